From an optimization exercise on the open Yosys and OpenROAD flow, aimed at small area; shortcuts taken in it are not production practice.
Only simulation tests tie the RTL to the original design; equivalence was not proved.
Order is by start time. A run may have started before the one above it ended, and the first run may already hold edits.
Not every run is shown, and edits may drop behaviour that the tests do not exercise.
Power figures rest on the tool's default switching activity, not on a simulated workload.

==> flow/design.v <==
module camp_watch (
    input  wire        clk,
    input  wire        rst,           
    input  wire        tick,
    output wire        busy,
    input  wire        cfg_req,
    input  wire        cfg_we,
    input  wire        cfg_secure,
    input  wire [11:0] cfg_addr,
    input  wire [31:0] cfg_wdata,
    output reg         cfg_ack,
    output reg  [31:0] cfg_rdata,
    input  wire [7:0]  wpin,
    input  wire [31:0] tbase,
    output reg         rd_req,
    output reg         rd_kind,
    output wire [31:0] rd_src,
    output wire        rd_world,
    input  wire        rd_ack,
    input  wire        rd_ok,
    input  wire [31:0] rd_data,
    output reg         act_req,
    output reg  [2:0]  act_code,
    output wire [2:0]  act_entry,
    output reg  [31:0] act_arg,
    output wire [31:0] act_src,
    output wire [31:0] act_sample,
    output wire [15:0] act_match,
    output wire        act_world,
    input  wire        act_ack,
    input  wire        act_ok
);
    localparam [21:0] PERIOD_MAX = 22'd3600000;
    reg [8*1-1:0]  en_r;
    reg [8*2-1:0]  kind_r;
    reg [8*3-1:0]  op_r;
    reg [8*3-1:0]  action_r;
    reg [8*1-1:0]  oneshot_r;
    reg [8*1-1:0]  world_r;
    reg [8*1-1:0]  fired_r;
    reg [8*22-1:0] period_r;
    reg [8*32-1:0] src_r;
    reg [8*32-1:0] mask_r;
    reg [8*32-1:0] value_r;
    reg [8*32-1:0] arg_r;
    reg [8*32-1:0] last_r;
    reg [8*12-1:0] match_r;
    reg [8*12-1:0] skip_r;
    reg [8*22-1:0] rem_r;      
    reg [8*1-1:0]  havem_r;    
    reg  [2:0] ptr;            
    reg        sweep;          
    wire        en_e      = sweep ? 1'b0         : en_r[0];
    wire [1:0]  kind_e    = sweep ? 2'd0         : kind_r[1:0];
    wire [2:0]  op_e      = sweep ? 3'd0         : op_r[2:0];
    wire [2:0]  action_e  = sweep ? 3'd0         : action_r[2:0];
    wire        oneshot_e = sweep ? 1'b0         : oneshot_r[0];
    wire        world_e   = sweep ? 1'b0         : world_r[0];
    wire        fired_e   = sweep ? 1'b0         : fired_r[0];
    wire [21:0] period_e  = sweep ? 22'd1000     : period_r[21:0];
    wire [31:0] src_e     = sweep ? 32'd0        : src_r[31:0];
    wire [31:0] mask_e    = sweep ? 32'hFFFFFFFF : mask_r[31:0];
    wire [31:0] value_e   = sweep ? 32'd0        : value_r[31:0];
    wire [31:0] arg_e     = sweep ? 32'd0        : arg_r[31:0];
    wire [31:0] last_e    = sweep ? 32'd0        : last_r[31:0];
    wire [11:0] match_e   = sweep ? 12'd0        : match_r[11:0];
    wire [11:0] skip_e    = sweep ? 12'd0        : skip_r[11:0];
    wire [21:0] rem_e     = sweep ? 22'd0        : rem_r[21:0];
    wire        havem_e   = sweep ? 1'b0         : havem_r[0];
    reg        g_en;
    reg        cfgerr;
    localparam S_IDLE = 3'd0, S_SCAN = 3'd1, S_READ = 3'd2, S_EVAL = 3'd3,
               S_ACT  = 3'd4, S_FIX  = 3'd5, S_DONE = 3'd6;
    reg [2:0]  state;
    reg [2:0]  idx;
    reg        s_ok;
    reg [31:0] s_val;
    reg [31:0] h_src;
    reg        h_world;
    reg [11:0] h_match;
    assign busy       = (state != S_IDLE);
    assign rd_src     = h_src;
    assign rd_world   = h_world;
    assign act_src    = h_src;
    assign act_world  = h_world;
    assign act_entry  = idx;
    assign act_sample = s_val;
    assign act_match  = {4'd0, h_match};
    wire        is_g0   = (cfg_addr[11:2] == 10'd0);
    wire        is_g1   = (cfg_addr[11:2] == 10'd1);
    wire        is_ent  = (cfg_addr[11:8] == 4'h1) || (cfg_addr[11:8] == 4'h2);
    wire [2:0]  c_ent   = cfg_addr[8:6];
    wire [3:0]  c_off   = cfg_addr[5:2];
    wire [2:0]  w_op     = (cfg_wdata[5:3] == 3'd7) ? 3'd6 : cfg_wdata[5:3];
    wire [2:0]  w_action = (cfg_wdata[8:6] == 3'd7) ? 3'd0 : cfg_wdata[8:6];
    wire [21:0] w_period = (cfg_wdata[21:0] == 22'd0) ? 22'd1 :
                           (cfg_wdata[21:0] > PERIOD_MAX) ? PERIOD_MAX : cfg_wdata[21:0];
    wire        c_go    = cfg_req && !cfg_ack && !busy && (!is_ent || (c_ent == ptr));
    wire        hd_cfg  = c_go && cfg_we && is_ent && !(world_e && !cfg_secure);
    wire        w_ctl   = hd_cfg && (c_off == 4'd0);
    wire        w_keep  = w_ctl && en_e && cfg_wdata[0];           
    wire        w_apply = w_ctl && !(en_e && cfg_wdata[0]);        
    wire        w_new   = w_apply && cfg_wdata[0];                 
    wire        w_fld   = hd_cfg && !en_e;
    wire        w_err   = (w_keep && (cfg_wdata[2:1] != kind_e || w_op != op_e ||
                                      w_action != action_e || cfg_wdata[9] != oneshot_e)) ||
                          (hd_cfg && en_e && c_off != 4'd0 && c_off <= 4'd5);
    wire        at_idx  = (ptr == idx);
    wire        hd_scan = (state == S_SCAN) && at_idx;
    wire        hd_eval = (state == S_EVAL) && at_idx;
    wire        hd_fix  = (state == S_FIX)  && at_idx;
    wire        rem_le1 = (rem_e[21:1] == 21'd0);
    wire        due     = g_en && en_e && rem_le1;
    wire        direct  = hd_scan && due && kind_e[1];             
    wire [31:0] s_cur   = (state == S_EVAL) ? s_val : (kind_e[0] ? tbase : {24'd0, wpin});
    wire        ev      = hd_eval || direct;
    wire        ev_ok   = ev && ((state == S_EVAL) ? s_ok : 1'b1);
    wire        ev_fail = hd_eval && !s_ok;
    wire [31:0] cur_m   = s_cur & mask_e;
    wire [31:0] cur_prv = last_e & mask_e;
    reg         cur_hit;
    always @(*) begin
        case (op_e)
            3'd0: cur_hit = (cur_m == value_e);
            3'd1: cur_hit = (cur_m != value_e);
            3'd2: cur_hit = (cur_m <  value_e);
            3'd3: cur_hit = (cur_m >= value_e);
            3'd4: cur_hit = havem_e && (cur_m != cur_prv);
            3'd5: cur_hit = havem_e && (cur_m == value_e) && (cur_prv != value_e);
            default: cur_hit = 1'b1;
        endcase
    end
    wire        hit      = ev_ok && cur_hit;
    wire        refuse   = (action_e == 3'd3) && (arg_e[1:0] == 2'd3);
    wire        do_act   = hit && !refuse && (action_e != 3'd0);
    wire [11:0] match_inc = (match_e == 12'hFFF) ? 12'hFFF : match_e + 12'd1;
    wire [11:0] skip_inc  = (skip_e  == 12'hFFF) ? 12'hFFF : skip_e  + 12'd1;
    wire        skip_up   = ev_fail || (hit && refuse) || hd_fix;
    wire        en_d      = w_apply ? cfg_wdata[0] : ((hit && oneshot_e) ? 1'b0 : en_e);
    wire [1:0]  kind_d    = w_apply ? cfg_wdata[2:1] : kind_e;
    wire [2:0]  op_d      = w_apply ? w_op : op_e;
    wire [2:0]  action_d  = w_apply ? w_action : action_e;
    wire        oneshot_d = w_apply ? cfg_wdata[9] : oneshot_e;
    wire        world_d   = w_apply ? cfg_secure : world_e;
    wire        fired_d   = (w_ctl && cfg_wdata[11]) ? 1'b0 : (hit ? 1'b1 : fired_e);
    wire [21:0] period_d  = (w_fld && c_off == 4'd1) ? w_period  : period_e;
    wire [31:0] src_d     = (w_fld && c_off == 4'd2) ? cfg_wdata : src_e;
    wire [31:0] mask_d    = (w_fld && c_off == 4'd3) ? cfg_wdata : mask_e;
    wire [31:0] value_d   = (w_fld && c_off == 4'd4) ? cfg_wdata : value_e;
    wire [31:0] arg_d     = (w_fld && c_off == 4'd5) ? cfg_wdata : arg_e;
    wire [31:0] last_d    = ev_ok ? s_cur : last_e;
    wire [11:0] match_d   = hit ? match_inc : match_e;
    wire [11:0] skip_d    = skip_up ? skip_inc : skip_e;
    wire [21:0] rem_d     = w_new ? 22'd0 :
                            hd_scan ? (due ? period_e : (rem_le1 ? 22'd0 : rem_e - 22'd1)) :
                            rem_e;
    wire        havem_d   = ev_ok ? 1'b1 : (w_new ? 1'b0 : havem_e);
    always @(posedge clk) begin
        en_r      <= {en_d,      en_r[7:1]};
        kind_r    <= {kind_d,    kind_r[15:2]};
        op_r      <= {op_d,      op_r[23:3]};
        action_r  <= {action_d,  action_r[23:3]};
        oneshot_r <= {oneshot_d, oneshot_r[7:1]};
        world_r   <= {world_d,   world_r[7:1]};
        fired_r   <= {fired_d,   fired_r[7:1]};
        period_r  <= {period_d,  period_r[8*22-1:22]};
        src_r     <= {src_d,     src_r[8*32-1:32]};
        mask_r    <= {mask_d,    mask_r[8*32-1:32]};
        value_r   <= {value_d,   value_r[8*32-1:32]};
        arg_r     <= {arg_d,     arg_r[8*32-1:32]};
        last_r    <= {last_d,    last_r[8*32-1:32]};
        match_r   <= {match_d,   match_r[8*12-1:12]};
        skip_r    <= {skip_d,    skip_r[8*12-1:12]};
        rem_r     <= {rem_d,     rem_r[8*22-1:22]};
        havem_r   <= {havem_d,   havem_r[7:1]};
    end
    reg [31:0] rdata_next;
    always @(*) begin
        rdata_next = 32'd0;
        if (is_g0)
            rdata_next = {16'd0, 8'd8, 7'd0, g_en};
        else if (is_g1)
            rdata_next = {29'd0, cfgerr, 1'b0, busy};
        else if (is_ent) begin
            case (c_off)
                4'd0: rdata_next = {20'd0, fired_e, world_e, oneshot_e, action_e, op_e, kind_e, en_e};
                4'd1: rdata_next = {10'd0, period_e};
                4'd2: rdata_next = src_e;
                4'd3: rdata_next = mask_e;
                4'd4: rdata_next = value_e;
                4'd5: rdata_next = arg_e;
                4'd6: rdata_next = last_e;
                4'd7: rdata_next = {20'd0, match_e};
                4'd8: rdata_next = {20'd0, skip_e};
                default: rdata_next = 32'd0;
            endcase
        end
    end
    always @(posedge clk)
        cfg_rdata <= rdata_next;
    reg  [31:0] i3c_keep;
    always @(*) begin
        case (h_src[17:16])
            2'd0: i3c_keep = 32'h0000_00FF;
            2'd1: i3c_keep = 32'h0000_FFFF;
            2'd2: i3c_keep = 32'h00FF_FFFF;
            default: i3c_keep = 32'hFFFF_FFFF;
        endcase
    end
    wire last_idx = (idx == 3'd7);
    always @(posedge clk) begin
        if (hd_scan && due) begin
            h_src    <= src_e;
            h_world  <= world_e;
            rd_kind  <= kind_e[0];
            act_code <= action_e;
            act_arg  <= arg_e;
        end
        if (direct)
            s_val <= s_cur;
        else if (state == S_READ && rd_ack)
            s_val <= rd_kind ? (rd_data & i3c_keep) : rd_data;
        if (state == S_READ && rd_ack)
            s_ok <= rd_ok;
        if (ev)
            h_match <= match_inc;
        if (rst) begin
            ptr     <= 3'd0;
            sweep   <= 1'b1;
            g_en    <= 1'b0;
            cfgerr  <= 1'b0;
            cfg_ack <= 1'b0;
            state   <= S_IDLE;
            idx     <= 3'd0;
            rd_req  <= 1'b0;
            act_req <= 1'b0;
        end else begin
            ptr   <= ptr + 3'd1;
            if (ptr == 3'd7)
                sweep <= 1'b0;
            cfg_ack <= c_go;
            if (c_go && cfg_we) begin
                if (is_g0 && cfg_secure)
                    g_en <= cfg_wdata[0];
                if (is_g1 && cfg_wdata[2])
                    cfgerr <= 1'b0;
            end
            if (w_err)
                cfgerr <= 1'b1;
            case (state)
                S_IDLE: begin
                    if (tick) begin
                        idx   <= 3'd0;
                        state <= S_SCAN;
                    end
                end
                S_SCAN: begin
                    if (at_idx) begin
                        if (due && !kind_e[1]) begin
                            rd_req <= 1'b1;
                            state  <= S_READ;
                        end else if (do_act) begin
                            act_req <= 1'b1;
                            state   <= S_ACT;
                        end else begin
                            idx <= idx + 3'd1;
                            if (last_idx) state <= S_IDLE;
                        end
                    end
                end
                S_READ: begin
                    if (rd_ack) begin
                        rd_req <= 1'b0;
                        state  <= S_EVAL;
                    end
                end
                S_EVAL: begin
                    if (at_idx) begin
                        if (do_act) begin
                            act_req <= 1'b1;
                            state   <= S_ACT;
                        end else begin
                            idx   <= idx + 3'd1;
                            state <= last_idx ? S_IDLE : S_SCAN;
                        end
                    end
                end
                S_ACT: begin
                    if (act_ack) begin
                        act_req <= 1'b0;
                        if (!act_ok)
                            state <= S_FIX;
                        else begin
                            idx   <= idx + 3'd1;
                            state <= last_idx ? S_DONE : S_SCAN;
                        end
                    end
                end
                S_DONE: state <= S_IDLE;
                default: begin    
                    if (at_idx) begin
                        idx   <= idx + 3'd1;
                        state <= last_idx ? S_IDLE : S_SCAN;
                    end
                end
            endcase
        end
    end
endmodule
==> flow/run.sh <==
#!/bin/bash
# synth_recipe.tcl (not shown) runs the flow's synth.tcl, then flattens the netlist and writes it again
# the make line also repeats each setting of config.mk as NAME=value (left out here)
make -C /OpenROAD-flow-scripts/flow DESIGN_CONFIG=/design/flow/config.mk WORK_HOME=/design/flow/orfs CLKGATE_MAP_FILE= SYNTH_SCRIPT=/design/flow/synth_recipe.tcl finish
==> flow/config.mk <==
export PLATFORM = sky130hd
export DESIGN_NAME = camp_watch
export DESIGN_NICKNAME = camp_watch
export VERILOG_FILES = /design/flow/design.v
export SDC_FILE = /design/flow/constraint.sdc
export NUM_CORES = 4
export LEC_CHECK = 0
export CAP_MARGIN = 20
export CORE_MARGIN = 2
export CORE_UTILIZATION = 45
export PLACE_DENSITY = 0.6
export SLEW_MARGIN = 20
==> flow/constraint.sdc <==
create_clock -name core_clock -period 10.0 [get_ports {clk}]
set_input_delay 2.0000 -clock core_clock [delete_from_list [all_inputs] [get_ports {clk}]]
set_output_delay 2.0000 -clock core_clock [all_outputs]
set_load 0.01 [all_outputs]
==> summary.txt, run 1 <==
status=complete, no violations; GP Congestion=0.940; DR pass1 iterations=6; H-tree level count=4; final wirelength=145 mm; crit-path max FO=30; CTS Sinks=2089; Clock Tree Buf Depth=3; GR peak layer=met2; drt wl/cell=23.5 um; commonest non-fill, non-tap cell in the layout=dfxtp_1; postcts setup bufs=0; post-synthesis sequential area ratio=0.792; core area=120000 sq um; Fmax achieved=158 MHz; Worst Path Required=10.66 ns; share of layout cells above drive strength 1=0.105; DRT iter0 DRCs=3017; final setup margin=3.68 ns; Setup WS pre-CTS=3.25 ns; Critical Path Start=kind_r[0]$_DFF_P_; Switching Power=3.46 mW; vias in the first global route=29.0k; initial core utilization=0.453; Clock Latency Late Sink=0.80 ns; switching share of power=0.211; Post-Syn Area=54300 sq um; fill count=9985; Hold Path Class=reg2reg; share of power burned in the clock network=0.447; max-cap viol count=0; Die Span Y=351 um; GRT Residual Overflow=0; Tot Pwr=16.4 mW; grt met2 use=0.346; Slew Viols, Final=0; CP peak stage delay=0.75 ns; most frequent cells in the layout=dfxtp_1, clkdlybuf4s50_1, nand2_1, nor2_1, clkbuf_16; total number of vias=31.0k; I/O Pins=315; Netlist cell types=88; PwrDens=251 nW/um^2; Comb pwr share=0.030; HPWL after DPL=101 mm; synthesized netlist cell count=4015; Leak=25.2 nW; Synth-to-Final Area Change=20.7%; XOR/XNOR share of the synthesized area=0.00888; Die Area=123000 sq um; Ys Warns=1; global-route wire length before repair=203 mm; Synth area leader=dfxtp_1; post-synth top area share=0.729; Root Buffer=clkbuf_16; met1 Resource Use GR=0.321; largest family of logic cells by synthesized area=simple AND/OR/NAND/NOR gates; Clock Skew=0.0504 ns; TritonCTS Buffers=190; post-synthesis mux area share=0.0199; GRT Total Usage=0.231; main area contributors after synthesis=dfxtp_1, edfxtp_1, nand2_1, nor2_1, o21ai_0; RSZ-0062 raised after global routing=no; crit path capture type=flip-flop; top_reg_cell synth=dfxtp_1; Site Rows=127; Relative slew margins=0.144; Max IR drop VDD=0.187 mV; CTS tree=done; fin cells=6159; most used cell, CP=mux2i_1; R2R Path End=skip_r[95]$_DFF_P_; Compound-Gate Fraction of Synth Area=0.0696; crit path DAT=6.98 ns; TNS Setup=0 ns; number of synthesized flops with an enable pin=114; cells on worst reg2reg path=18; Synth Register Bits=2089; Hold WS=0.293 ns; Post-CTS Hold Buffers=0; Worst Path Class, Setup=reg2reg; final instance area=65500 sq um; Clock Pin Slew Worst Setup and Hold Paths=0.06 ns; Final period util=0.632; Startpoint Class=flip-flop; final hold violation count=0; initial antenna violation count=14; asr flop ratio synth=0; Remaining DRCs=0; dpl cell area=58900 sq um; crit path cell chain=buf_4 -> nand2b_4 -> inv_2 -> mux2_2 -> mux2i_1 -> nor2_1 -> ha_1 -> nand4_1 -> nor3_1 -> a21boi_0 -> or4_1 -> a21oi_1 -> mux2i_1 -> a221oi_1 -> o31ai_2 -> nand2_1 -> and3_1 -> a311oi_2; input/output buffers=308; syn avg cell area=13.5 sq um; min Tclk post-route=6.32 ns; final core occ=0.547; die width=351 um; GR Util met3=0.0520; post_cts resized=0; Final setup viols=0; Detail Route Antenna Nets=0; largest net degree at the start of global routing=70; P_int=13.0 mW; simple-gate share of the synthesized area=0.0808; Max stage delay cell, worst path=inv_2; Inst Count DP=5802; end point of the critical path=skip_r[95]$_DFF_P_; routed vias/inst=5.03; Seq pwr share=0.524; r2r setup slk=3.68 ns; worst-margin pin slew=1.25 ns; adder-cell share of the synthesized area=0.00899; fin nets=4547; Worst R2R Start=kind_r[0]$_DFF_P_
[critical path, delay by kind of cell (launching register included)]
kind / cells / cell delay [ns]
buffers and inverters: 2 / 1.13
DFF: 1 / 0.32
adders and majority gates: 1 / 0.32
AOI/OAI and AO/OA: 5 / 1.24
and+or+nand+nor: 7 / 1.91
muxes: 3 / 1.23
[synthesized netlist by cell type, drive strengths merged, types with 48 or more instances]
| cell type | n |
|---|---|
| mux2 | 72 |
| dfxtp | 1975 |
| nor2 | 259 |
| a21oi | 135 |
| buf | 90 |
| nor2b | 104 |
| edfxtp | 114 |
| clkbuf | 101 |
| nor3 | 48 |
| nand3 | 90 |
| o21ai | 187 |
| nand2 | 262 |
[final cells by class]
| type | instances | area (sq um) | area share |
|---|---|---|---|
| Sequential cell | 2089 | 43000 | 0.656 |
| Multi-Input combinational cell | 1697 | 10300 | 0.158 |
| Clock buffer | 278 | 5700 | 0.0870 |
| Timing Repair Buffer | 363 | 3500 | 0.0534 |
| Tap cell | 1612 | 2020 | 0.0308 |
| Clock inverter | 73 | 831 | 0.0127 |
| Inverter | 41 | 156 | 0.00239 |
| Antenna cell | 6 | 15.0 | 0.000229 |
[metal layers]
metal / part of all wire / vias up / wire length (um)
met2: 0.43 / 1242 / 62200
met4: 0.042 / 12 / 6110
met3: 0.078 / 293 / 11200
met5: 0.00049 / - / 71
li1: - / 14400 / -
met1: 0.45 / 15100 / 65000
[state kept, by name, summed over array words and instances, names as in the netlist, 12 cells and up]
signal	flops
kind_r	16
value_r	256
match_r	96
s_val	32
cfg_rdata	32
act_arg	32
action_r	24
src_r	256
mask_r	256
op_r	24
h_match	12
rem_r	176
arg_r	256
skip_r	96
period_r	176
last_r	256
h_src	32
[power groups by stage]
stage	combinational [mW]	clock (mW)	sequential, mW
floorplan	0.230	0	8.76
global placement	0.475	0	8.77
detailed placement	0.478	0	8.78
CTS	0.481	7.45	8.59
global route	0.517	7.79	8.60
finish	0.489	7.33	8.59
[how the worst min path moves through the flow]
stage	cells past startpoint	from	slack (ns)	end
floorplan	0	action_r[3]$_DFF_P_	0.31	action_r[0]$_DFF_P_
global placement	0	rem_r[92]$_DFF_P_	0.31	rem_r[70]$_DFF_P_
detailed placement	0	havem_r[1]$_DFF_P_	0.31	havem_r[0]$_DFF_P_
CTS	0	skip_r[32]$_DFF_P_	0.29	skip_r[20]$_DFF_P_
global route	0	skip_r[32]$_DFF_P_	0.30	skip_r[20]$_DFF_P_
finish	0	skip_r[58]$_DFF_P_	0.29	skip_r[46]$_DFF_P_
[cell families (layout without fill, tap and decap cells)]
family | after synthesis | count (layout)
DFF | 2089 | 2089
and+or+nand+nor | 913 | 913
AOI/OAI and AO/OA | 588 | 588
buffers and inverters | 232 | 755
muxes | 98 | 98
xor gates and xnor gates | 55 | 55
adders and majority gates | 39 | 39
other | 1 | 10
==> inputs of run 2 (changes only) <==
--- a/flow/config.mk
+++ b/flow/config.mk
@@ -9,4 +9,4 @@
 export CORE_MARGIN = 2
-export CORE_UTILIZATION = 45
-export PLACE_DENSITY = 0.6
+export CORE_UTILIZATION = 65
+export PLACE_DENSITY = 0.75
 export SLEW_MARGIN = 20
==> run 2 against run 1 <==
  * Still clean
  * Power is 2.9% lower
  * Global-route usage is 9.0 points higher
  * Maximum frequency is 1.2% lower
  * Critical path depth stayed put
  * Area after synthesis stayed put
  * Register-to-register slack worse by 0.07 ns
  * Clock-buffer cell count is 4 lower
  * Worst setup slack worse by 0.074 ns
  * Critical path type unchanged
  * Critical endpoint is now idx[0]$_SDFFE_PP0P_
==> summary.txt, run 2 <==
Final setup viols=0 (unchanged); Clock Skew=0.0264 ns (-0.0239 ns); worst-margin pin slew=1.17 ns (-0.0823 ns); Inst Count DP=5250 (-9.5%); Post-CTS Hold Buffers=0 (unchanged); cells on worst reg2reg path=18 (unchanged); GRT Total Usage=0.321 (+0.0897); RSZ-0062 raised after global routing=no; CTS tree=done; total number of vias=31.8k (+2.6%); core area=82400 sq um (-31%); Tot Pwr=15.9 mW (-2.9%); Max Used Layer=met5; initial antenna violation count=12 (-2); GRT Residual Overflow=0 (unchanged); Root Buffer=clkbuf_16; r2r setup slk=3.61 ns (-0.07 ns); fin cells=5586 (-9.3%); syn avg cell area=13.5 sq um (unchanged); dpl cell area=58200 sq um (-1.3%); post-synth top area share=0.729 (unchanged); Synth top cells by count=dfxtp_1, nand2_1, nor2_1; main area contributors after synthesis=dfxtp_1, edfxtp_1, nand2_1, nor2_1, o21ai_0; postcts setup bufs=0 (unchanged); H-tree level count=4 (unchanged); asr flop ratio synth=0 (unchanged); GP Congestion=0.975 (+3.6%); Hold Startpoint=arg_r[72]$_DFF_P_; top_reg_cell synth=dfxtp_1; Die Area=85800 sq um (-30%); final hold violation count=0 (unchanged); TritonCTS Buffers=179 (-5.8%); DR pass1 iterations=7 (+1); fin nets=4526 (-0.46%); met1 WL=56.6 mm (-13%); Ys Warns=1 (unchanged); Site Rows=105 (-17%); global-route wire length before repair=200 mm (-1.2%); cell depth of the worst min-delay path=0 (unchanged); Synth area leader=dfxtp_1; Leak=24.8 nW (-1.3%); Clock Pin Slew Worst Setup and Hold Paths=0.06 ns (about the same); Final period util=0.639 (+0.00744); HPWL after DPL=91.8 mm (-8.8%); Hold Path Class=reg2reg; min Tclk post-route=6.39 ns (+0.0744 ns); number of synthesized flops with an enable pin=114 (unchanged); crit path DAT=7.01 ns (+0.03 ns); post_cts resized=0 (unchanged); Clock Latency Late Sink=0.77 ns (-0.03 ns); max-cap viol count=0 (unchanged); met2 WL=63.3 mm (+1.9%); commonest non-fill, non-tap cell in the layout=dfxtp_1; routed vias/inst=5.69 (+13%); input/output buffers=308 (unchanged); drt wl/cell=25.0 um (+6.4%); most frequent cells in the layout=dfxtp_1, clkdlybuf4s50_1, nand2_1, nor2_1, clkbuf_16; CTS Sinks=2089 (unchanged); TNS Setup=0 ns (unchanged); PwrDens=248 nW/um^2 (-0.90%); crit-path max FO=43 (+43%); final instance area=64200 sq um (-2.0%); Worst R2R Start=state[2]$_SDFFE_PP0P_; R2R Path End=idx[0]$_SDFFE_PP0P_; status=complete, no violations; synthesized netlist cell count=4015 (unchanged); Hold EP=arg_r[40]$_DFF_P_; share of layout cells above drive strength 1=0.0945 (-0.0108); DRT iter0 DRCs=3309 (+9.7%); I/O Pins=315 (unchanged); Worst Path Required=10.62 ns (-0.04 ns); final wirelength=139 mm (-3.5%); Netlist cell types=88 (unchanged); Synth Register Bits=2089 (unchanged); post-synthesis sequential area ratio=0.792 (unchanged); Fmax achieved=156 MHz (-1.2%); Slew Viols, Final=0 (unchanged); largest net degree at the start of global routing=69 (-1.4%); Post-Syn Area=54300 sq um (unchanged); crit path capture type=flip-flop; Clock Tree Buf Depth=3 (unchanged); Hold WS=0.311 ns (+0.0176 ns); die width=293 um (-17%); vias in the first global route=31.5k (+8.4%); metal3 WL=12.9 mm (+15%); initial core utilization=0.659 (+0.206); Detail Route Antenna Nets=0 (unchanged); Die Span Y=293 um (-17%); most frequent cell after synthesis=dfxtp_1; Remaining DRCs=0 (unchanged); Max IR drop VDD=0.190 mV (+1.6%); Startpoint Class=flip-flop; Relative slew margins=0.200 (+0.0563); Synth-to-Final Area Change=18.3%; Worst Path Class, Setup=reg2reg
-- run 2: cell count changes in the layout (fill, tap and decap cells not counted), sizes merged --
cell	change
inv	-8
diode	+2
clkinvlp	-3
buf	-10
clkbuf	-4
clkinv	-2
bufinv	-6
-- run 2: critical path: stages, from the launching register on --
cell	delay, ns
dfxtp_1	0.31
buf_4	0.32
and3b_2	0.25
buf_4	0.28
nor2_1	0.90
a22oi_1	0.53
nor2_1	0.23
ha_1	0.26
nand4_1	0.12
nor3_1	0.08
a21boi_0	0.13
or4_1	0.48
a21oi_1	0.19
mux2i_1	0.11
a221oi_1	0.64
nor3_1	0.31
o31ai_1	0.69
mux2i_1	0.27
nor2_1	0.05
-- run 2: final cells by class --
type                            instances  area, sq um
Fill cell                            4779        18200
Tap cell                             1070         1340
Antenna cell                            8         20.0
Sequential cell                      2089        43000
Clock inverter                         54          569
Inverter                               41          156
Clock buffer                          274         5410
Multi-Input combinational cell       1697        10300
Timing Repair Buffer                  353         3420
-- run 2: worst max path at each step --
stage / start / end / slack (ns)
6_report: state[2]$_SDFFE_PP0P_ / idx[0]$_SDFFE_PP0P_ / 3.61
5_1_grt: state[2]$_SDFFE_PP0P_ / idx[0]$_SDFFE_PP0P_ / 3.51
2_1_floorplan: sweep$_SDFFE_PP1N_ / idx[0]$_SDFFE_PP0P_ / 4.64
3_3_place_gp: wpin[3] / idx[1]$_SDFFE_PP0P_ / 3.45
4_1_cts: state[2]$_SDFFE_PP0P_ / idx[0]$_SDFFE_PP0P_ / 3.93
3_5_place_dp: wpin[3] / idx[0]$_SDFFE_PP0P_ / 3.36
-- run 2: metal layers --
layer / vias up / global-route usage
li1: 14300 / -
met1: 15500 / 0.420
met2: 1638 / 0.503
met3: 374 / 0.0830
met4: 8 / 0.152
met5: - / 0
-- run 2: cells by family after synthesis --
logic type | synth area share
compound gates | 0.0696
xor+xnor | 0.00888
fa+ha+maj | 0.00899
buf+inv | 0.0200
flops | 0.792
mux | 0.0199
other cells | 0.0000691
simple gates | 0.0808
-- run 2: power breakdown --
group / switching [mW] / internal (mW) / leakage (nW)
logic: 0.302 / 0.173 / 5.01
registers: 0.0640 / 8.53 / 16.9
clock network: 3.01 / 3.86 / 2.94
-- run 2: per-stage QoR --
stage          setup WS (ns)  utilization
2_1_floorplan           4.64            -
3_3_place_gp            3.45        0.706
3_5_place_dp            3.36        0.706
4_1_cts                 3.93        0.779
5_1_grt                 3.51        0.779
6_report                3.61        0.779
==> inputs of run 3 (changes only) <==
--- a/flow/design.v
+++ b/flow/design.v
@@ -67,4 +67,4 @@
     wire [11:0] skip_e    = sweep ? 12'd0        : skip_r[11:0];
-    wire [21:0] rem_e     = sweep ? 22'd0        : rem_r[21:0];
-    wire        havem_e   = sweep ? 1'b0         : havem_r[0];
+    wire [21:0] rem_e     = rem_r[21:0];        
+    wire        havem_e   = havem_r[0];         
     reg        g_en;
@@ -176,21 +176,29 @@
     end
-    reg [31:0] rdata_next;
+    reg        rs_g0, rs_g1, rs_ent;
+    reg  [3:0] rs_off;
+    always @(posedge clk) begin
+        rs_g0  <= is_g0;
+        rs_g1  <= is_g1;
+        rs_ent <= is_ent;
+        rs_off <= c_off;
+    end
     always @(*) begin
-        rdata_next = 32'd0;
-        if (is_g0)
-            rdata_next = {16'd0, 8'd8, 7'd0, g_en};
-        else if (is_g1)
-            rdata_next = {29'd0, cfgerr, 1'b0, busy};
-        else if (is_ent) begin
-            case (c_off)
-                4'd0: rdata_next = {20'd0, fired_e, world_e, oneshot_e, action_e, op_e, kind_e, en_e};
-                4'd1: rdata_next = {10'd0, period_e};
-                4'd2: rdata_next = src_e;
-                4'd3: rdata_next = mask_e;
-                4'd4: rdata_next = value_e;
-                4'd5: rdata_next = arg_e;
-                4'd6: rdata_next = last_e;
-                4'd7: rdata_next = {20'd0, match_e};
-                4'd8: rdata_next = {20'd0, skip_e};
-                default: rdata_next = 32'd0;
+        cfg_rdata = 32'd0;
+        if (rs_g0)
+            cfg_rdata = {16'd0, 8'd8, 7'd0, g_en};
+        else if (rs_g1)
+            cfg_rdata = {29'd0, cfgerr, 1'b0, busy};
+        else if (rs_ent) begin
+            case (rs_off)
+                4'd0: cfg_rdata = {20'd0, fired_r[7], world_r[7], oneshot_r[7], action_r[23:21],
+                                   op_r[23:21], kind_r[15:14], en_r[7]};
+                4'd1: cfg_rdata = {10'd0, period_r[8*22-1 -: 22]};
+                4'd2: cfg_rdata = src_r[8*32-1 -: 32];
+                4'd3: cfg_rdata = mask_r[8*32-1 -: 32];
+                4'd4: cfg_rdata = value_r[8*32-1 -: 32];
+                4'd5: cfg_rdata = arg_r[8*32-1 -: 32];
+                4'd6: cfg_rdata = last_r[8*32-1 -: 32];
+                4'd7: cfg_rdata = {20'd0, match_r[8*12-1 -: 12]};
+                4'd8: cfg_rdata = {20'd0, skip_r[8*12-1 -: 12]};
+                default: cfg_rdata = 32'd0;
             endcase
@@ -198,4 +206,2 @@
     end
-    always @(posedge clk)
-        cfg_rdata <= rdata_next;
     reg  [31:0] i3c_keep;
==> flow/flow/run.sh (new file) <==
#!/bin/bash
# The standard layout (standard.sh, unchanged synthesis, floorplan, power grid and
# routing) with two settings of its own:
#  - ports are buffered with the smallest buffer, sky130_fd_sc_hd__buf_1;
#  - clock tree synthesis builds small clusters of clkbuf_4 leaf buffers and
#    inserts no dummy loads.
# The make output goes to flow_make.log in this folder; ORFS keeps each tool's own
# log under orfs/logs/.
set -euo pipefail
export BUFFER_PORTS_ARGS="-buffer_cell sky130_fd_sc_hd__buf_1"
export CTS_ARGS="-sink_clustering_enable -repair_clock_nets -dont_use_dummy_load -buf_list sky130_fd_sc_hd__clkbuf_4 -sink_clustering_size 10 -sink_clustering_max_diameter 40"
bash standard.sh finish > flow_make.log 2>&1
==> flow/standard.sh (new file) <==
#!/bin/bash
# synth_recipe.tcl (not shown) runs the flow's synth.tcl, then flattens the netlist and writes it again
# the make line also repeats each setting of config.mk as NAME=value (left out here)
make -C /OpenROAD-flow-scripts/flow DESIGN_CONFIG=/design/flow/config.mk WORK_HOME=/design/flow/orfs CLKGATE_MAP_FILE= SYNTH_SCRIPT=/design/flow/synth_recipe.tcl "${@:-finish}"
removed: flow/run.sh
==> run 3 against run 2 <==
  * Core utilization fell by 7.8 points
  * Worst setup slack got worse by 0.11 ns
  * Die area fell by 1.4%
  * Final cell count fell by 4.3%
  * Maximum frequency fell by 1.7%
  * First-iteration DRC count fell by 8.3%
  * Critical endpoint is now skip_r[94]$_DFF_P_
  * Clock-buffer cell count fell by 41
  * Sequential power rose by 2%
==> summary.txt, run 3 <==
status=complete, no violations; HPWL after DPL=85.7 mm (-6.6%); post-synthesis sequential area ratio=0.794 (+0.00187); Fmax achieved=154 MHz (-1.7%); Switching Power=2.95 mW (-12%); crit path buf inv count=1 (-1); Relative slew margins=0.252 (+0.0526); asr flop ratio synth=0 (unchanged); met1 Resource Use GR=0.441 (+0.0211); postcts setup bufs=0 (unchanged); Detail Route Antenna Nets=0 (unchanged); Clock Skew=0.143 ns (+0.117 ns); Hold Path Class=reg2reg; Synth-to-Final Area Change=7.30%; DR pass1 iterations=9 (+2); post_cts resized=0 (unchanged); Max stage delay cell, worst path=nor4_1; drt wl/cell=23.0 um (-8.1%); Hold EP=arg_r[23]$_DFF_P_; min Tclk post-route=6.50 ns (+0.109 ns); Clock Pin Slew Worst Setup and Hold Paths=0.11 ns (+0.05 ns); Worst Path Required=10.98 ns (+0.36 ns); Seq pwr share=0.677 (+0.138); DRT iter0 DRCs=3034 (-8.3%); routed vias/inst=5.63 (-1.0%); number of synthesized flops with an enable pin=114 (unchanged); final hold violation count=0 (unchanged); most frequent cells in the layout=dfxtp_1, buf_1, clkbuf_4, nand2_1, nor2_1; CTS tree=done; commonest non-fill, non-tap cell in the layout=dfxtp_1; cell depth of the worst min-delay path=0 (unchanged); Final period util=0.650 (+0.0109); crit path DAT=7.49 ns (+0.48 ns); grt met2 use=0.407 (-0.0953); GP Congestion=0.935 (-4.0%); initial antenna violation count=11 (-1); largest net degree at the start of global routing=67 (-2.9%); GRT Residual Overflow=0 (unchanged); Slew Viols, Final=0 (unchanged); Hold Startpoint=arg_r[55]$_DFF_P_; RSZ-0062 raised after global routing=no; Post-CTS Hold Buffers=0 (unchanged); most frequent cell after synthesis=dfxtp_1; final core occ=0.701 (-0.0777); I/O Pins=315 (unchanged); Ys Warns=1 (unchanged); Clock Tree Buf Depth=3 (unchanged); Leak=22.2 nW (-10%); top_reg_cell synth=dfxtp_1; Die Span Y=291 um (-0.69%); Final setup viols=0 (unchanged); post-synth top area share=0.730 (+0.000972); switching share of power=0.229 (+0.0177); initial core utilization=0.654 (-0.00503); CP peak stage delay=0.91 ns (about the same); TritonCTS Buffers=233 (+30%); Site Rows=105 (unchanged); CTS Sinks=2064 (-1.2%); Comb pwr share=0.061 (+0.031); Netlist cell types=101 (+15%); Remaining DRCs=0 (unchanged); input/output buffers=308 (unchanged); PwrDens=224 nW/um^2 (-9.7%); synthesized netlist cell count=3857 (-3.9%); vias in the first global route=28.3k (-10%); Die Area=84600 sq um (-1.4%); Synth Register Bits=2064 (-1.2%); global-route wire length before repair=178 mm (-11%); crit path capture type=flip-flop; P_int=9.93 mW (-21%); Clock Latency Late Sink=1.12 ns (+0.35 ns); Startpoint Class=flip-flop; GR peak layer=met1; worst-margin pin slew=1.12 ns (-0.0486 ns); Worst Path Class, Setup=reg2reg; Post-Syn Area=53500 sq um (-1.4%); r2r setup slk=3.50 ns (-0.11 ns); main area contributors after synthesis=dfxtp_1, edfxtp_1, mux2_2, a21oi_1, nor2_1; Synth area leader=dfxtp_1; cell family with most CP delay=simple AND/OR/NAND/NOR gates; Max IR drop VDD=0.133 mV (-30%); syn avg cell area=13.9 sq um (+2.6%); cells on worst reg2reg path=15 (-3); Levels on crit path=15 (-3); most used cell, CP=nand3_1; total number of vias=30.1k (-5.3%); core area=81800 sq um (-0.64%); GRT Total Usage=0.288 (-0.0332); max-cap viol count=0 (unchanged); fin nets=4438 (-1.9%); H-tree level count=4 (unchanged); crit path cell chain=nand2b_2 -> inv_2 -> a31oi_1 -> nor2_1 -> ha_1 -> nand4_1 -> nor4_1 -> nand3_1 -> or4b_2 -> o221ai_1 -> nand3_1 -> a21oi_2 -> o21ai_4 -> or4b_1 -> nand2_1; crit-path max FO=28 (-35%); share of power burned in the clock network=0.262 (-0.169); R2R Path End=skip_r[94]$_DFF_P_; share of layout cells above drive strength 1=0.0969 (+0.00243); Worst R2R Start=sweep$_SDFFE_PP1N_; Root Buffer=clkbuf_4; TNS Setup=0 ns (unchanged); die width=291 um (-0.69%); final wirelength=123 mm (-12%); GR Util met3=0.0611 (-0.0219); Synth top cells by count=dfxtp_1, nor2_1, nand2_1
==> run 3: cell type report <==
| type | count | area, sq um |
|---|---|---|
| Tap cell | 1070 | 1340 |
| Inverter | 39 | 148 |
| Fill cell | 5632 | 24400 |
| Antenna cell | 7 | 17.5 |
| Multi-Input combinational cell | 1578 | 10200 |
| Timing Repair Buffer | 357 | 1520 |
| Sequential cell | 2064 | 42500 |
| Clock buffer | 233 | 1750 |
==> run 3: kinds of logic (layout without fill, tap and decap cells) <==
kind of cell | Yosys count | count (layout) | share of synthesized area
flip-flops | 2064 | 2064 | 0.794
AND/OR/NAND/NOR | 792 | 792 | 0.0772
AO/OA/AOI/OAI | 597 | 597 | 0.0734
buffers and inverters | 218 | 629 | 0.0185
multiplexers | 103 | 103 | 0.0211
XOR/XNOR | 43 | 43 | 0.00704
adder cells (fa/ha/maj) | 39 | 39 | 0.00912
other | 1 | 11 | 0.0000701
==> run 3: power by group through the flow <==
stage	logic (mW)	clock network (mW)	registers, mW
after global routing	0.844	3.79	8.75
after detailed placement	0.768	0	8.91
after floorplan	0.478	0	8.87
after global placement	0.758	0	8.89
final	0.784	3.37	8.72
after CTS	0.773	3.45	8.72
==> run 3: worst max path at each step <==
| stage | start | end | slack [ns] |
|---|---|---|---|
| CTS | sweep$_SDFFE_PP1N_ | skip_r[94]$_DFF_P_ | 3.70 |
| global route | sweep$_SDFFE_PP1N_ | skip_r[94]$_DFF_P_ | 3.38 |
| finish | sweep$_SDFFE_PP1N_ | skip_r[94]$_DFF_P_ | 3.50 |
| detailed placement | tbase[31] | skip_r[94]$_DFF_P_ | 3.17 |
| global placement | tbase[31] | skip_r[94]$_DFF_P_ | 3.18 |
| floorplan | rem_r[6]$_DFF_P_ | s_val[0]$_DFFE_PP_ | 2.90 |
==> run 3: layer usage <==
| layer | vias up | share of wire |
|---|---|---|
| li1 | 14000 | - |
| met1 | 14500 | 0.46 |
| met2 | 1415 | 0.42 |
| met3 | 206 | 0.091 |
| met4 | 0 | 0.026 |
| met5 | - | 0 |
==> run 3: stage by stage <==
stage	std cells	setup slack, ns	total power [mW]	area, sq um	hold WS, ns
2_1_floorplan	3860	2.90	9.35	53500	0.310
3_3_place_gp	5108	3.18	9.65	55600	0.310
3_5_place_dp	5108	3.17	9.68	55600	0.312
4_1_cts	5341	3.70	12.9	57400	0.240
5_1_grt	5347	3.38	13.4	57400	0.256
6_report	5348	3.50	12.9	57400	0.247
==> inputs of run 4 (changes only) <==
--- a/flow/design.v
+++ b/flow/design.v
@@ -50,21 +50,23 @@
     reg [8*1-1:0]  havem_r;    
+    reg [8*1-1:0]  peq_r;      
+    wire        en_e      = en_r[0];
+    wire [1:0]  kind_e    = kind_r[1:0];
+    wire [2:0]  op_e      = op_r[2:0];
+    wire [2:0]  action_e  = action_r[2:0];
+    wire        oneshot_e = oneshot_r[0];
+    wire        world_e   = world_r[0];
+    wire        fired_e   = fired_r[0];
+    wire [21:0] period_e  = period_r[21:0];
+    wire [31:0] src_e     = src_r[31:0];
+    wire [31:0] mask_e    = mask_r[31:0];
+    wire [31:0] value_e   = value_r[31:0];
+    wire [31:0] arg_e     = arg_r[31:0];
+    wire [31:0] last_e    = last_r[31:0];
+    wire [11:0] match_e   = match_r[11:0];
+    wire [11:0] skip_e    = skip_r[11:0];
+    wire [21:0] rem_e     = rem_r[21:0];
+    wire        havem_e   = havem_r[0];
+    wire        peq_e     = peq_r[0];
     reg  [2:0] ptr;            
     reg        sweep;          
-    wire        en_e      = sweep ? 1'b0         : en_r[0];
-    wire [1:0]  kind_e    = sweep ? 2'd0         : kind_r[1:0];
-    wire [2:0]  op_e      = sweep ? 3'd0         : op_r[2:0];
-    wire [2:0]  action_e  = sweep ? 3'd0         : action_r[2:0];
-    wire        oneshot_e = sweep ? 1'b0         : oneshot_r[0];
-    wire        world_e   = sweep ? 1'b0         : world_r[0];
-    wire        fired_e   = sweep ? 1'b0         : fired_r[0];
-    wire [21:0] period_e  = sweep ? 22'd1000     : period_r[21:0];
-    wire [31:0] src_e     = sweep ? 32'd0        : src_r[31:0];
-    wire [31:0] mask_e    = sweep ? 32'hFFFFFFFF : mask_r[31:0];
-    wire [31:0] value_e   = sweep ? 32'd0        : value_r[31:0];
-    wire [31:0] arg_e     = sweep ? 32'd0        : arg_r[31:0];
-    wire [31:0] last_e    = sweep ? 32'd0        : last_r[31:0];
-    wire [11:0] match_e   = sweep ? 12'd0        : match_r[11:0];
-    wire [11:0] skip_e    = sweep ? 12'd0        : skip_r[11:0];
-    wire [21:0] rem_e     = rem_r[21:0];        
-    wire        havem_e   = havem_r[0];         
     reg        g_en;
@@ -97,3 +99,3 @@
                            (cfg_wdata[21:0] > PERIOD_MAX) ? PERIOD_MAX : cfg_wdata[21:0];
-    wire        c_go    = cfg_req && !cfg_ack && !busy && (!is_ent || (c_ent == ptr));
+    wire        c_go    = cfg_req && !cfg_ack && !busy && !sweep && (!is_ent || (c_ent == ptr));
     wire        hd_cfg  = c_go && cfg_we && is_ent && !(world_e && !cfg_secure);
@@ -107,3 +109,3 @@
                           (hd_cfg && en_e && c_off != 4'd0 && c_off <= 4'd5);
-    wire        at_idx  = (ptr == idx);
+    wire        at_idx  = (ptr == idx) && !sweep;
     wire        hd_scan = (state == S_SCAN) && at_idx;
@@ -113,9 +115,7 @@
     wire        due     = g_en && en_e && rem_le1;
-    wire        direct  = hd_scan && due && kind_e[1];             
-    wire [31:0] s_cur   = (state == S_EVAL) ? s_val : (kind_e[0] ? tbase : {24'd0, wpin});
-    wire        ev      = hd_eval || direct;
-    wire        ev_ok   = ev && ((state == S_EVAL) ? s_ok : 1'b1);
+    wire        ev_ok   = hd_eval && s_ok;
     wire        ev_fail = hd_eval && !s_ok;
-    wire [31:0] cur_m   = s_cur & mask_e;
+    wire [31:0] cur_m   = s_val & mask_e;
     wire [31:0] cur_prv = last_e & mask_e;
+    wire        cur_eq  = (cur_m == value_e);
     reg         cur_hit;
@@ -123,4 +123,4 @@
         case (op_e)
-            3'd0: cur_hit = (cur_m == value_e);
-            3'd1: cur_hit = (cur_m != value_e);
+            3'd0: cur_hit = cur_eq;
+            3'd1: cur_hit = !cur_eq;
             3'd2: cur_hit = (cur_m <  value_e);
@@ -128,3 +128,3 @@
             3'd4: cur_hit = havem_e && (cur_m != cur_prv);
-            3'd5: cur_hit = havem_e && (cur_m == value_e) && (cur_prv != value_e);
+            3'd5: cur_hit = havem_e && cur_eq && !peq_e;
             default: cur_hit = 1'b1;
@@ -138,17 +138,26 @@
     wire        skip_up   = ev_fail || (hit && refuse) || hd_fix;
-    wire        en_d      = w_apply ? cfg_wdata[0] : ((hit && oneshot_e) ? 1'b0 : en_e);
-    wire [1:0]  kind_d    = w_apply ? cfg_wdata[2:1] : kind_e;
-    wire [2:0]  op_d      = w_apply ? w_op : op_e;
-    wire [2:0]  action_d  = w_apply ? w_action : action_e;
-    wire        oneshot_d = w_apply ? cfg_wdata[9] : oneshot_e;
-    wire        world_d   = w_apply ? cfg_secure : world_e;
-    wire        fired_d   = (w_ctl && cfg_wdata[11]) ? 1'b0 : (hit ? 1'b1 : fired_e);
-    wire [21:0] period_d  = (w_fld && c_off == 4'd1) ? w_period  : period_e;
-    wire [31:0] src_d     = (w_fld && c_off == 4'd2) ? cfg_wdata : src_e;
-    wire [31:0] mask_d    = (w_fld && c_off == 4'd3) ? cfg_wdata : mask_e;
-    wire [31:0] value_d   = (w_fld && c_off == 4'd4) ? cfg_wdata : value_e;
-    wire [31:0] arg_d     = (w_fld && c_off == 4'd5) ? cfg_wdata : arg_e;
-    wire [31:0] last_d    = ev_ok ? s_cur : last_e;
-    wire [11:0] match_d   = hit ? match_inc : match_e;
-    wire [11:0] skip_d    = skip_up ? skip_inc : skip_e;
+    wire [31:0] wd_0     = sweep ? 32'd0 : cfg_wdata;
+    wire [31:0] wd_1     = sweep ? 32'hFFFF_FFFF : cfg_wdata;
+    wire [21:0] wd_per   = sweep ? 22'd1000 : w_period;
+    wire        ld_ctl   = w_apply || sweep;
+    wire        ld_per   = (w_fld && c_off == 4'd1) || sweep;
+    wire        ld_src   = (w_fld && c_off == 4'd2) || sweep;
+    wire        ld_mask  = (w_fld && c_off == 4'd3) || sweep;
+    wire        ld_value = (w_fld && c_off == 4'd4) || sweep;
+    wire        ld_arg   = (w_fld && c_off == 4'd5) || sweep;
+    wire        en_d      = ld_ctl ? wd_0[0] : ((hit && oneshot_e) ? 1'b0 : en_e);
+    wire [1:0]  kind_d    = ld_ctl ? wd_0[2:1] : kind_e;
+    wire [2:0]  op_d      = ld_ctl ? (sweep ? 3'd0 : w_op) : op_e;
+    wire [2:0]  action_d  = ld_ctl ? (sweep ? 3'd0 : w_action) : action_e;
+    wire        oneshot_d = ld_ctl ? wd_0[9] : oneshot_e;
+    wire        world_d   = ld_ctl ? (cfg_secure && !sweep) : world_e;
+    wire        fired_d   = (sweep || (w_ctl && cfg_wdata[11])) ? 1'b0 : (hit ? 1'b1 : fired_e);
+    wire [21:0] period_d  = ld_per   ? wd_per : period_e;
+    wire [31:0] src_d     = ld_src   ? wd_0   : src_e;
+    wire [31:0] mask_d    = ld_mask  ? wd_1   : mask_e;
+    wire [31:0] value_d   = ld_value ? wd_0   : value_e;
+    wire [31:0] arg_d     = ld_arg   ? wd_0   : arg_e;
+    wire [31:0] last_d    = sweep ? 32'd0 : (ev_ok ? s_val : last_e);
+    wire [11:0] match_d   = sweep ? 12'd0 : (hit ? match_inc : match_e);
+    wire [11:0] skip_d    = sweep ? 12'd0 : (skip_up ? skip_inc : skip_e);
     wire [21:0] rem_d     = w_new ? 22'd0 :
@@ -157,2 +166,3 @@
     wire        havem_d   = ev_ok ? 1'b1 : (w_new ? 1'b0 : havem_e);
+    wire        peq_d     = ev_ok ? cur_eq : peq_e;
     always @(posedge clk) begin
@@ -175,2 +185,3 @@
         havem_r   <= {havem_d,   havem_r[7:1]};
+        peq_r     <= {peq_d,     peq_r[7:1]};
     end
@@ -216,4 +227,5 @@
     wire last_idx = (idx == 3'd7);
+    wire take     = hd_scan && due;
     always @(posedge clk) begin
-        if (hd_scan && due) begin
+        if (take) begin
             h_src    <= src_e;
@@ -224,9 +236,10 @@
         end
-        if (direct)
-            s_val <= s_cur;
-        else if (state == S_READ && rd_ack)
+        if (take && kind_e[1]) begin
+            s_val <= kind_e[0] ? tbase : {24'd0, wpin};
+            s_ok  <= 1'b1;
+        end else if (state == S_READ && rd_ack) begin
             s_val <= rd_kind ? (rd_data & i3c_keep) : rd_data;
-        if (state == S_READ && rd_ack)
-            s_ok <= rd_ok;
-        if (ev)
+            s_ok  <= rd_ok;
+        end
+        if (hd_eval)
             h_match <= match_inc;
@@ -264,8 +277,5 @@
                     if (at_idx) begin
-                        if (due && !kind_e[1]) begin
-                            rd_req <= 1'b1;
-                            state  <= S_READ;
-                        end else if (do_act) begin
-                            act_req <= 1'b1;
-                            state   <= S_ACT;
+                        if (due) begin
+                            rd_req <= !kind_e[1];
+                            state  <= kind_e[1] ? S_EVAL : S_READ;
                         end else begin
==> run 4 against run 3 <==
  * Global-route usage shrank 1.5 points
  * Via count shrank 6.2%
  * Flip-flop and latch count increased by 8
  * Power down 6.6%
  * Final cell count down 2.3%
  * Clock power about the same
  * Clock skew grew 0.014 ns
  * Sequential share of layout area grew 2.4 points
  * Maximum frequency rose by 2.3%
  * Register-to-register slack improved by 2.3 ns
  * Area after synthesis down 2.9%
==> summary.txt, run 4 <==
status=complete, no violations; Final setup viols=0 (unchanged); I/O Pins=315 (unchanged); Hold Path Class=reg2reg; main area contributors after synthesis=dfxtp_1, edfxtp_1, nand2_1, a21oi_1, a22oi_1; Die Area=82200 sq um (-2.9%); initial antenna violation count=6 (-5); Synth top cells by count=dfxtp_1, nand2_1, a21oi_1; TritonCTS Buffers=228 (-2.1%); fin cells=5227 (-2.3%); crit path capture type=output port; TNS Setup=0 ns (unchanged); post-synth top area share=0.755 (+0.0255); input/output buffers=308 (unchanged); core area=79000 sq um (-3.5%); Tot Pwr=12.0 mW (-6.6%); HPWL after DPL=75.2 mm (-12%); GRT Residual Overflow=0 (unchanged); Clock Pin Slew Worst Setup and Hold Paths=0.10 ns (about the same); Worst Path Required=8.00 ns (-2.98 ns); post-synthesis sequential area ratio=0.821 (+0.0269); crit path cell chain=nand2_1 -> nor3_4 -> buf_4 -> a222oi_1 -> a31oi_1 -> a21oi_1 -> o21ai_0 -> buf_1; Startpoint Class=flip-flop; synthesized netlist cell count=3763 (-2.4%); CP peak stage delay=0.70 ns (-0.21 ns); crit path DAT=4.36 ns (-3.13 ns); share of layout cells above drive strength 1=0.0769 (-0.0200); Hold WS=0.255 ns (+0.00840 ns); most frequent cell after synthesis=dfxtp_1; Hold EP=period_r[35]$_DFF_P_; CTS Sinks=2072 (+0.39%); final hold violation count=0 (unchanged); Remaining DRCs=0 (unchanged); FF/Latch Area=42600 sq um (+0.36%); vias in the first global route=26.9k (-4.9%); Die Span Y=287 um (-1.5%); CTS tree=done; Post-CTS Hold Buffers=0 (unchanged); postcts setup bufs=0 (unchanged); Inst Count DP=4995 (-2.2%); Worst R2R Start=s_val[17]$_DFFE_PP_; fill count=5367 (-4.7%); Max stage delay cell, worst path=nor3_4; cell depth of the worst min-delay path=0 (unchanged); asr flop ratio synth=0 (unchanged); initial core utilization=0.657 (+0.00367); Synth-to-Final Area Change=7.39% (about the same); commonest non-fill, non-tap cell in the layout=dfxtp_1; Synth Register Bits=2072 (+0.39%); post_cts resized=0 (unchanged); Final period util=0.636 (-0.0143); Synth area leader=dfxtp_1; Clock Skew=0.157 ns (+0.0136 ns); top_reg_cell synth=dfxtp_1; min Tclk post-route=6.36 ns (-0.143 ns); fin nets=4340 (-2.2%); Hold Startpoint=period_r[57]$_DFF_P_; syn avg cell area=13.8 sq um (-0.51%); Relative slew margins=0.257 (+0.00441); most frequent cells in the layout=dfxtp_1, nand2_1, buf_1, clkbuf_4, a21oi_1; Slew Viols, Final=0 (unchanged); Worst Path Class, Setup=reg2out; Max IR drop VDD=0.110 mV (-17%); final core occ=0.706 (+0.00452); H-tree level count=4 (unchanged); DRT iter0 DRCs=2344 (-23%); Multi-input gate area=8460 sq um (-17%); cells on worst reg2reg path=10 (-5); Clock Tree Buf Depth=3 (unchanged); GP Congestion=0.907 (-3.1%); Post-Syn Area=51900 sq um (-2.9%); GRT Total Usage=0.273 (-0.0148); Root Buffer=clkbuf_4; r2r setup slk=5.77 ns (+2.27 ns); max-cap viol count=0 (unchanged); Clock Latency Late Sink=1.12 ns (about the same); RSZ-0062 raised after global routing=no; final wirelength=112 mm (-8.6%); number of synthesized flops with an enable pin=113 (-0.88%); Site Rows=103 (-1.9%); global-route wire length before repair=163 mm (-8.2%); Netlist cell types=75 (-26%); routed vias/inst=5.41 (-4.0%); Ys Warns=1 (unchanged); die width=287 um (-1.5%); crit-path max FO=22 (-21%); Leak=20.9 nW (-6.2%); drt wl/cell=21.5 um (-6.5%); worst-margin pin slew=1.11 ns (-0.00993 ns); Detail Route Antenna Nets=0 (unchanged); largest net degree at the start of global routing=66 (-1.5%); PwrDens=216 nW/um^2 (-3.8%); R2R Path End=match_r[88]$_SDFF_PP0_; total number of vias=28.3k (-6.2%); Fmax achieved=157 MHz (+2.3%); DR pass1 iterations=6 (-3)
-- run 4: cell count changes in the layout (fill, tap and decap cells not counted), sizes merged, moves of 17 or more --
cell,previous run,this run
a21oi,174,217
and2,8,37
and3,39,17
mux2,80,3
nand2,190,449
nand3,69,90
nor2,194,86
nor2b,99,8
nor3,38,60
o21ai,128,84
xor2,27,44
-- run 4: cells by family after synthesis --
kind of cell	after synthesis	share of synthesized area
muxes	26	0.00508
adders and majority gates	39	0.00940
buffers and inverters	219	0.0195
and+or+nand+nor	833	0.0732
DFF	2072	0.821
AOI/OAI and AO/OA	515	0.0625
other	1	0.0000722
xor gates and xnor gates	58	0.00978
-- run 4: stage by stage --
| stage | setup WS, ns | cell area (sq um) |
|---|---|---|
| 6_report | 3.64 | 55800 |
| 5_1_grt | 3.55 | 55800 |
| 4_1_cts | 3.71 | 55700 |
| 3_5_place_dp | 4.79 | 54000 |
| 3_3_place_gp | 4.52 | 54000 |
| 2_1_floorplan | 4.88 | 51900 |
-- run 4: critical path, delay by kind of cell, from the launching register on --
kind                   cells  cell delay [ns]
and+or+nand+nor            2             0.88
buffers and inverters      2             0.76
DFF                        1             0.56
AOI/OAI and AO/OA          4             1.13
-- run 4: where the power goes --
part / switching, mW / internal, mW
Combinational: 0.194 / 0.0994
Sequential: 0.0543 / 8.34
Clock: 2.30 / 1.04
-- run 4: area by class of cell --
type,count,share of cell area
multi-input combinational,1475,0.152
antenna,4,0.000179
inverter,46,0.00310
timing repair buffer,352,0.0267
sequential,2072,0.764
clock buffer,228,0.0307
tap,1050,0.0236
-- run 4: per-layer routing --
layer / up-vias / global-route usage / share of wire
li1: 13300 / - / -
met1: 13500 / 0.386 / 0.45
met2: 1226 / 0.419 / 0.45
met3: 218 / 0.0586 / 0.075
met4: 2 / 0.100 / 0.029
met5: - / 0 / 0.00012
-- run 4: worst max path at each step --
stage | startpoint | to | slack (ns) | depth (start not counted)
finish | rs_off[1]$_DFF_P_ | cfg_rdata[0] | 3.64 | 8
global route | rs_off[2]$_DFF_P_ | cfg_rdata[0] | 3.55 | 8
CTS | rs_off[1]$_DFF_P_ | cfg_rdata[0] | 3.71 | 8
detailed placement | cfg_addr[11] | arg_r[240]$_DFF_P_ | 4.79 | 10
global placement | rs_off[1]$_DFF_P_ | cfg_rdata[0] | 4.52 | 8
floorplan | rem_r[5]$_DFF_P_ | s_val[0]$_DFFE_PP_ | 4.88 | 8
==> inputs of run 5 (changes only) <==
--- a/flow/design.v
+++ b/flow/design.v
@@ -119,3 +119,12 @@
     wire [31:0] cur_prv = last_e & mask_e;
-    wire        cur_eq  = (cur_m == value_e);
+    wire [31:0] cur_x   = cur_m ^ value_e;
+    wire        cur_eq  = ~|cur_x;
+    reg  [31:0] x_above;      
+    integer k;
+    always @(*) begin
+        x_above[31] = 1'b0;
+        for (k = 30; k >= 0; k = k - 1)
+            x_above[k] = x_above[k+1] | cur_x[k+1];
+    end
+    wire        cur_lt  = |(cur_x & value_e & ~x_above);
     reg         cur_hit;
@@ -125,4 +134,4 @@
             3'd1: cur_hit = !cur_eq;
-            3'd2: cur_hit = (cur_m <  value_e);
-            3'd3: cur_hit = (cur_m >= value_e);
+            3'd2: cur_hit = cur_lt;
+            3'd3: cur_hit = !cur_lt;
             3'd4: cur_hit = havem_e && (cur_m != cur_prv);
==> run 5 against run 4 <==
  * Routed wire length is 2.9% lower
  * Worst hold slack got worse by 0.012 ns
  * Sequential power hardly changed
  * Synthesized cell count down 1.1%
  * Non-clock buffer count increased by 4
  * Maximum frequency increased by 8.6%
  * First-iteration DRC count grew 11%
  * Area after synthesis fell by 0.43%
  * Critical path depth is the same
  * Clock power about the same
  * Register-to-register slack got worse by 0.64 ns
  * Flip-flop and latch count did not move
==> summary.txt, run 5 <==
Leak=21.3 nW (+2.2%); top_reg_cell synth=dfxtp_1; Synth area leader=dfxtp_1; asr flop ratio synth=0 (unchanged); worst-margin pin slew=1.08 ns (-0.0347 ns); Synth Register Bits=2072 (unchanged); TNS Setup=0 ns (unchanged); commonest non-fill, non-tap cell in the layout=dfxtp_1; max-cap viol count=0 (unchanged); most frequent cells in the layout=dfxtp_1, nand2_1, buf_1, clkbuf_4, a21oi_1; TritonCTS Buffers=230 (+0.88%); GP Congestion=0.885 (-2.4%); vias in the first global route=26.4k (-1.9%); PwrDens=217 nW/um^2 (+0.58%); Worst Path Class, Setup=reg2out; syn avg cell area=13.9 sq um (+0.69%); GRT Total Usage=0.265 (-0.00828); postcts setup bufs=0 (unchanged); Remaining DRCs=0 (unchanged); R2R Path End=skip_r[91]$_SDFF_PP0_; status=complete, no violations; CTS tree=done; crit path capture type=output port; Critical Path Start=rs_off[3]$_DFF_P_; min Tclk post-route=5.86 ns (-0.504 ns); largest net degree at the start of global routing=67 (+1.5%); fin nets=4302 (-0.88%); Compound-Gate Fraction of Synth Area=0.0631 (+0.000587); most frequent cell after synthesis=dfxtp_1; end point of the critical path=cfg_rdata[11]; Post-CTS Hold Buffers=0 (unchanged); Fmax achieved=171 MHz (+8.6%); RSZ-0062 raised after global routing=no; share of layout cells above drive strength 1=0.0786 (+0.00167); drt wl/cell=21.0 um (-2.2%); Clock Skew=0.120 ns (-0.0369 ns); DRT iter0 DRCs=2601 (+11%); final hold violation count=0 (unchanged); Startpoint Class=flip-flop; Hold Path Class=reg2reg; cell family with most CP delay=compound AO/OA/AOI/OAI gates; Worst R2R Start=sweep$_SDFFE_PP1N_; adder-cell share of the synthesized area=0.00944 (+0.0000409); crit path buf inv count=2 (unchanged); crit-path max FO=32 (+45%); input/output buffers=308 (unchanged); r2r setup slk=5.13 ns (-0.64 ns); Relative slew margins=0.280 (+0.0227); H-tree level count=4 (unchanged); Max IR drop VDD=0.111 mV (+1.4%); crit path cell chain=nand2b_1 -> nor2_4 -> buf_4 -> a222oi_1 -> nand3_1 -> a221oi_1 -> o21bai_1 -> buf_1; die width=286 um (-0.21%); met2 WL=48.3 mm (-4.0%); initial core utilization=0.656 (-0.00178); Synth top cells by count=dfxtp_1, nand2_1, a21oi_1; total number of vias=27.8k (-1.7%); DR pass1 iterations=6 (unchanged); Final setup viols=0 (unchanged); Site Rows=103 (unchanged); post-synth top area share=0.758 (+0.00329); main area contributors after synthesis=dfxtp_1, edfxtp_1, nand2_1, a21oi_1, a22oi_1; CP peak stage delay=0.58 ns (-0.12 ns); XOR/XNOR share of the synthesized area=0.00965 (-0.000127); Worst Path Required=8.00 ns (about the same); global-route wire length before repair=159 mm (-2.9%); metal3 WL=7.75 mm (-8.3%); HPWL after DPL=73.0 mm (-2.8%); Levels on crit path=8 (unchanged); core area=78900 sq um (-0.16%); CTS Sinks=2072 (unchanged); largest family of logic cells by synthesized area=simple AND/OR/NAND/NOR gates; Final period util=0.586 (-0.0504); routed vias/inst=5.36 (-0.94%); number of synthesized flops with an enable pin=113 (unchanged); dpl cell area=53800 sq um (-0.40%); Max Used Layer=met4; Die Area=81800 sq um (-0.43%); initial antenna violation count=5 (-1); final instance area=55600 sq um (-0.34%); met1 WL=49.2 mm (-2.0%); Detail Route Antenna Nets=0 (unchanged); Post-Syn Area=51700 sq um (-0.43%); final wirelength=109 mm (-2.9%); fill count=5366 (-0.019%); Die Span Y=286 um (-0.21%); cells on worst reg2reg path=10 (unchanged); post-synthesis mux area share=0.00455 (-0.000534); Ys Warns=1 (unchanged); simple-gate share of the synthesized area=0.0718 (-0.00133); Clock Pin Slew Worst Setup and Hold Paths=0.10 ns (about the same); post-synthesis sequential area ratio=0.824 (+0.00357); Netlist cell types=76 (+1.3%); post_cts resized=0 (unchanged); Root Buffer=clkbuf_4; I/O Pins=315 (unchanged); Clock Tree Buf Depth=3 (unchanged); crit path DAT=3.86 ns (-0.50 ns); synthesized netlist cell count=3721 (-1.1%); Clock Latency Late Sink=1.10 ns (-0.02 ns); Max stage delay cell, worst path=a222oi_1; Slew Viols, Final=0 (unchanged); Synth-to-Final Area Change=7.49% (about the same); GRT Residual Overflow=0 (unchanged)
run 5: power breakdown:
group	switching (mW)	total, mW	internal [mW]
Clock	2.30	3.35	1.05
Sequential	0.0660	8.42	8.35
Combinational	0.191	0.292	0.101
Total	2.55	12.1	9.51
run 5: cells by family after synthesis:
group,after synthesis
xor gates and xnor gates,57
and+or+nand+nor,826
other,1
buffers and inverters,191
AOI/OAI and AO/OA,512
DFF,2072
adders and majority gates,39
muxes,23
run 5: how the worst min path moves through the flow:
stage	depth (start not counted)	startpoint	slack, ns	end
floorplan	0	action_r[3]$_DFF_P_	0.31	action_r[0]$_DFF_P_
global placement	0	rem_r[147]$_DFF_P_	0.31	rem_r[125]$_DFF_P_
detailed placement	0	last_r[94]$_DFF_P_	0.31	last_r[62]$_DFF_P_
CTS	0	skip_r[16]$_DFF_P_	0.25	skip_r[4]$_DFF_P_
global route	0	skip_r[16]$_DFF_P_	0.23	skip_r[4]$_DFF_P_
finish	0	skip_r[16]$_DFF_P_	0.24	skip_r[4]$_DFF_P_
run 5: layout make-up:
type | count | area [sq um] | share of cell area
multi-input cells | 1461 | 8330 | 0.150
inverters | 16 | 60.1 | 0.00108
flip-flops and latches | 2072 | 42600 | 0.767
clock buffers | 230 | 1730 | 0.0311
diodes | 3 | 7.51 | 0.000135
repair buffers | 356 | 1520 | 0.0274
well taps | 1050 | 1310 | 0.0236
run 5: metal layers:
| metal | track usage | up-vias |
|---|---|---|
| met1 | 0.382 | 13300 |
| li1 | - | 13200 |
| met5 | 0 | - |
| met3 | 0.0486 | 221 |
| met4 | 0.107 | 0 |
| met2 | 0.399 | 1061 |
run 5: metrics by stage:
stage	util	setup slack [ns]	cells	hold WS (ns)	power, mW
after floorplan	-	4.98	3724	0.310	8.76
after CTS	0.704	4.09	5184	0.248	12.1
after global routing	0.705	3.92	5188	0.226	12.5
after detailed placement	0.682	4.55	4954	0.312	8.90
final	0.705	4.14	5188	0.243	12.1
after global placement	0.682	4.62	4954	0.310	8.89
==> inputs of run 6 (changes only) <==
--- a/flow/design.v
+++ b/flow/design.v
@@ -33,20 +33,18 @@
     localparam [21:0] PERIOD_MAX = 22'd3600000;
-    reg [8*1-1:0]  en_r;
-    reg [8*2-1:0]  kind_r;
-    reg [8*3-1:0]  op_r;
-    reg [8*3-1:0]  action_r;
-    reg [8*1-1:0]  oneshot_r;
-    reg [8*1-1:0]  world_r;
-    reg [8*1-1:0]  fired_r;
-    reg [8*22-1:0] period_r;
-    reg [8*32-1:0] src_r;
-    reg [8*32-1:0] mask_r;
-    reg [8*32-1:0] value_r;
-    reg [8*32-1:0] arg_r;
-    reg [8*32-1:0] last_r;
-    reg [8*12-1:0] match_r;
-    reg [8*12-1:0] skip_r;
-    reg [8*22-1:0] rem_r;      
-    reg [8*1-1:0]  havem_r;    
-    reg [8*1-1:0]  peq_r;      
+    reg [8*1-1:0]   en_r;
+    reg [8*2-1:0]   kind_r;
+    reg [8*3-1:0]   op_r;
+    reg [8*3-1:0]   action_r;
+    reg [8*1-1:0]   oneshot_r;
+    reg [8*1-1:0]   world_r;
+    reg [8*1-1:0]   fired_r;
+    reg [8*22-1:0]  period_r;
+    reg [8*32-1:0]  mask_r;
+    reg [8*32-1:0]  value_r;
+    reg [8*32-1:0]  last_r;
+    reg [8*22-1:0]  rem_r;      
+    reg [8*1-1:0]   havem_r;    
+    reg [8*1-1:0]   peq_r;      
+    reg [16*32-1:0] sa_r;       
+    reg [16*12-1:0] ms_r;       
     wire        en_e      = en_r[0];
@@ -59,9 +57,5 @@
     wire [21:0] period_e  = period_r[21:0];
-    wire [31:0] src_e     = src_r[31:0];
     wire [31:0] mask_e    = mask_r[31:0];
     wire [31:0] value_e   = value_r[31:0];
-    wire [31:0] arg_e     = arg_r[31:0];
     wire [31:0] last_e    = last_r[31:0];
-    wire [11:0] match_e   = match_r[11:0];
-    wire [11:0] skip_e    = skip_r[11:0];
     wire [21:0] rem_e     = rem_r[21:0];
@@ -69,3 +63,6 @@
     wire        peq_e     = peq_r[0];
+    wire [31:0] sa_e      = sa_r[31:0];
+    wire [11:0] ms_e      = ms_r[11:0];
     reg  [2:0] ptr;            
+    reg        ph;             
     reg        sweep;          
@@ -95,2 +92,3 @@
     wire [3:0]  c_off   = cfg_addr[5:2];
+    wire        c_ph    = (c_off == 4'd5) || (c_off == 4'd8);    
     wire [2:0]  w_op     = (cfg_wdata[5:3] == 3'd7) ? 3'd6 : cfg_wdata[5:3];
@@ -99,3 +97,4 @@
                            (cfg_wdata[21:0] > PERIOD_MAX) ? PERIOD_MAX : cfg_wdata[21:0];
-    wire        c_go    = cfg_req && !cfg_ack && !busy && !sweep && (!is_ent || (c_ent == ptr));
+    wire        c_go    = cfg_req && !cfg_ack && !busy && !sweep &&
+                          (!is_ent || (c_ent == ptr && c_ph == ph));
     wire        hd_cfg  = c_go && cfg_we && is_ent && !(world_e && !cfg_secure);
@@ -110,9 +109,10 @@
     wire        at_idx  = (ptr == idx) && !sweep;
-    wire        hd_scan = (state == S_SCAN) && at_idx;
-    wire        hd_eval = (state == S_EVAL) && at_idx;
-    wire        hd_fix  = (state == S_FIX)  && at_idx;
+    wire        hd_scan = (state == S_SCAN) && at_idx && !ph;
+    wire        hd_eval = (state == S_EVAL) && at_idx && !ph;
+    wire        hd_fix  = (state == S_FIX)  && at_idx && ph;
+    wire        hd_arg  = (state == S_READ || state == S_EVAL) && at_idx && ph;
     wire        rem_le1 = (rem_e[21:1] == 21'd0);
     wire        due     = g_en && en_e && rem_le1;
+    wire        take    = hd_scan && due;
     wire        ev_ok   = hd_eval && s_ok;
-    wire        ev_fail = hd_eval && !s_ok;
     wire [31:0] cur_m   = s_val & mask_e;
@@ -142,7 +142,5 @@
     wire        hit      = ev_ok && cur_hit;
-    wire        refuse   = (action_e == 3'd3) && (arg_e[1:0] == 2'd3);
-    wire        do_act   = hit && !refuse && (action_e != 3'd0);
-    wire [11:0] match_inc = (match_e == 12'hFFF) ? 12'hFFF : match_e + 12'd1;
-    wire [11:0] skip_inc  = (skip_e  == 12'hFFF) ? 12'hFFF : skip_e  + 12'd1;
-    wire        skip_up   = ev_fail || (hit && refuse) || hd_fix;
+    wire [11:0] ms_inc   = (ms_e == 12'hFFF) ? 12'hFFF : ms_e + 12'd1;
+    wire        refused  = (action_e == 3'd3) && (act_arg[1:0] == 2'd3);
+    wire        do_act   = hit && !refused && (action_e != 3'd0);
     wire [31:0] wd_0     = sweep ? 32'd0 : cfg_wdata;
@@ -152,6 +150,6 @@
     wire        ld_per   = (w_fld && c_off == 4'd1) || sweep;
-    wire        ld_src   = (w_fld && c_off == 4'd2) || sweep;
+    wire        ld_sa    = (w_fld && (c_off == 4'd2 || c_off == 4'd5)) || sweep;
     wire        ld_mask  = (w_fld && c_off == 4'd3) || sweep;
     wire        ld_value = (w_fld && c_off == 4'd4) || sweep;
-    wire        ld_arg   = (w_fld && c_off == 4'd5) || sweep;
+    wire        ms_up    = hit || hd_fix;
     wire        en_d      = ld_ctl ? wd_0[0] : ((hit && oneshot_e) ? 1'b0 : en_e);
@@ -164,9 +162,7 @@
     wire [21:0] period_d  = ld_per   ? wd_per : period_e;
-    wire [31:0] src_d     = ld_src   ? wd_0   : src_e;
     wire [31:0] mask_d    = ld_mask  ? wd_1   : mask_e;
     wire [31:0] value_d   = ld_value ? wd_0   : value_e;
-    wire [31:0] arg_d     = ld_arg   ? wd_0   : arg_e;
     wire [31:0] last_d    = sweep ? 32'd0 : (ev_ok ? s_val : last_e);
-    wire [11:0] match_d   = sweep ? 12'd0 : (hit ? match_inc : match_e);
-    wire [11:0] skip_d    = sweep ? 12'd0 : (skip_up ? skip_inc : skip_e);
+    wire [31:0] sa_d      = ld_sa    ? wd_0   : sa_e;
+    wire [11:0] ms_d      = sweep ? 12'd0 : (ms_up ? ms_inc : ms_e);
     wire [21:0] rem_d     = w_new ? 22'd0 :
@@ -185,9 +181,5 @@
         period_r  <= {period_d,  period_r[8*22-1:22]};
-        src_r     <= {src_d,     src_r[8*32-1:32]};
         mask_r    <= {mask_d,    mask_r[8*32-1:32]};
         value_r   <= {value_d,   value_r[8*32-1:32]};
-        arg_r     <= {arg_d,     arg_r[8*32-1:32]};
         last_r    <= {last_d,    last_r[8*32-1:32]};
-        match_r   <= {match_d,   match_r[8*12-1:12]};
-        skip_r    <= {skip_d,    skip_r[8*12-1:12]};
         rem_r     <= {rem_d,     rem_r[8*22-1:22]};
@@ -195,32 +187,30 @@
         peq_r     <= {peq_d,     peq_r[7:1]};
+        sa_r      <= {sa_d,      sa_r[16*32-1:32]};
+        ms_r      <= {ms_d,      ms_r[16*12-1:12]};
     end
-    reg        rs_g0, rs_g1, rs_ent;
-    reg  [3:0] rs_off;
+    reg  [7:0] rs;
     always @(posedge clk) begin
-        rs_g0  <= is_g0;
-        rs_g1  <= is_g1;
-        rs_ent <= is_ent;
-        rs_off <= c_off;
+        rs[0] <= is_g0;
+        rs[1] <= is_g1;
+        rs[2] <= is_ent && (c_off == 4'd0);
+        rs[3] <= is_ent && (c_off == 4'd1);
+        rs[4] <= is_ent && (c_off == 4'd2 || c_off == 4'd5);
+        rs[5] <= is_ent && (c_off == 4'd3);
+        rs[6] <= is_ent && (c_off == 4'd4);
+        rs[7] <= is_ent && (c_off == 4'd6);
     end
+    reg        rs_ms;
+    always @(posedge clk)
+        rs_ms <= is_ent && (c_off == 4'd7 || c_off == 4'd8);
     always @(*) begin
-        cfg_rdata = 32'd0;
-        if (rs_g0)
-            cfg_rdata = {16'd0, 8'd8, 7'd0, g_en};
-        else if (rs_g1)
-            cfg_rdata = {29'd0, cfgerr, 1'b0, busy};
-        else if (rs_ent) begin
-            case (rs_off)
-                4'd0: cfg_rdata = {20'd0, fired_r[7], world_r[7], oneshot_r[7], action_r[23:21],
-                                   op_r[23:21], kind_r[15:14], en_r[7]};
-                4'd1: cfg_rdata = {10'd0, period_r[8*22-1 -: 22]};
-                4'd2: cfg_rdata = src_r[8*32-1 -: 32];
-                4'd3: cfg_rdata = mask_r[8*32-1 -: 32];
-                4'd4: cfg_rdata = value_r[8*32-1 -: 32];
-                4'd5: cfg_rdata = arg_r[8*32-1 -: 32];
-                4'd6: cfg_rdata = last_r[8*32-1 -: 32];
-                4'd7: cfg_rdata = {20'd0, match_r[8*12-1 -: 12]};
-                4'd8: cfg_rdata = {20'd0, skip_r[8*12-1 -: 12]};
-                default: cfg_rdata = 32'd0;
-            endcase
-        end
+        cfg_rdata = ({32{rs[0]}} & {16'd0, 8'd8, 7'd0, g_en}) |
+                    ({32{rs[1]}} & {29'd0, cfgerr, 1'b0, busy}) |
+                    ({32{rs[2]}} & {20'd0, fired_r[7], world_r[7], oneshot_r[7], action_r[23:21],
+                                    op_r[23:21], kind_r[15:14], en_r[7]}) |
+                    ({32{rs[3]}} & {10'd0, period_r[8*22-1 -: 22]}) |
+                    ({32{rs[4]}} & sa_r[16*32-1 -: 32]) |
+                    ({32{rs[5]}} & mask_r[8*32-1 -: 32]) |
+                    ({32{rs[6]}} & value_r[8*32-1 -: 32]) |
+                    ({32{rs[7]}} & last_r[8*32-1 -: 32]) |
+                    ({32{rs_ms}} & {20'd0, ms_r[16*12-1 -: 12]});
     end
@@ -236,6 +226,5 @@
     wire last_idx = (idx == 3'd7);
-    wire take     = hd_scan && due;
     always @(posedge clk) begin
         if (take) begin
-            h_src    <= src_e;
+            h_src    <= sa_e;
             h_world  <= world_e;
@@ -243,4 +232,5 @@
             act_code <= action_e;
-            act_arg  <= arg_e;
         end
+        if (hd_arg)
+            act_arg <= sa_e;
         if (take && kind_e[1]) begin
@@ -253,5 +243,6 @@
         if (hd_eval)
-            h_match <= match_inc;
+            h_match <= ms_inc;
         if (rst) begin
             ptr     <= 3'd0;
+            ph      <= 1'b0;
             sweep   <= 1'b1;
@@ -265,5 +256,8 @@
         end else begin
-            ptr   <= ptr + 3'd1;
-            if (ptr == 3'd7)
-                sweep <= 1'b0;
+            ptr <= ptr + 3'd1;
+            if (ptr == 3'd7) begin
+                ph <= !ph;
+                if (ph)
+                    sweep <= 1'b0;
+            end
             cfg_ack <= c_go;
@@ -285,3 +279,3 @@
                 S_SCAN: begin
-                    if (at_idx) begin
+                    if (hd_scan) begin
                         if (due) begin
@@ -302,3 +296,3 @@
                 S_EVAL: begin
-                    if (at_idx) begin
+                    if (hd_eval) begin
                         if (do_act) begin
@@ -306,2 +300,4 @@
                             state   <= S_ACT;
+                        end else if (!s_ok || (hit && refused)) begin
+                            state   <= S_FIX;
                         end else begin
@@ -325,3 +321,3 @@
                 default: begin    
-                    if (at_idx) begin
+                    if (hd_fix) begin
                         idx   <= idx + 3'd1;
==> run 6 against run 5 <==
  * Still clean on timing, DRC and antenna
  * Combinational power is 16% lower
  * Final area is 1.8% lower
  * Core utilization hardly changed
  * Critical path type unchanged
  * Largest cell class unchanged
==> summary.txt, run 6 <==
status=complete, no violations; Die Span Y=284 um (-0.75%); Hold Path Class=reg2reg; Synth-to-Final Area Change=7.15%; Ys Warns=1 (unchanged); Comb pwr share=0.020 (-0.004); cells on worst reg2reg path=10 (unchanged); number of synthesized flops with an enable pin=113 (unchanged); cell depth of the worst min-delay path=0 (unchanged); Worst Path Class, Setup=reg2out; DRT iter0 DRCs=1911 (-27%); most frequent cells in the layout=dfxtp_1, nand2_1, buf_1, clkbuf_4, a21oi_1; TNS Setup=0 ns (unchanged); initial core utilization=0.657 (+0.00175); Post-Syn Area=50900 sq um (-1.5%); simple-gate share of the synthesized area=0.0627 (-0.00914); post-synthesis sequential area ratio=0.838 (+0.0139); Slew Viols, Final=0 (unchanged); postcts setup bufs=0 (unchanged); post_cts resized=0 (unchanged); crit path cell chain=buf_4 -> a22o_1 -> a221oi_1 -> nand3_1 -> buf_1; dpl cell area=52800 sq um (-1.9%); initial antenna violation count=11 (+6); final hold violation count=0 (unchanged); P_int=9.50 mW (about the same); synthesized netlist cell count=3486 (-6.3%); DR pass1 iterations=6 (unchanged); share of power burned in the clock network=0.278 (about the same); register bank with the most flops=sa_r; most frequent cell after synthesis=dfxtp_1; HPWL after DPL=66.5 mm (-9.0%); largest net degree at the start of global routing=66 (-1.5%); top_reg_cell synth=dfxtp_1; Clock Tree Buf Depth=3 (unchanged); Max IR drop VDD=0.148 mV (+33%); largest family of logic cells by synthesized area=simple AND/OR/NAND/NOR gates; CP peak stage delay=0.41 ns (-0.17 ns); drt wl/cell=20.4 um (-2.7%); fin nets=4065 (-5.5%); Largest register FFs=512; worst-margin pin slew=1.19 ns (+0.118 ns); Final period util=0.489 (-0.0965); vias in the first global route=25.2k (-4.4%); GRT Residual Overflow=0 (unchanged); H-tree level count=4 (unchanged); TritonCTS Buffers=231 (+0.43%); max-cap viol count=0 (unchanged); Netlist cell types=80 (+5.3%); main area contributors after synthesis=dfxtp_1, edfxtp_1, nand2_1, a21oi_1, a22oi_1; Synth top cells by count=dfxtp_1, nand2_1, a21oi_1; total number of vias=26.0k (-6.6%); die width=284 um (-0.75%); global-route wire length before repair=150 mm (-5.7%); post-synthesis mux area share=0.0114 (+0.00690); PwrDens=220 nW/um^2 (+1.3%); Synth area leader=dfxtp_1; crit path buf inv count=2 (unchanged); Leak=21.0 nW (-1.5%); Remaining DRCs=0 (unchanged); Synth Register Bits=2075 (+0.14%); switching share of power=0.208 (-0.00354); adder-cell share of the synthesized area=0.00934 (-0.000100); crit path capture type=output port; Site Rows=102 (-0.97%); Compound-Gate Fraction of Synth Area=0.0522 (-0.0109); final instance area=54600 sq um (-1.8%); syn avg cell area=14.6 sq um (+5.1%); share of layout cells above drive strength 1=0.0751 (-0.00345); Startpoint Class=flip-flop; asr flop ratio synth=0 (unchanged); Clock Latency Late Sink=1.06 ns (-0.04 ns); GP Congestion=0.876 (-0.99%); RSZ-0062 raised after global routing=no; Max stage delay cell, worst path=a221oi_1; Detail Route Antenna Nets=0 (unchanged); Root Buffer=clkbuf_4; XOR/XNOR share of the synthesized area=0.00946 (-0.000195); min Tclk post-route=4.89 ns (-0.965 ns); Clock Skew=0.121 ns (+0.000590 ns); Post-CTS Hold Buffers=0 (unchanged); Seq pwr share=0.701 (+0.003); final wirelength=101 mm (-7.2%); commonest non-fill, non-tap cell in the layout=dfxtp_1; Clock Pin Slew Worst Setup and Hold Paths=0.10 ns (about the same); Worst Path Required=8.00 ns (about the same); cell family with most CP delay=compound AO/OA/AOI/OAI gates; Levels on crit path=5 (-3); Final setup viols=0 (unchanged); post-synth top area share=0.771 (+0.0129); I/O Pins=315 (unchanged); input/output buffers=308 (unchanged); Die Area=80600 sq um (-1.5%); core area=77500 sq um (-1.8%); CTS tree=done; Relative slew margins=0.204 (-0.0760); CTS Sinks=2075 (+0.14%); crit path DAT=2.89 ns (-0.97 ns); crit-path max FO=32 (unchanged); routed vias/inst=5.25 (-2.0%); Fmax achieved=204 MHz (+20%); GRT Total Usage=0.250 (-0.0145); Switching Power=2.50 mW (-2.2%)
## run 6: changes by cell type in the layout (fill, tap and decap cells not counted), sizes merged, moves of 9 or more
cell and change:
xor2 -9, nand3b -28, buf -23, a31o +10, a21oi -71, a31oi -20
mux2i +37, nand3 +10, nand2 -112, o21ai -11, and4 +10
## run 6: cell type report
class | count | area (sq um)
Sequential cell | 2075 | 42700
Fill cell | 5228 | 22900
Multi-Input combinational cell | 1243 | 7430
Clock buffer | 231 | 1730
Timing Repair Buffer | 333 | 1340
Tap cell | 1040 | 1300
Inverter | 17 | 63.8
Antenna cell | 6 | 15.0
## run 6: worst paths after layout
| kind | from | end | slack, ns |
|---|---|---|---|
| worst max-delay path | rs[6]$_DFF_P_ | cfg_rdata[11] | 5.11 |
| worst min-delay path | value_r[188]$_DFF_P_ | value_r[156]$_DFF_P_ | 0.23 |
| worst max register to register | s_val[31]$_DFFE_PP_ | ms_r[183]$_SDFF_PP0_ | 5.90 |
| worst min register to register | value_r[188]$_DFF_P_ | value_r[156]$_DFF_P_ | 0.23 |
## run 6: power by group through the flow
stage | logic (mW) | clock network, mW | registers (mW)
floorplan | 0.146 | 0 | 8.58
global placement | 0.239 | 0 | 8.60
detailed placement | 0.243 | 0 | 8.60
CTS | 0.244 | 3.44 | 8.41
global route | 0.269 | 3.78 | 8.42
finish | 0.245 | 3.34 | 8.41
## run 6: per-layer routing
metal	track usage	share of wire	vias up
li1	-	-	12400
met1	0.346	0.45	12400
met2	0.378	0.45	946
met3	0.0633	0.069	180
met4	0.107	0.034	8
met5	0	0.00050	-
## run 6: stage by stage
stage | hold WS (ns) | power, mW | setup slack [ns] | utilization | cells
global route | 0.201 | 12.5 | 5.02 | 0.704 | 4945
global placement | 0.310 | 8.84 | 4.53 | 0.682 | 4708
CTS | 0.204 | 12.1 | 5.03 | 0.704 | 4939
finish | 0.230 | 12.0 | 5.11 | 0.704 | 4945
detailed placement | 0.312 | 8.85 | 4.50 | 0.682 | 4708
floorplan | 0.310 | 8.73 | 5.83 | - | 3489
## run 6: worst register-to-register path: stages (launching register included)
cell and delay [ns]:
edfxtp_1 0.52, nand2_1 0.10, ha_1 0.39, nand4_2 0.17, nor4_4 0.55, nand3_1 0.22
a221oi_2 0.30, o21ai_2 0.14, a221oi_4 1.01, nand2_8 0.17, a31o_1 0.35
## run 6: cell families (layout without fill, tap and decap cells)
kind of cell,after synthesis,count (layout)
adders and majority gates,38,38
DFF,2075,2075
other,1,10
AOI/OAI and AO/OA,404,404
muxes,58,58
xor gates and xnor gates,55,55
buffers and inverters,171,581
and+or+nand+nor,684,684
==> inputs of run 7 (changes only) <==
--- a/flow/design.v
+++ b/flow/design.v
@@ -42,4 +42,2 @@
     reg [8*32-1:0]  mask_r;
-    reg [8*32-1:0]  value_r;
-    reg [8*32-1:0]  last_r;
     reg [8*22-1:0]  rem_r;      
@@ -49,2 +47,3 @@
     reg [16*12-1:0] ms_r;       
+    reg [16*32-1:0] vl_r;       
     wire        en_e      = en_r[0];
@@ -58,4 +57,2 @@
     wire [31:0] mask_e    = mask_r[31:0];
-    wire [31:0] value_e   = value_r[31:0];
-    wire [31:0] last_e    = last_r[31:0];
     wire [21:0] rem_e     = rem_r[21:0];
@@ -65,2 +62,3 @@
     wire [11:0] ms_e      = ms_r[11:0];
+    wire [31:0] vl_e      = vl_r[31:0];
     reg  [2:0] ptr;            
@@ -71,3 +69,3 @@
     localparam S_IDLE = 3'd0, S_SCAN = 3'd1, S_READ = 3'd2, S_EVAL = 3'd3,
-               S_ACT  = 3'd4, S_FIX  = 3'd5, S_DONE = 3'd6;
+               S_ACT  = 3'd4, S_FIX  = 3'd5, S_DONE = 3'd6, S_LAST = 3'd7;
     reg [2:0]  state;
@@ -79,2 +77,3 @@
     reg [11:0] h_match;
+    reg        chg;            
     assign busy       = (state != S_IDLE);
@@ -92,3 +91,3 @@
     wire [3:0]  c_off   = cfg_addr[5:2];
-    wire        c_ph    = (c_off == 4'd5) || (c_off == 4'd8);    
+    wire        c_ph    = (c_off == 4'd5) || (c_off == 4'd6) || (c_off == 4'd8);  
     wire [2:0]  w_op     = (cfg_wdata[5:3] == 3'd7) ? 3'd6 : cfg_wdata[5:3];
@@ -110,5 +109,5 @@
     wire        hd_scan = (state == S_SCAN) && at_idx && !ph;
+    wire        hd_last = (state == S_LAST) && at_idx && ph;
     wire        hd_eval = (state == S_EVAL) && at_idx && !ph;
     wire        hd_fix  = (state == S_FIX)  && at_idx && ph;
-    wire        hd_arg  = (state == S_READ || state == S_EVAL) && at_idx && ph;
     wire        rem_le1 = (rem_e[21:1] == 21'd0);
@@ -116,5 +115,7 @@
     wire        take    = hd_scan && due;
+    wire        lv_ok   = hd_last && s_ok;
     wire        ev_ok   = hd_eval && s_ok;
     wire [31:0] cur_m   = s_val & mask_e;
-    wire [31:0] cur_prv = last_e & mask_e;
+    wire        cur_chg = |((s_val ^ vl_e) & mask_e);
+    wire [31:0] value_e = vl_e;
     wire [31:0] cur_x   = cur_m ^ value_e;
@@ -136,3 +137,3 @@
             3'd3: cur_hit = !cur_lt;
-            3'd4: cur_hit = havem_e && (cur_m != cur_prv);
+            3'd4: cur_hit = havem_e && chg;
             3'd5: cur_hit = havem_e && cur_eq && !peq_e;
@@ -152,3 +153,3 @@
     wire        ld_mask  = (w_fld && c_off == 4'd3) || sweep;
-    wire        ld_value = (w_fld && c_off == 4'd4) || sweep;
+    wire        ld_vl    = (w_fld && c_off == 4'd4) || sweep;
     wire        ms_up    = hit || hd_fix;
@@ -163,4 +164,3 @@
     wire [31:0] mask_d    = ld_mask  ? wd_1   : mask_e;
-    wire [31:0] value_d   = ld_value ? wd_0   : value_e;
-    wire [31:0] last_d    = sweep ? 32'd0 : (ev_ok ? s_val : last_e);
+    wire [31:0] vl_d      = ld_vl ? wd_0 : (lv_ok ? s_val : vl_e);
     wire [31:0] sa_d      = ld_sa    ? wd_0   : sa_e;
@@ -182,4 +182,2 @@
         mask_r    <= {mask_d,    mask_r[8*32-1:32]};
-        value_r   <= {value_d,   value_r[8*32-1:32]};
-        last_r    <= {last_d,    last_r[8*32-1:32]};
         rem_r     <= {rem_d,     rem_r[8*22-1:22]};
@@ -189,4 +187,5 @@
         ms_r      <= {ms_d,      ms_r[16*12-1:12]};
+        vl_r      <= {vl_d,      vl_r[16*32-1:32]};
     end
-    reg  [7:0] rs;
+    reg  [6:0] rs;
     always @(posedge clk) begin
@@ -198,4 +197,3 @@
         rs[5] <= is_ent && (c_off == 4'd3);
-        rs[6] <= is_ent && (c_off == 4'd4);
-        rs[7] <= is_ent && (c_off == 4'd6);
+        rs[6] <= is_ent && (c_off == 4'd4 || c_off == 4'd6);
     end
@@ -212,4 +210,3 @@
                     ({32{rs[5]}} & mask_r[8*32-1 -: 32]) |
-                    ({32{rs[6]}} & value_r[8*32-1 -: 32]) |
-                    ({32{rs[7]}} & last_r[8*32-1 -: 32]) |
+                    ({32{rs[6]}} & vl_r[16*32-1 -: 32]) |
                     ({32{rs_ms}} & {20'd0, ms_r[16*12-1 -: 12]});
@@ -233,4 +230,6 @@
         end
-        if (hd_arg)
+        if (hd_last) begin
             act_arg <= sa_e;
+            chg     <= cur_chg;
+        end
         if (take && kind_e[1]) begin
@@ -282,3 +281,3 @@
                             rd_req <= !kind_e[1];
-                            state  <= kind_e[1] ? S_EVAL : S_READ;
+                            state  <= kind_e[1] ? S_LAST : S_READ;
                         end else begin
@@ -292,5 +291,9 @@
                         rd_req <= 1'b0;
-                        state  <= S_EVAL;
+                        state  <= S_LAST;
                     end
                 end
+                S_LAST: begin
+                    if (hd_last)
+                        state <= S_EVAL;
+                end
                 S_EVAL: begin
==> run 7 against run 6 <==
  * Still clean on timing, DRC and antenna
  * Critical path depth decreased by 1
  * Sequential share of layout area up 0.35 points
  * Core utilization fell by 0.18 points
  * Die area fell by 0.56%
  * Routed wire length shrank 5.7%
  * Clock skew is 0.0035 ns higher
  * Critical path type unchanged
  * Critical endpoint is now cfg_rdata[12]
==> summary.txt, run 7 <==
Leak=21.1 nW (+0.46%); Synth top cells by count=dfxtp_1, nand2_1, nor2_1; DR pass1 iterations=6 (unchanged); number of synthesized flops with an enable pin=114 (+0.88%); post-synth top area share=0.775 (+0.00399); core area=77300 sq um (-0.16%); final core occ=0.703 (-0.00180); Clock Pin Slew Worst Setup and Hold Paths=0.10 ns (about the same); GRT Total Usage=0.237 (-0.0129); Remaining DRCs=0 (unchanged); CTS Sinks=2075 (unchanged); Clock Tree Buf Depth=3 (unchanged); TritonCTS Buffers=233 (+0.87%); Seq pwr share=0.699 (-0.002); Fmax achieved=215 MHz (+5.3%); Worst Path Class, Setup=reg2out; RSZ-0062 raised after global routing=no; GP Congestion=0.882 (+0.75%); grt met2 use=0.347 (-0.0307); die width=283 um (-0.28%); met1 Resource Use GR=0.344 (-0.00247); share of layout cells above drive strength 1=0.0708 (-0.00433); Critical Path Start=rs[3]$_DFF_P_; worst-margin pin slew=1.02 ns (-0.172 ns); Final period util=0.465 (-0.0245); GRT Residual Overflow=0 (unchanged); postcts setup bufs=0 (unchanged); Site Rows=102 (unchanged); fill count=5272 (+0.84%); commonest non-fill, non-tap cell in the layout=dfxtp_1; Ys Warns=1 (unchanged); Die Span Y=283 um (-0.28%); top_reg_cell synth=dfxtp_1; total number of vias=25.3k (-2.4%); Worst R2R Start=sweep$_SDFFE_PP1P_; max-cap viol count=0 (unchanged); syn avg cell area=14.7 sq um (+0.36%); Hold Startpoint=vl_r[371]$_DFF_P_; post-synthesis sequential area ratio=0.843 (+0.00496); min Tclk post-route=4.65 ns (-0.245 ns); H-tree level count=4 (unchanged); crit-path max FO=12 (-63%); status=complete, no violations; Post-Syn Area=50600 sq um (-0.57%); input/output buffers=308 (unchanged); final wirelength=95.4 mm (-5.7%); global-route wire length before repair=142 mm (-5.2%); drt wl/cell=19.4 um (-5.2%); top flop regs=sa_r: 512 flops, vl_r: 512 flops, mask_r: 256 flops; Final setup viols=0 (unchanged); Max IR drop VDD=0.126 mV (-15%); Detail Route Antenna Nets=0 (unchanged); fin nets=4035 (-0.74%); asr flop ratio synth=0 (unchanged); switching share of power=0.208 (about the same); initial antenna violation count=18 (+7); TNS Setup=0 ns (unchanged); Switching Power=2.51 mW (+0.35%); Synth-to-Final Area Change=7.31%; Netlist cell types=71 (-11%); Synth Register Bits=2075 (unchanged); most frequent cell after synthesis=dfxtp_1; Startpoint Class=flip-flop; GR peak layer=met2; vias in the first global route=24.4k (-3.1%); Clock Skew=0.124 ns (+0.00352 ns); Post-CTS Hold Buffers=0 (unchanged); Root Buffer=clkbuf_4; HPWL after DPL=65.2 mm (-2.0%); main area contributors after synthesis=dfxtp_1, edfxtp_1, nand2_1, a21oi_1, a22oi_1; routed vias/inst=5.15 (-1.9%); Relative slew margins=0.319 (+0.115); GR Util met3=0.0572 (-0.00602); Hold Path Class=reg2reg; largest net degree at the start of global routing=73 (+11%); DRT iter0 DRCs=1759 (-8.0%); crit path capture type=output port; CTS tree=done; P_int=9.53 mW (+0.27%); synthesized netlist cell count=3454 (-0.92%); share of power burned in the clock network=0.277 (about the same); Synth area leader=dfxtp_1; Comb pwr share=0.024 (+0.004); I/O Pins=315 (unchanged); most frequent cells in the layout=dfxtp_1, buf_1, nand2_1, clkbuf_4, nor2_1; Worst Path Required=8.00 ns (about the same); final hold violation count=0 (unchanged); post_cts resized=0 (unchanged); initial core utilization=0.655 (-0.00264); crit path DAT=2.65 ns (-0.24 ns); PwrDens=221 nW/um^2 (+0.71%); Slew Viols, Final=0 (unchanged); Die Area=80100 sq um (-0.56%); Clock Latency Late Sink=1.10 ns (+0.04 ns)
## run 7: changes by cell type after synthesis, moves of 10 or more
cell / before / now
nand3b_1: 10 / 37
and2_1: 2 / 12
o21ai_0: 33 / 69
nand2_1: 377 / 288
a211oi_1: 5 / 36
nor3_1: 27 / 38
inv_1: 17 / 33
a21oi_1: 152 / 118
mux2i_1: 56 / 45
a31o_1: 10 / 0
o21ai_1: 28 / 6
nor2_1: 93 / 134
## run 7: metal layers
metal	up-vias	part of all wire
met5	-	0.00095
met4	14	0.031
met3	190	0.070
met2	905	0.43
met1	12000	0.47
li1	12300	-
## run 7: power by group through the flow
stage | Combinational (mW) | Sequential, mW | Clock [mW]
after floorplan | 0.197 | 8.57 | 0
after global placement | 0.277 | 8.60 | 0
after detailed placement | 0.281 | 8.60 | 0
after CTS | 0.283 | 8.41 | 3.44
after global routing | 0.312 | 8.42 | 3.78
final | 0.285 | 8.41 | 3.34
## run 7: through the flow
step	power (mW)	cells	area [sq um]	worst slack (ns)	hold slack, ns
after floorplan	8.77	3457	50600	6.06	0.310
after global placement	8.88	4675	52500	4.68	0.309
after detailed placement	8.88	4676	52600	4.95	0.312
after CTS	12.1	4909	54300	5.32	0.243
after global routing	12.5	4918	54300	5.28	0.251
final	12.0	4921	54300	5.35	0.270
## run 7: cell type report
cell class | instances | area (sq um) | area share
antenna | 12 | 30.0 | 0.000553
clock buffer | 233 | 1750 | 0.0322
tap | 1040 | 1300 | 0.0239
multi-input combinational | 1200 | 7130 | 0.131
sequential | 2075 | 42700 | 0.786
inverter | 33 | 124 | 0.00228
timing repair buffer | 328 | 1310 | 0.0242
## run 7: worst max-delay path: stages, from the launching register on
cell and delay, ns:
dfxtp_1 0.75, buf_4 0.35, a22oi_1 0.12, nand2_1 0.20
buf_1 0.20
## run 7: final timing paths
path         slack (ns)  cells past startpoint                  end
min reg2reg        0.27                      0    vl_r[339]$_DFF_P_
max reg2reg        6.05                      8  s_val[25]$_DFFE_PP_
min                0.27                      0    vl_r[339]$_DFF_P_
max                5.35                      4        cfg_rdata[12]
## run 7: logic make-up after synthesis
| family | count (synthesis) | share of synthesized area |
|---|---|---|
| compound gates | 390 | 0.0497 |
| xor+xnor | 56 | 0.00969 |
| fa+ha+maj | 38 | 0.00939 |
| buf+inv | 182 | 0.0171 |
| flops | 2075 | 0.843 |
| mux | 47 | 0.00934 |
| other cells | 1 | 0.0000741 |
| simple gates | 665 | 0.0618 |
==> inputs of run 8 (changes only) <==
--- a/flow/design.v
+++ b/flow/design.v
@@ -45,5 +45,5 @@
     reg [8*1-1:0]   peq_r;      
-    reg [16*32-1:0] sa_r;       
+    reg [16*32-1:0] vs_r;       
     reg [16*12-1:0] ms_r;       
-    reg [16*32-1:0] vl_r;       
+    reg [16*32-1:0] la_r;       
     wire        en_e      = en_r[0];
@@ -60,5 +60,7 @@
     wire        peq_e     = peq_r[0];
-    wire [31:0] sa_e      = sa_r[31:0];
+    wire [31:0] vs_e      = vs_r[31:0];
     wire [11:0] ms_e      = ms_r[11:0];
-    wire [31:0] vl_e      = vl_r[31:0];
+    wire [31:0] la_e      = la_r[31:0];
+    wire [31:0] value_e   = vs_e;
+    wire [31:0] last_e    = la_e;
     reg  [2:0] ptr;            
@@ -69,3 +71,3 @@
     localparam S_IDLE = 3'd0, S_SCAN = 3'd1, S_READ = 3'd2, S_EVAL = 3'd3,
-               S_ACT  = 3'd4, S_FIX  = 3'd5, S_DONE = 3'd6, S_LAST = 3'd7;
+               S_ACT  = 3'd4, S_FIX  = 3'd5, S_DONE = 3'd6;
     reg [2:0]  state;
@@ -77,3 +79,2 @@
     reg [11:0] h_match;
-    reg        chg;            
     assign busy       = (state != S_IDLE);
@@ -91,3 +92,3 @@
     wire [3:0]  c_off   = cfg_addr[5:2];
-    wire        c_ph    = (c_off == 4'd5) || (c_off == 4'd6) || (c_off == 4'd8);  
+    wire        c_ph    = (c_off == 4'd2) || (c_off == 4'd5) || (c_off == 4'd8);  
     wire [2:0]  w_op     = (cfg_wdata[5:3] == 3'd7) ? 3'd6 : cfg_wdata[5:3];
@@ -108,4 +109,3 @@
     wire        at_idx  = (ptr == idx) && !sweep;
-    wire        hd_scan = (state == S_SCAN) && at_idx && !ph;
-    wire        hd_last = (state == S_LAST) && at_idx && ph;
+    wire        hd_scan = (state == S_SCAN) && at_idx && ph;
     wire        hd_eval = (state == S_EVAL) && at_idx && !ph;
@@ -115,7 +115,5 @@
     wire        take    = hd_scan && due;
-    wire        lv_ok   = hd_last && s_ok;
     wire        ev_ok   = hd_eval && s_ok;
     wire [31:0] cur_m   = s_val & mask_e;
-    wire        cur_chg = |((s_val ^ vl_e) & mask_e);
-    wire [31:0] value_e = vl_e;
+    wire [31:0] cur_prv = last_e & mask_e;
     wire [31:0] cur_x   = cur_m ^ value_e;
@@ -137,3 +135,3 @@
             3'd3: cur_hit = !cur_lt;
-            3'd4: cur_hit = havem_e && chg;
+            3'd4: cur_hit = havem_e && (cur_m != cur_prv);
             3'd5: cur_hit = havem_e && cur_eq && !peq_e;
@@ -151,5 +149,5 @@
     wire        ld_per   = (w_fld && c_off == 4'd1) || sweep;
-    wire        ld_sa    = (w_fld && (c_off == 4'd2 || c_off == 4'd5)) || sweep;
+    wire        ld_vs    = (w_fld && (c_off == 4'd2 || c_off == 4'd4)) || sweep;
     wire        ld_mask  = (w_fld && c_off == 4'd3) || sweep;
-    wire        ld_vl    = (w_fld && c_off == 4'd4) || sweep;
+    wire        ld_arg   = (w_fld && c_off == 4'd5) || sweep;
     wire        ms_up    = hit || hd_fix;
@@ -164,4 +162,4 @@
     wire [31:0] mask_d    = ld_mask  ? wd_1   : mask_e;
-    wire [31:0] vl_d      = ld_vl ? wd_0 : (lv_ok ? s_val : vl_e);
-    wire [31:0] sa_d      = ld_sa    ? wd_0   : sa_e;
+    wire [31:0] vs_d      = ld_vs    ? wd_0   : vs_e;
+    wire [31:0] la_d      = ld_arg   ? wd_0   : (ev_ok ? s_val : la_e);
     wire [11:0] ms_d      = sweep ? 12'd0 : (ms_up ? ms_inc : ms_e);
@@ -185,5 +183,5 @@
         peq_r     <= {peq_d,     peq_r[7:1]};
-        sa_r      <= {sa_d,      sa_r[16*32-1:32]};
+        vs_r      <= {vs_d,      vs_r[16*32-1:32]};
+        la_r      <= {la_d,      la_r[16*32-1:32]};
         ms_r      <= {ms_d,      ms_r[16*12-1:12]};
-        vl_r      <= {vl_d,      vl_r[16*32-1:32]};
     end
@@ -195,5 +193,5 @@
         rs[3] <= is_ent && (c_off == 4'd1);
-        rs[4] <= is_ent && (c_off == 4'd2 || c_off == 4'd5);
+        rs[4] <= is_ent && (c_off == 4'd2 || c_off == 4'd4);
         rs[5] <= is_ent && (c_off == 4'd3);
-        rs[6] <= is_ent && (c_off == 4'd4 || c_off == 4'd6);
+        rs[6] <= is_ent && (c_off == 4'd5 || c_off == 4'd6);
     end
@@ -208,5 +206,5 @@
                     ({32{rs[3]}} & {10'd0, period_r[8*22-1 -: 22]}) |
-                    ({32{rs[4]}} & sa_r[16*32-1 -: 32]) |
+                    ({32{rs[4]}} & vs_r[16*32-1 -: 32]) |
                     ({32{rs[5]}} & mask_r[8*32-1 -: 32]) |
-                    ({32{rs[6]}} & vl_r[16*32-1 -: 32]) |
+                    ({32{rs[6]}} & la_r[16*32-1 -: 32]) |
                     ({32{rs_ms}} & {20'd0, ms_r[16*12-1 -: 12]});
@@ -225,3 +223,4 @@
         if (take) begin
-            h_src    <= sa_e;
+            h_src    <= vs_e;
+            act_arg  <= la_e;
             h_world  <= world_e;
@@ -230,6 +229,2 @@
         end
-        if (hd_last) begin
-            act_arg <= sa_e;
-            chg     <= cur_chg;
-        end
         if (take && kind_e[1]) begin
@@ -281,3 +276,3 @@
                             rd_req <= !kind_e[1];
-                            state  <= kind_e[1] ? S_LAST : S_READ;
+                            state  <= kind_e[1] ? S_EVAL : S_READ;
                         end else begin
@@ -291,9 +286,5 @@
                         rd_req <= 1'b0;
-                        state  <= S_LAST;
+                        state  <= S_EVAL;
                     end
                 end
-                S_LAST: begin
-                    if (hd_last)
-                        state <= S_EVAL;
-                end
                 S_EVAL: begin
==> run 8 against run 7 <==
  * Still clean
  * Clock-buffer cell count unchanged
  * Final cell count down 1.7%
  * Routed wire length up 1.9%
  * Critical endpoint is now havem_r[7]$_SDFF_PP1_
  * Highest routed layer unchanged
==> summary.txt, run 8 <==
status=complete, no violations; Startpoint Class=primary input; number of synthesized flops with an enable pin=113 (-0.88%); largest net degree at the start of global routing=89 (+22%); DR pass1 iterations=6 (unchanged); DRT iter0 DRCs=1996 (+13%); max-cap viol count=0 (unchanged); commonest non-fill, non-tap cell in the layout=dfxtp_1; final wirelength=97.2 mm (+1.9%); top flop regs=la_r: 512 flops, vs_r: 512 flops, mask_r: 256 flops; Synth top cells by count=dfxtp_1, nand2_1, nor2_1; postcts setup bufs=0 (unchanged); crit path capture type=flip-flop; syn avg cell area=15.0 sq um (+2.2%); PwrDens=222 nW/um^2 (+0.32%); post-synth top area share=0.779 (+0.00346); asr flop ratio synth=0 (unchanged); Post-CTS Hold Buffers=0 (unchanged); Post-Syn Area=50400 sq um (-0.44%); Die Span Y=282 um (-0.22%); GRT Residual Overflow=0 (unchanged); crit path DAT=5.65 ns (+3.00 ns); Clock Skew=0.131 ns (+0.00639 ns); die width=282 um (-0.22%); Netlist cell types=74 (+4.2%); Synth-to-Final Area Change=7.27% (about the same); I/O Pins=315 (unchanged); main area contributors after synthesis=dfxtp_1, edfxtp_1, nand2_1, a22oi_1, mux2i_1; Worst Path Class, Setup=in2reg; Fmax achieved=206 MHz (-4.3%); Clock Pin Slew Worst Setup and Hold Paths=0.11 ns (about the same); input/output buffers=308 (unchanged); Ys Warns=1 (unchanged); Synth Register Bits=2074 (-0.048%); CTS Sinks=2074 (-0.048%); H-tree level count=4 (unchanged); Die Area=79800 sq um (-0.44%); most frequent cell after synthesis=dfxtp_1; GP Congestion=0.895 (+1.4%); Synth area leader=dfxtp_1; TNS Setup=0 ns (unchanged); Remaining DRCs=0 (unchanged); CTS tree=done; RSZ-0062 raised after global routing=no; post-synthesis sequential area ratio=0.846 (+0.00317); vias in the first global route=24.2k (-1.0%); post_cts resized=0 (unchanged); fin cells=4835 (-1.7%); Clock Tree Buf Depth=3 (unchanged); Inst Count DP=4591 (-1.8%); Final setup viols=0 (unchanged); min Tclk post-route=4.85 ns (+0.206 ns); core area=77100 sq um (-0.33%); crit-path max FO=23 (+11); Worst R2R Start=s_val[31]$_DFFE_PP_; Max IR drop VDD=0.138 mV (+9.8%); synthesized netlist cell count=3366 (-2.5%); Slew Viols, Final=0 (unchanged); Detail Route Antenna Nets=0 (unchanged); Hold Path Class=reg2reg; TritonCTS Buffers=233 (unchanged); Leak=21.0 nW (-0.39%); HPWL after DPL=65.6 mm (+0.76%); Hold Startpoint=vs_r[359]$_DFF_P_; worst-margin pin slew=1.15 ns (+0.128 ns); Setup WS pre-CTS=4.23 ns (-0.718 ns); Site Rows=102 (unchanged); GRT Total Usage=0.247 (+0.00955); initial antenna violation count=9 (-9); global-route wire length before repair=143 mm (+0.72%); Critical Path Start=cfg_addr[3]; Final period util=0.485 (+0.0206); Relative slew margins=0.233 (-0.0856); drt wl/cell=20.1 um (+3.8%); final hold violation count=0 (unchanged); top_reg_cell synth=dfxtp_1; final setup margin=5.15 ns (-0.206 ns); routed vias/inst=5.21 (+1.3%); share of layout cells above drive strength 1=0.0740 (+0.00318); total number of vias=25.2k (-0.49%); initial core utilization=0.654 (-0.000754); most frequent cells in the layout=dfxtp_1, buf_1, clkbuf_4, nand2_1, nor2_1; Root Buffer=clkbuf_4; Clock Latency Late Sink=1.06 ns (-0.04 ns); Worst Path Required=10.80 ns (+2.80 ns); fin nets=3950 (-2.1%)
-- run 8: changes by cell type after synthesis, moves of 14 or more --
cell and delta:
a211o_1 +29, nor2_1 -20, o21ai_1 +16, a21oi_1 -21
nand3b_1 -33, nand2_1 -75, nor3_1 +14, nor2b_1 +32
-- run 8: final timing paths --
path | end | slack [ns] | cells past startpoint
worst min-delay path | vs_r[327]$_DFF_P_ | 0.26 | 0
worst max-delay path | havem_r[7]$_SDFF_PP1_ | 5.15 | 10
worst min register to register | vs_r[327]$_DFF_P_ | 0.26 | 0
worst max register to register | ms_r[188]$_SDFF_PP0_ | 5.72 | 11
-- run 8: metal layers --
layer  routed length (um)  GRT usage  vias to the layer above
met1                44700      0.353                    12000
met3                 6780     0.0591                      195
met4                 2940     0.0988                        4
met5                   22          0                        -
li1                     -          -                    12000
met2                42800      0.365                      974
-- run 8: power by group --
part / switching [mW] / total [mW] / internal (mW) / leakage, nW
clock network: 2.27 / 3.34 / 1.07 / 1.07
registers: 0.0590 / 8.41 / 8.35 / 16.7
logic: 0.166 / 0.262 / 0.0962 / 3.22
total: 2.50 / 12.0 / 9.52 / 21.0
-- run 8: logic make-up after synthesis --
family                     synth area share
muxes                               0.00995
xor gates and xnor gates             0.0106
AOI/OAI and AO/OA                    0.0529
other                             0.0000744
buffers and inverters                0.0166
DFF                                   0.846
and+or+nand+nor                      0.0543
adders and majority gates           0.00943
-- run 8: metrics by stage --
step | power [mW] | util | hold slack, ns | area (sq um)
2_1_floorplan | 8.74 | - | 0.310 | 50400
3_3_place_gp | 8.85 | 0.678 | 0.310 | 52300
3_5_place_dp | 8.86 | 0.678 | 0.312 | 52300
4_1_cts | 12.1 | 0.701 | 0.240 | 54000
5_1_grt | 12.5 | 0.701 | 0.260 | 54100
6_report | 12.0 | 0.702 | 0.263 | 54100
-- run 8: cell type report --
type	instances	area, sq um
timing repair buffer	326	1290
clock buffer	233	1750
multi-input combinational	1126	6960
fill	5254	23000
sequential	2074	42700
tap	1040	1300
antenna	11	27.5
inverter	25	93.8
-- run 8: critical path, stage by stage --
cell and delay, ns:
buf_1 0.37, or3b_1 0.39, a21oi_1 0.15, o21ai_0 0.10, a21oi_1 0.23, o2111ai_2 0.31, nor2_1 0.27, and2_1 0.64
and3b_1 0.99, o21ai_0 0.17

-- re-timing with driven ports --
The flow's constraints put no driver on any port. The routed layouts listed below were extracted and timed again, unchanged, in two steps.
Step 1 sets driving cells, clkbuf_16 on the clock port and buf_2 on the other inputs (assumed; they add their load-dependent delay and slew).
Step 2 moves the port delays by t, midway between the first and last clock arrival at a register: inputs arrive t later, outputs are due t later. That takes back most of the time a late clock gives input paths.
Slacks: no drivers / after step 1 / after step 2; pairs: no drivers / after step 1.
| run | t (ns) | setup WS [ns] | worst hold slack (ns) | latest minus earliest clock arrival (ns) | worst data-port slew with drivers (ns) |
|---|---|---|---|---|---|
| run 1 | 0.849 | 3.681 / 3.681 / 3.063 | 0.293 / 0.293 / 0.293 | 0.051 / 0.051 | 0.23 |
| run 2 | 0.831 | 3.607 / 3.607 / 3.079 | 0.311 / 0.311 / 0.311 | 0.029 / 0.029 | 0.18 |
| run 3 | 1.111 | 3.498 / 3.498 / 2.972 | 0.247 / 0.247 / 0.247 | 0.161 / 0.161 | 0.12 |
| run 4 | 1.105 | 3.641 / 3.576 / 4.635 | 0.255 / 0.255 / 0.255 | 0.157 / 0.157 | 0.12 |
| run 5 | 1.108 | 4.145 / 4.077 / 4.536 | 0.243 / 0.243 / 0.243 | 0.130 / 0.130 | 0.09 |
| run 6 | 1.065 | 5.110 / 5.045 / 4.340 | 0.230 / 0.230 / 0.230 | 0.129 / 0.129 | 0.12 |
| run 7 | 1.107 | 5.354 / 5.289 / 4.913 | 0.270 / 0.270 / 0.270 | 0.125 / 0.125 | 0.12 |
| run 8 | 1.061 | 5.148 / 5.182 / 4.121 | 0.263 / 0.263 / 0.263 | 0.136 / 0.136 | 0.12 |
After both steps setup and hold are still met in every run listed. For run 8, which loses most, drivers alone change the setup slack by +0.034 ns; drivers and shift together by -1.027 ns.
